Context: an optimization exercise on an open-source flow, tuned for a short achievable clock period and few clock cycles. The choices shown serve that exercise and are no tape-out recipe. Where RTL was checked, it was by simulation tests only, not by an equivalence proof against the original. Order is by start time. A run may have started before the one above it ended, and the first run may already hold edits. Not every run is shown, and edits may drop behaviour that the tests do not exercise. Only the layout flow was run in run 2; the RTL was not checked for function there. Power and IR drop assume default switching activity.

`design/flow/config.mk`:
```
export PLATFORM = sky130hd
export DESIGN_NAME = chisel_engine
export DESIGN_NICKNAME = chisel_engine
export VERILOG_FILES = /design/flow/design.v
export SDC_FILE = /design/flow/constraint.sdc
export NUM_CORES = 8
export LEC_CHECK = 0
export CAP_MARGIN = 20
export CORE_MARGIN = 2
export CORE_UTILIZATION = 25
export SLEW_MARGIN = 20
```
`design/flow/run.sh`:
```
#!/bin/bash
# synth_recipe.tcl (not shown) runs the flow's synth.tcl, then flattens the netlist and writes it again
# the make line also repeats each setting of config.mk as NAME=value (left out here)
make -C /OpenROAD-flow-scripts/flow DESIGN_CONFIG=/design/flow/config.mk WORK_HOME=/design/flow/orfs CLKGATE_MAP_FILE= SYNTH_SCRIPT=/design/flow/synth_recipe.tcl finish
```
`design/flow/design.v`:
```
module chisel_engine (
    input  wire        clk,
    input  wire        rst,
    output wire        imem_en,
    output wire [11:0] imem_addr,
    input  wire [31:0] imem_rdata,
    output wire        dmem_en,
    output wire        dmem_we,
    output wire [3:0]  dmem_be,
    output wire [10:0] dmem_addr,
    output wire [31:0] dmem_wdata,
    input  wire [31:0] dmem_rdata,
    output wire        io_req,
    output wire        io_we,
    output wire        io_wait,
    output wire [11:0] io_addr,
    output wire [31:0] io_wdata,
    input  wire        io_ack,
    input  wire [31:0] io_rdata,
    output wire        halted,
    output wire        ill_op
);
    localparam S_FETCH = 3'd0;
    localparam S_EXEC  = 3'd1;
    localparam S_LOAD  = 3'd2;
    localparam S_IO    = 3'd3;
    localparam S_HALT  = 3'd4;
    reg [2:0]  state;
    reg [11:0] pc;
    reg [11:0] npc;
    reg        ill_q;
    reg [31:0] regs [1:31];
    reg        fz, fc, fn_, fv;
    localparam QD = 4;
    reg        q_vld  [0:QD-1];
    reg [2:0]  q_cnt  [0:QD-1];
    reg [4:0]  q_reg  [0:QD-1];
    reg [31:0] q_val  [0:QD-1];
    reg [3:0]  q_fmsk [0:QD-1];    
    reg [3:0]  q_fval [0:QD-1];
    wire head_ready = q_vld[0] && (q_cnt[0] == 3'd0);
    reg [2:0] tail_cnt;
    reg [1:0] q_num;              
    integer k;
    always @(*) begin
        tail_cnt = 3'd0;
        q_num    = 2'd0;
        for (k = 0; k < QD; k = k + 1)
            if (q_vld[k]) begin
                tail_cnt = q_cnt[k];
                q_num    = k[1:0] + 2'd1;
            end
    end
    wire [31:0] ir   = imem_rdata;
    wire [5:0]  op   = ir[31:26];
    wire [4:0]  rd_i = ir[25:21];
    wire [4:0]  ra_i = ir[20:16];
    wire [4:0]  rb_i = ir[15:11];
    wire [10:0] fnc  = ir[10:0];
    wire [15:0] imm  = ir[15:0];
    wire [31:0] simm = {{16{imm[15]}}, imm};
    wire [31:0] zimm = {16'd0, imm};
    wire [31:0] ra = (ra_i == 5'd0) ? 32'd0 : regs[ra_i];
    wire [31:0] rb = (rb_i == 5'd0) ? 32'd0 : regs[rb_i];
    wire [31:0] rd = (rd_i == 5'd0) ? 32'd0 : regs[rd_i];
    reg [31:0] add_b;
    reg        add_cin;
    always @(*) begin
        add_b   = rb;
        add_cin = 1'b0;
        if (op == 6'h01) begin
            case (fnc)
                11'h001: begin add_b = rb;  add_cin = fc;   end
                11'h002: begin add_b = ~rb; add_cin = 1'b1; end
                11'h003: begin add_b = ~rb; add_cin = fc;   end
                11'h004: begin add_b = ~rb; add_cin = 1'b1; end
                default: begin add_b = rb;  add_cin = 1'b0; end
            endcase
        end else if (op == 6'h08) begin
            add_b = simm; add_cin = 1'b0;
        end else begin
            add_b = ~simm; add_cin = 1'b1;
        end
    end
    wire [32:0] add_sum = {1'b0, ra} + {1'b0, add_b} + {32'd0, add_cin};
    wire [31:0] add_r   = add_sum[31:0];
    wire        add_c   = add_sum[32];
    wire        add_v   = (ra[31] ^ add_r[31]) & (add_b[31] ^ add_r[31]);
    function [31:0] do_shift(input [1:0] kind, input [31:0] x, input [4:0] s);
        begin
            case (kind)
                2'd0: do_shift = x << s;
                2'd1: do_shift = x >> s;
                2'd2: do_shift = $signed(x) >>> s;
                default: do_shift = (x >> s) | (x << (6'd32 - {1'b0, s}));
            endcase
        end
    endfunction
    wire        mul_signed = (fnc == 11'h019);
    wire signed [32:0] mul_a = {mul_signed & ra[31], ra};
    wire signed [32:0] mul_b = {mul_signed & rb[31], rb};
    wire signed [65:0] mul_p = mul_a * mul_b;
    function [31:0] crc_byte(input [2:0] poly, input [31:0] st_in, input [7:0] b);
        reg [31:0] st;
        integer i;
        begin
            st = st_in;
            case (poly)
                3'd0, 3'd1, 3'd2: begin
                    st = st ^ {24'd0, b};
                    for (i = 0; i < 8; i = i + 1) begin
                        if (st[0]) begin
                            case (poly)
                                3'd0:    st = (st >> 1) ^ 32'hEDB88320;
                                3'd1:    st = (st >> 1) ^ 32'h82F63B78;
                                default: st = (st >> 1) ^ 32'h0000A001;
                            endcase
                        end else begin
                            st = st >> 1;
                        end
                    end
                end
                3'd3: begin
                    st = st ^ {16'd0, b, 8'd0};
                    for (i = 0; i < 8; i = i + 1)
                        st = st[15] ? (((st << 1) ^ 32'h1021) & 32'hFFFF) : ((st << 1) & 32'hFFFF);
                end
                default: begin
                    st = st ^ {24'd0, b};
                    for (i = 0; i < 8; i = i + 1)
                        st = st[7] ? (((st << 1) ^ ((poly == 3'd4) ? 32'h1D : 32'h07)) & 32'hFF)
                                   : ((st << 1) & 32'hFF);
                end
            endcase
            crc_byte = st;
        end
    endfunction
    reg [31:0] crc_r;
    reg [31:0] crc_st;
    integer j;
    always @(*) begin
        case (fnc[10:8])
            3'd0, 3'd1: crc_st = ra;
            3'd2, 3'd3: crc_st = ra & 32'h0000FFFF;
            default:    crc_st = ra & 32'h000000FF;
        endcase
        for (j = 0; j < 4; j = j + 1)
            if (j <= fnc[1:0])
                crc_st = crc_byte(fnc[10:8], crc_st, rb[8*j +: 8]);
        crc_r = crc_st;
    end
    wire [4:0]  bf_w1   = fnc[9:5];
    wire [32:0] bf_m33  = (33'd1 << ({1'b0, bf_w1} + 6'd1)) - 33'd1;
    wire [31:0] bf_mask = bf_m33[31:0];
    wire [4:0]  bfx_pos = (op == 6'h05) ? rb[4:0] : fnc[4:0];
    wire [4:0]  bfi_pos = fnc[10] ? rb[4:0] : fnc[4:0];
    wire [31:0] bfx_raw = (ra >> bfx_pos) & bf_mask;
    wire        bfx_sgn = fnc[10] & bfx_raw[bf_w1];
    wire [31:0] bfx_r   = bfx_sgn ? (bfx_raw | ~bf_mask) : bfx_raw;
    wire [31:0] bfi_r   = (rd & ~(bf_mask << bfi_pos)) | ((ra & bf_mask) << bfi_pos);
    reg cond_t;
    always @(*) begin
        case (ir[24:22])
            3'd0: cond_t = 1'b1;
            3'd1: cond_t = fz;
            3'd2: cond_t = fc;
            3'd3: cond_t = fn_;
            3'd4: cond_t = fv;
            3'd5: cond_t = fc & ~fz;
            3'd6: cond_t = (fn_ == fv);
            default: cond_t = ~fz & (fn_ == fv);
        endcase
    end
    wire br_taken = cond_t ^ ir[25];
    localparam K_NONE  = 3'd0;    
    localparam K_ALU   = 3'd1;    
    localparam K_LOAD  = 3'd2;
    localparam K_STORE = 3'd3;
    localparam K_IO    = 3'd4;
    localparam K_HALT  = 3'd5;
    localparam K_MUL   = 3'd6;    
    reg [2:0]  kind;
    reg        ill;
    reg        wr_reg;            
    reg [4:0]  res_reg;
    reg [31:0] res_val;
    reg [3:0]  res_fmsk;
    reg [3:0]  res_fval;
    reg        xfer;
    reg [11:0] xfer_tgt;
    wire [31:0] logic_and  = ra & rb;
    wire [11:0] link_addr  = pc + 12'd2;
    always @(*) begin
        kind     = K_NONE;
        ill      = 1'b0;
        wr_reg   = 1'b0;
        res_reg  = rd_i;
        res_val  = 32'd0;
        res_fmsk = 4'b0000;
        res_fval = 4'b0000;
        xfer     = 1'b0;
        xfer_tgt = ra[11:0];
        case (op)
            6'h00: begin
                case (fnc)
                    11'h000: ;
                    11'h010: kind = K_HALT;
                    11'h050: xfer = 1'b1;
                    11'h051: begin
                        xfer = 1'b1; kind = K_ALU; wr_reg = 1'b1;
                        res_val = {20'd0, link_addr};
                    end
                    default: ill = 1'b1;
                endcase
            end
            6'h01: begin
                case (fnc)
                    11'h000, 11'h001, 11'h002, 11'h003, 11'h004: begin
                        kind = K_ALU; wr_reg = (fnc != 11'h004);
                        res_val = add_r;
                        res_fmsk = 4'b1111;
                        res_fval = {add_r == 32'd0, add_c, add_r[31], add_v};
                    end
                    11'h008, 11'h009, 11'h00A, 11'h00B, 11'h00C: begin
                        kind = K_ALU; wr_reg = (fnc != 11'h00C);
                        case (fnc)
                            11'h009: res_val = ra | rb;
                            11'h00A: res_val = ra ^ rb;
                            11'h00B: res_val = ra & ~rb;
                            default: res_val = logic_and;
                        endcase
                        res_fmsk = 4'b1010;
                        res_fval = {res_val == 32'd0, 1'b0, res_val[31], 1'b0};
                    end
                    11'h010, 11'h011, 11'h012, 11'h013: begin
                        kind = K_ALU; wr_reg = 1'b1;
                        res_val = do_shift(fnc[1:0], ra, rb[4:0]);
                        res_fmsk = 4'b1010;
                        res_fval = {res_val == 32'd0, 1'b0, res_val[31], 1'b0};
                    end
                    11'h018: begin kind = K_MUL; wr_reg = 1'b1; res_val = mul_p[31:0];  end
                    11'h019, 11'h01A: begin
                        kind = K_MUL; wr_reg = 1'b1; res_val = mul_p[63:32];
                    end
                    default: ill = 1'b1;
                endcase
            end
            6'h02: begin
                if (fnc[10:8] > 3'd5) ill = 1'b1;
                else begin kind = K_ALU; wr_reg = 1'b1; res_val = crc_r; end
            end
            6'h03, 6'h05: begin kind = K_ALU; wr_reg = 1'b1; res_val = bfx_r; end
            6'h04:        begin kind = K_ALU; wr_reg = 1'b1; res_val = bfi_r; end
            6'h08, 6'h09, 6'h0A: begin
                kind = K_ALU; wr_reg = (op != 6'h0A);
                res_val = add_r;
                res_fmsk = 4'b1111;
                res_fval = {add_r == 32'd0, add_c, add_r[31], add_v};
            end
            6'h0C, 6'h0D, 6'h0E, 6'h0F: begin
                kind = K_ALU; wr_reg = (op != 6'h0F);
                case (op)
                    6'h0D:   res_val = ra | zimm;
                    6'h0E:   res_val = ra ^ zimm;
                    default: res_val = ra & zimm;
                endcase
                res_fmsk = 4'b1010;
                res_fval = {res_val == 32'd0, 1'b0, res_val[31], 1'b0};
            end
            6'h10: begin kind = K_ALU; wr_reg = 1'b1; res_val = {imm, 16'd0}; end
            6'h11, 6'h12, 6'h13, 6'h14: begin
                kind = K_ALU; wr_reg = 1'b1;
                res_val = do_shift(op[1:0] - 2'd1, ra, imm[4:0]);
                res_fmsk = 4'b1010;
                res_fval = {res_val == 32'd0, 1'b0, res_val[31], 1'b0};
            end
            6'h18, 6'h19, 6'h1A, 6'h1B, 6'h1C: kind = K_LOAD;
            6'h1D, 6'h1E, 6'h1F:               kind = K_STORE;
            6'h20: begin
                if (br_taken) begin
                    xfer = 1'b1;
                    xfer_tgt = pc + ir[11:0];
                    if (ir[21]) begin
                        kind = K_ALU; wr_reg = 1'b1; res_reg = 5'd31;
                        res_val = {20'd0, link_addr};
                    end
                end
            end
            6'h30: begin
                if (ir[3]) ill = 1'b1;
                else kind = K_IO;
            end
            default: ill = 1'b1;
        endcase
    end
    wire [12:0] ea = ra[12:0] + imm[12:0];
    reg  [12:0] ea_q;
    reg  [5:0]  op_q;
    reg  [4:0]  rd_q;
    reg [3:0]  st_be;
    reg [31:0] st_data;
    always @(*) begin
        case (op)
            6'h1D:   begin st_be = 4'b1111;                  st_data = rd;              end
            6'h1E:   begin st_be = ea[1] ? 4'b1100 : 4'b0011; st_data = {2{rd[15:0]}}; end
            default: begin st_be = 4'b0001 << ea[1:0];       st_data = {4{rd[7:0]}};   end
        endcase
    end
    reg [31:0] ld_val;
    reg [15:0] ld_h;
    reg [7:0]  ld_b;
    always @(*) begin
        ld_h = ea_q[1] ? dmem_rdata[31:16] : dmem_rdata[15:0];
        ld_b = dmem_rdata[8*ea_q[1:0] +: 8];
        case (op_q)
            6'h18:   ld_val = dmem_rdata;
            6'h19:   ld_val = {16'd0, ld_h};
            6'h1A:   ld_val = {{16{ld_h[15]}}, ld_h};
            6'h1B:   ld_val = {24'd0, ld_b};
            default: ld_val = {{24{ld_b[7]}}, ld_b};
        endcase
    end
    wire exec_now = (state == S_EXEC) && !head_ready;
    assign imem_en   = (state == S_FETCH);
    assign imem_addr = pc;
    assign dmem_en    = exec_now && (kind == K_LOAD || kind == K_STORE);
    assign dmem_we    = exec_now && (kind == K_STORE);
    assign dmem_be    = st_be;
    assign dmem_addr  = ea[12:2];
    assign dmem_wdata = st_data;
    reg        io_req_q;
    reg        io_we_q;
    reg        io_wait_q;
    reg [11:0] io_addr_q;
    reg [31:0] io_wdata_q;
    assign io_req   = io_req_q;
    assign io_we    = io_we_q;
    assign io_wait  = io_wait_q;
    assign io_addr  = io_addr_q;
    assign io_wdata = io_wdata_q;
    assign halted = (state == S_HALT);
    assign ill_op = ill_q;
    reg        complete;
    reg        enq;
    reg [2:0]  enq_d;
    reg        enq_wr;
    reg [4:0]  enq_reg;
    reg [31:0] enq_val;
    reg [3:0]  enq_fmsk;
    reg [3:0]  enq_fval;
    always @(*) begin
        complete = 1'b0;
        enq      = 1'b0;
        enq_d    = 3'd2;
        enq_wr   = wr_reg;
        enq_reg  = res_reg;
        enq_val  = res_val;
        enq_fmsk = res_fmsk;
        enq_fval = res_fval;
        if (exec_now) begin
            case (kind)
                K_ALU:   begin complete = 1'b1; enq = 1'b1; enq_d = 3'd2; end
                K_MUL:   begin complete = 1'b1; enq = 1'b1; enq_d = 3'd4; end
                K_LOAD, K_IO, K_HALT: ;
                default: complete = 1'b1;
            endcase
        end else if (state == S_LOAD) begin
            complete = 1'b1; enq = 1'b1; enq_d = 3'd3;
            enq_wr = 1'b1; enq_reg = rd_q; enq_val = ld_val;
            enq_fmsk = 4'b0000;
        end else if (state == S_IO && io_ack) begin
            complete = 1'b1;
            enq = !io_we_q; enq_d = 3'd4;
            enq_wr = 1'b1; enq_reg = rd_q; enq_val = io_rdata;
            enq_fmsk = 4'b0000;
        end
    end
    wire [2:0] enq_slot = ((tail_cnt > enq_d) ? tail_cnt : enq_d) - 3'd1;
    integer i;
    always @(posedge clk) begin
        if (rst) begin
            state    <= S_FETCH;
            pc       <= 12'd0;
            npc      <= 12'd1;
            ill_q    <= 1'b0;
            fz <= 1'b0; fc <= 1'b0; fn_ <= 1'b0; fv <= 1'b0;
            for (i = 1; i < 32; i = i + 1) regs[i] <= 32'd0;
            for (i = 0; i < QD; i = i + 1) begin
                q_vld[i] <= 1'b0;
                q_cnt[i] <= 3'd0;
                q_reg[i] <= 5'd0;
                q_val[i] <= 32'd0;
                q_fmsk[i] <= 4'd0;
                q_fval[i] <= 4'd0;
            end
            io_req_q   <= 1'b0;
            io_we_q    <= 1'b0;
            io_wait_q  <= 1'b0;
            io_addr_q  <= 12'd0;
            io_wdata_q <= 32'd0;
            ea_q <= 13'd0;
            op_q <= 6'd0;
            rd_q <= 5'd0;
        end else begin
            if ((state == S_FETCH || state == S_EXEC) && head_ready) begin
                if (q_reg[0] != 5'd0) regs[q_reg[0]] <= q_val[0];
                if (q_fmsk[0][3]) fz  <= q_fval[0][3];
                if (q_fmsk[0][2]) fc  <= q_fval[0][2];
                if (q_fmsk[0][1]) fn_ <= q_fval[0][1];
                if (q_fmsk[0][0]) fv  <= q_fval[0][0];
                for (i = 0; i < QD - 1; i = i + 1) begin
                    q_vld[i]  <= q_vld[i+1];
                    q_cnt[i]  <= q_cnt[i+1];
                    q_reg[i]  <= q_reg[i+1];
                    q_val[i]  <= q_val[i+1];
                    q_fmsk[i] <= q_fmsk[i+1];
                    q_fval[i] <= q_fval[i+1];
                end
                q_vld[QD-1] <= 1'b0;
            end
            if (complete) begin
                for (i = 0; i < QD; i = i + 1)
                    if (q_vld[i]) q_cnt[i] <= q_cnt[i] - 3'd1;
                if (enq) begin
                    q_vld[q_num]  <= 1'b1;
                    q_cnt[q_num]  <= enq_slot;
                    q_reg[q_num]  <= enq_wr ? enq_reg : 5'd0;
                    q_val[q_num]  <= enq_val;
                    q_fmsk[q_num] <= enq_fmsk;
                    q_fval[q_num] <= enq_fval;
                end
                pc  <= npc;
                npc <= xfer ? xfer_tgt : npc + 12'd1;
            end
            if (exec_now && ill) ill_q <= 1'b1;
            case (state)
                S_FETCH: state <= S_EXEC;
                S_EXEC: begin
                    if (!head_ready) begin
                        ea_q <= ea;
                        op_q <= op;
                        rd_q <= rd_i;
                        case (kind)
                            K_LOAD: state <= S_LOAD;
                            K_IO: begin
                                state      <= S_IO;
                                io_req_q   <= 1'b1;
                                io_we_q    <= ir[1];
                                io_wait_q  <= ir[0];
                                io_addr_q  <= ir[2] ? (ir[15:4] + ra[11:0]) : ir[15:4];
                                io_wdata_q <= rd;
                            end
                            K_HALT:  state <= S_HALT;
                            default: state <= S_FETCH;
                        endcase
                    end
                end
                S_LOAD: state <= S_FETCH;
                S_IO: begin
                    if (io_ack) begin
                        io_req_q <= 1'b0;
                        state    <= S_FETCH;
                    end
                end
                default: state <= S_HALT;
            endcase
        end
    end
endmodule
```
`design/flow/constraint.sdc`:
```
create_clock -name core_clock -period 18.0 [get_ports {clk}]
set_input_delay 3.6000 -clock core_clock [delete_from_list [all_inputs] [get_ports {clk}]]
set_output_delay 3.6000 -clock core_clock [all_outputs]
set_load 0.01 [all_outputs]
```
==> results.txt, run 1 <==
Status = no timing/DRC/antenna violations
Startpoint types = input pin
Met2 WL = 341500 um
Reg2reg setup slack = 3.81 ns
Top FF cell, synth = edfxtp_1
GRT overflow = 0
Setup repair bufs after CTS = 0
Io pins = 210
Delay-heaviest family, CP = compound AO/OA/AOI/OAI gates
Starting density of the core = 25.05%
F_max = 57.77 MHz
Largest register FFs = 1024
Req. time, crit path = 18.49 ns
Slowest CP cell = a21oi_4
Clock root cell = clkbuf_16
Synth top area share = 23.35%
Worst path most repeated cell = o21ai_0
CP startpoint = imem_rdata[12]
Port Buffers = 209
Setup_tns = 0 ns
CP Max Fanout = 36
DRC = 0
Total number of vias = 141110
Die height = 785.7 um
Post-layout minimum cycle time = 17.31 ns
Total GRT Usage = 26.05%
Critical Path End = q_val[2][21]
Clock Sinks = 1304
Reg2reg start = regs[15][9]
CP endpoint kind = register
Fin util = 28.60%
Setup violations, final = 0
Worst hold path type = reg2reg
Library cells used by synthesis = 132
Most common cell after layout, fill and taps aside = nand2_1
DRT met1 WL = 308500 um
Antenna Nets Post-Route = 0
Worst-Margin Slew = 1.365 ns
First-pass GRT wire length = 1131000 um
Area growth syn-to-layout = 14.14%
# rows = 287
Leading area contributor after synthesis = edfxtp_1
WP buf/inv = 10
Most flops, register = regs
Die X = 785.7 um
Largest net degree at the start of global routing = 109
Fill count = 63958
Clock Tree Buf Depth = 4
Highest routing layer actually used = met5
RSZ-0062 raised after global routing = false
Slew HR = 8.714%
Endpoints failing hold = 0
Post-route clock period utilization = 96.16%
Vias in the first global route = 134912
HPWL after detailed placement = 619900 um
Commonest non-fill, non-tap cells in the layout = nand2_1 (2108), edfxtp_1 (1188), nor2_1 (1185)
Cells after Synth = 16015
Flip-flop and latch area = 0.03800 mm^2
Total die area = 0.6173 mm^2
R2R depth = 52
WP depth = 50
Share of cells above drive strength 1 = 16.33%
Wire length on met3 = 112300 um
Final Net Count = 17764
Initial DRT Pass Iterations = 6
Resized cells post-CTS = 0
Initial drt markers = 21879
Drt wl/cell = 34.08 um
Post-Route WL = 831900 um
Worst-Skew Late Latency = 0.85 ns
Max Cap Viol = 0
Clock Pin Slew Worst Setup and Hold Paths = 0.06 ns
Slew Viols, Final = 0
Sequential fraction of the synthesis area = 24.87%
Synth area leaders = edfxtp_1 (23%), fa_1 (15%), mux4_2 (13%)
Htree depth = 4
WP data arrival = 17.80 ns
Hold-fix buffers, CTS = 0
Initial antenna violation count = 106
Avg Cell Area, Syn = 9.539 um^2
RR Endpoint = q_val[2][21]
Post-synth ARST share = 0%
Area of the core = 0.6097 mm^2
Layout Skew = 0.1033 ns
Routed vias/inst = 5.781
Multi-input gate area = 0.1059 mm^2
Number of synthesized flops with an enable pin = 1188
Routability cong. = 1.060
Hold path depth = 2
Synth warn = 2
CTS tree = built
Worst path max stage delay = 0.98 ns
Synth Register Bits = 1304
Synth Cell Area = 0.1528 mm^2
Kind of critical path = in2reg
CTS Buf Count = 139
-- per-stage QoR --
stage | cell area, um^2 | instances | setup WS, ns | hold slack, ns
after floorplan | 152900 | 16046 | 0.2454 | 0.4363
after global placement | 169100 | 24073 | 0.06438 | 0.4432
after detailed placement | 169500 | 24096 | 0.4294 | 0.4486
after CTS | 174000 | 24330 | 1.102 | 0.4568
after global routing | 174200 | 24343 | 0.2242 | 0.4756
final | 174400 | 24410 | 0.6908 | 0.4575
-- Yosys cell counts, types with 158 or more instances --
cell type and count:
nor3_1 173, buf_1 225, inv_1 1161, o21ai_0 754, fa_1 1130, nand2_1 2112
and2_1 1057, ha_1 381, mux2i_1 382, xnor2_1 717, a21oi_1 885, mux4_2 853
nand3_1 189, nor2_1 1237, a211oi_1 158, clkbuf_1 992, edfxtp_1 1188
-- worst min path at each step --
stage | start | end | slack (ns)
finish | op_q[4] | op_q[4] | 0.46
global route | rd_q[4] | rd_q[4] | 0.48
global placement | op_q[4] | op_q[4] | 0.44
floorplan | op_q[2] | op_q[2] | 0.44
detailed placement | op_q[4] | op_q[4] | 0.45
CTS | op_q[4] | op_q[4] | 0.46
-- cell type report --
class                      count  share of cell area, %
multi-input combinational  12178                  60.76
tap                         8092                  5.807
clock inverter                64                 0.4083
antenna                       71                 0.1019
timing repair buffer        1323                  6.394
clock buffer                 170                  2.133
inverter                    1208                  2.605
sequential                  1304                  21.79
-- worst reg2reg max path: cells and delay by family (launching register included) --
family,cells,cell delay (ns)
AOI/OAI and AO/OA,28,6.87
xor gates and xnor gates,1,0.19
adders and majority gates,9,3.74
buffers and inverters,7,0.96
DFF,1,0.43
muxes,1,0.48
and+or+nand+nor,6,1.18
-- cell families after synthesis --
family                   after synthesis  synth area share, %
adder cells (fa/ha/maj)             1511                17.93
other                                  2             0.004916
buffers and inverters               2564                6.679
XOR/XNOR                             925                5.762
AO/OA/AOI/OAI                       3125                13.06
multiplexers                        1332                15.81
AND/OR/NAND/NOR                     5252                15.89
flip-flops                          1304                24.87
-- per-layer routing --
metal	track usage, %	vias up
met4	17.82	58
met3	8.835	2534
met1	33.02	71117
li1	-	56425
met5	0	-
met2	37.24	10976
Testbench counts, summed over its fixed seeds: cycles 45,352.
Power of run 1 is not shown: the default activity estimate is doubtful for this run.
## Run 2: large edit since run 1, in outline
design/flow/design.v: 469 -> 5038 lines; modules unchanged: 0
  chisel_engine: edited, 469 -> 5038 lines, shown in part
==> module chisel_engine, changes in run 2, first 58 of 5420 lines <==
@@ -21,317 +21,250 @@
     output wire        ill_op
 );
-    localparam S_FETCH = 3'd0;
-    localparam S_EXEC  = 3'd1;
-    localparam S_LOAD  = 3'd2;
-    localparam S_IO    = 3'd3;
-    localparam S_HALT  = 3'd4;
-    reg [2:0]  state;
-    reg [11:0] pc;
-    reg [11:0] npc;
-    reg        ill_q;
-    reg [31:0] regs [1:31];
+    integer i, j1, j2;
+    reg rst_q;
+    always @(posedge clk) rst_q <= rst;
+    reg        stall_q;       
+    reg        halting;       
+    reg        v1;            
+    wire       run = !stall_q;
+    wire       adv = v1 && !stall_q;     
+    reg [31:0] rf [1:31];
     reg        fz, fc, fn_, fv;
-    localparam QD = 4;
-    reg        q_vld  [0:QD-1];
-    reg [2:0]  q_cnt  [0:QD-1];
-    reg [4:0]  q_reg  [0:QD-1];
-    reg [31:0] q_val  [0:QD-1];
-    reg [3:0]  q_fmsk [0:QD-1];    
-    reg [3:0]  q_fval [0:QD-1];
-    wire head_ready = q_vld[0] && (q_cnt[0] == 3'd0);
-    reg [2:0] tail_cnt;
-    reg [1:0] q_num;              
-    integer k;
-    always @(*) begin
-        tail_cnt = 3'd0;
-        q_num    = 2'd0;
-        for (k = 0; k < QD; k = k + 1)
-            if (q_vld[k]) begin
-                tail_cnt = q_cnt[k];
-                q_num    = k[1:0] + 2'd1;
-            end
-    end
-    wire [31:0] ir   = imem_rdata;
+    reg        p2, p3, p4, p5;
+    reg        w2, w3, w4, w5;
+    reg [4:0]  d2, d3, d4, d5;
+    reg        e2_2, e2_3;
+    reg        e3_2, e3_3, e3_4;
+    reg [3:0]  fm2, fm3, fm4, fm5;
+    reg [3:0]  fl3, fl4, fl5;
+    reg [31:0] val3, val4, val5;
+    reg        ld2, ld3, ld4;         
+    reg [2:0]  lt2, lt3, lt4;         
+    reg [1:0]  la2, la3, la4;         
+    reg        in2, in3, in4;         
+    reg [1:0]  tg2, tg3, tg4;         
+    reg        mu2, mu3, mu4;         
==> results.txt, run 2 <==
Top FF cell, synth = edfxtp_1
Reg2reg setup slack = 10.54 ns (+6.73 ns)
GRT overflow = 0 (unchanged)
Endpoints failing hold = 0 (unchanged)
Slew HR = 3.258% (-5.5 points)
Synth warn = 1 (-1)
Worst-Margin Slew = 1.441 ns (+0.07572 ns)
Cells after Synth = 18496 (+15%)
Largest register FFs = 1024 (unchanged)
Io pins = 210 (unchanged)
Resized cells post-CTS = 0 (unchanged)
Routability cong. = 1.075 (+1.5%)
Sequential fraction of the synthesis area = 38.44% (+14 points)
Worst hold path type = reg2reg
Wire length on met3 = 169900 um (+51%)
Hold-fix buffers, CTS = 0 (unchanged)
Startpoint types = register
Clock Tree Buf Depth = 4 (unchanged)
Die height = 906.6 um (+15%)
Req. time, crit path = 18.81 ns (+0.32 ns)
Slowest CP cell = dfxtp_4
Final Net Count = 19315 (+8.7%)
Largest net degree at the start of global routing = 130 (+19%)
Initial drt markers = 33239 (+52%)
Share of cells above drive strength 1 = 15.43% (-0.90 points)
Clock Sinks = 2665 (+100%)
Met2 WL = 445800 um (+31%)
CP Max Fanout = 41 (+14%)
RR Endpoint = fa[9]
Htree depth = 5 (+1)
Routed vias/inst = 5.899 (+2.0%)
Status = no timing/DRC/antenna violations
DRT met1 WL = 381000 um (+24%)
Leading area contributor after synthesis = edfxtp_1
Setup_tns = 0 ns (unchanged)
Most common cell in the synthesized netlist = edfxtp_1
Max Cap Viol = 0 (unchanged)
# rows = 331 (+15%)
Setup violations, final = 0 (unchanged)
Most common cell after layout, fill and taps aside = edfxtp_1
Synth Cell Area = 0.2037 mm^2 (+33%)
Area of the core = 0.8121 mm^2 (+33%)
WP data arrival = 8.27 ns (-9.53 ns)
Clock Pin Slew Worst Setup and Hold Paths = 0.07 ns (about the same)
RSZ-0062 raised after global routing = false
Library cells used by synthesis = 100 (-24%)
Area growth syn-to-layout = 12.79%
Post-synth ARST share = 0% (unchanged)
Synth Register Bits = 2665 (+100%)
Drt wl/cell = 37.77 um (+11%)
Number of synthesized flops with an enable pin = 2493 (+110%)
CTS tree = built
R2R depth = 14 (-73%)
Initial antenna violation count = 208 (+96%)
Critical-path cell list = buf_4 > buf_4 > mux4_2 > mux4_2 > mux2i_1 > nor2_1 > a2111oi_0 > a311oi_2 > xnor2_1 > nand3_1 > o41ai_1 > a31oi_2 > and3_1 > a2111oi_0
Multi-input gate area = 0.1141 mm^2 (+7.7%)
Post-route clock period utilization = 41.45% (-55 points)
Synth cell count leaders = edfxtp_1 (2493), nor2_1 (1629), inv_1 (1367)
Commonest non-fill, non-tap cells in the layout = edfxtp_1 (2493), nor2_1 (1575), inv_1 (1359)
Total number of vias = 173244 (+23%)
CTS Buf Count = 298 (+110%)
Antenna Nets Post-Route = 0 (unchanged)
F_max = 134.0 MHz (+130%)
Slew Viols, Final = 0 (unchanged)
Post-layout minimum cycle time = 7.462 ns (-9.848 ns)
Avg Cell Area, Syn = 11.01 um^2 (+15%)
Critical Path End = fa[9]
Die X = 906.6 um (+15%)
Highest routing layer actually used = met5
Post-Route WL = 1109000 um (+33%)
HPWL after detailed placement = 737700 um (+19%)
Worst path max stage delay = 0.89 ns (-0.09 ns)
Port Buffers = 209 (unchanged)
Fill count = 83320 (+30%)
DRC = 0 (unchanged)
Synth area leaders = edfxtp_1 (37%), mux4_2 (13%), fa_1 (9.5%)
Setup repair bufs after CTS = 0 (unchanged)
Initial DRT Pass Iterations = 11 (+5)
Flip-flop and latch area = 0.07837 mm^2 (+110%)
Kind of critical path = reg2reg
Synth top area share = 36.75% (+13 points)
Starting density of the core = 25.08% (+0.026 points)
CP endpoint kind = register
Most flops, register = rf
Total GRT Usage = 25.81% (-0.23 points)
Clock root cell = clkbuf_16
Hold path depth = 0 (-2)
First-pass GRT wire length = 1463000 um (+29%)
Worst-Skew Late Latency = 1.07 ns (+0.22 ns)
Total die area = 0.8220 mm^2 (+33%)
Vias in the first global route = 162633 (+21%)
Layout Skew = 0.1439 ns (+0.04061 ns)
==> run 2: cell types whose count changed after synthesis, moves of 109 or more <==
cell,change
fa_1,-163
nand2_1,-781
edfxtp_1,+1305
mux4_2,+296
buf_1,+109
clkbuf_1,+142
ha_1,-148
inv_1,+206
xnor2_1,+416
xor2_1,+271
nor2_1,+392
==> run 2: kinds of logic (layout without fill, tap and decap cells) <==
family	after synthesis	after routing	share of synthesized area, %
buf+inv	3115	2873	6.061
simple gates	5095	5095	11.92
mux	1596	1596	14.99
flops	2665	2665	38.44
other cells	0	292	0
xor+xnor	1646	1646	7.660
fa+ha+maj	1202	1202	10.95
compound gates	3177	3177	9.979
==> run 2: metal layers <==
layer / vias to the layer above / global-route usage, %
li1: 65266 / -
met4: 94 / 20.20
met5: - / 1.538
met3: 4798 / 12.15
met1: 86939 / 30.38
met2: 16147 / 35.89
==> run 2: cell type report <==
class                      instances  area share [%]
inverter                        1407           2.304
clock buffer                     368           3.445
multi-input combinational      12716           49.68
tap                            10822           5.894
clock inverter                   170          0.7658
antenna                          292          0.3181
timing repair buffer             928           3.484
sequential                      2665           34.11
==> run 2: critical path, delay by kind of cell (launching register included) <==
family / cells / cell delay [ns]
DFF: 1 / 0.89
xor gates and xnor gates: 1 / 0.31
AOI/OAI and AO/OA: 5 / 2.43
buffers and inverters: 2 / 1.54
and+or+nand+nor: 3 / 0.56
muxes: 3 / 1.31
==> run 2: worst min-delay path by stage <==
stage,end,slack (ns),startpoint
after floorplan,ack_tag[0],0.32,io_tag_q[0]
after global placement,ack_tag[0],0.32,io_tag_q[0]
after detailed placement,ack_tag[0],0.35,io_tag_q[0]
after CTS,ack_tag[0],0.34,io_tag_q[0]
after global routing,ack_tag[0],0.35,io_tag_q[0]
final,ack_tag[0],0.35,io_tag_q[0]
==> run 2: per-stage QoR <==
step / hold slack [ns] / std cells / util [%] / setup WS, ns / area [um^2]
2_1_floorplan: 0.3233 / 18496 / - / 5.077 / 203700
3_3_place_gp: 0.3244 / 28529 / 26.96 / 10.66 / 219000
3_5_place_dp: 0.3472 / 28535 / 26.98 / 10.79 / 219100
4_1_cts: 0.3374 / 29073 / 28.17 / 10.75 / 228800
5_1_grt: 0.3497 / 29278 / 28.26 / 10.29 / 229500
6_report: 0.3479 / 29368 / 28.29 / 10.54 / 229700
Power of run 2 is not shown: the default activity estimate is doubtful for this run.
--- run 3: outline of the changes from run 2 ---
design/flow/design.v: 5038 -> 4975 lines; modules unchanged: 0
  chisel_engine: edited, 5038 -> 4975 lines, shown in part
==> module chisel_engine, changes in run 3, first 42 of 3777 lines <==
@@ -38,5 +38,7 @@
     reg [3:0]  fm2, fm3, fm4, fm5;
     reg [3:0]  fl3, fl4, fl5;
-    reg [31:0] val3, val4, val5;
+    reg [31:0] val3, val4, val5, val6;
+    reg        p6, w6;
+    reg [4:0]  d6;
     reg        ld2, ld3, ld4;         
     reg [2:0]  lt2, lt3, lt4;         
@@ -57,5 +59,6 @@
     reg [1:0]  tail;          
     assign imem_en   = imem_en_q;
-    assign imem_addr = fa;
+    reg [11:0] imem_addr_q;   
+    assign imem_addr = imem_addr_q;
     wire [5:0]  op   = ir[31:26];
     wire [4:0]  wd_i = ir[25:21];
@@ -140,19 +143,20 @@
     wire vis5 = p5;
     wire [31:0] f4val = ld4 ? ld_align(val4, lt4, la4) : val4;
-    wire [31:0] rf_a = (wa_i == 5'd0) ? 32'd0 : rf[wa_i];
-    wire [31:0] rf_b = (wb_i == 5'd0) ? 32'd0 : rf[wb_i];
-    wire [31:0] rf_d = (wd_i == 5'd0) ? 32'd0 : rf[wd_i];
-    wire ha3 = vis3 && w3 && (d3 == wa_i);
-    wire ha4 = vis4 && w4 && (d4 == wa_i);
-    wire ha5 = vis5 && w5 && (d5 == wa_i);
-    wire hb3 = vis3 && w3 && (d3 == wb_i);
-    wire hb4 = vis4 && w4 && (d4 == wb_i);
-    wire hb5 = vis5 && w5 && (d5 == wb_i);
-    wire hd3 = vis3 && w3 && (d3 == wd_i);
-    wire hd4 = vis4 && w4 && (d4 == wd_i);
-    wire hd5 = vis5 && w5 && (d5 == wd_i);
-    wire [31:0] ra = ha3 ? val3 : ha4 ? f4val : ha5 ? val5 : rf_a;
-    wire [31:0] rb = hb3 ? val3 : hb4 ? f4val : hb5 ? val5 : rf_b;
-    wire [31:0] rd = hd3 ? val3 : hd4 ? f4val : hd5 ? val5 : rf_d;
+    wire [4:0] ia_i = imem_rdata[20:16];
+    wire [4:0] ib_i = imem_rdata[15:11];
+    wire [4:0] id_i = imem_rdata[25:21];
+    wire       n_q3 = adv ? (p2 && e2_2 && w2) : (p3 && e2_3 && w3);
+    wire [4:0] n_d3 = adv ? d2 : d3;
+    wire       n_q4 = adv ? (p3 && e3_3 && w3) : (p4 && e3_4 && w4);
+    wire [4:0] n_d4 = adv ? d3 : d4;
removed: design/flow/run.sh
==> design/flow/flow/run.sh (new file) <==
#!/bin/bash
# Layout: the standard ORFS flow (standard synthesis, floorplan, placement,
# CTS, routing), with the setup repair steps aiming for 13.5 ns of slack
# instead of 0 so that cells are sized for a short clock period. The SDC,
# the clock period and everything else are the standard flow's.
set -euo pipefail
bash standard.sh SETUP_SLACK_MARGIN=13.5 finish > orfs_make.log 2>&1
==> design/flow/standard.sh (new file) <==
#!/bin/bash
# synth_recipe.tcl (not shown) runs the flow's synth.tcl, then flattens the netlist and writes it again
# the make line also repeats each setting of config.mk as NAME=value (left out here)
make -C /OpenROAD-flow-scripts/flow DESIGN_CONFIG=/design/flow/config.mk WORK_HOME=/design/flow/orfs CLKGATE_MAP_FILE= SYNTH_SCRIPT=/design/flow/synth_recipe.tcl "${@:-finish}"
--- a/design/flow/config.mk
+++ b/design/flow/config.mk
@@ -8,4 +8,4 @@
 export CAP_MARGIN = 20
 export CORE_MARGIN = 2
-export CORE_UTILIZATION = 25
+export CORE_UTILIZATION = 50
 export SLEW_MARGIN = 20
==> results.txt, run 3 <==
Status = no timing/DRC/antenna violations
Slowest CP cell = dfxtp_4
# rows = 232 (-30%)
Final Net Count = 20544 (+6.4%)
Critical-path cell list = buf_6
Mux cell area share after synthesis = 13.71% (-1.3 points)
Clock Sinks = 2523 (-5.3%)
Post-route clock period utilization = 28.30% (-13 points)
Initial DRT Pass Iterations = 12 (+1)
Most common cell in the synthesized netlist = edfxtp_1
CP startpoint = ill_q
Die X = 636.6 um (-30%)
WP data arrival = 1.49 ns (-6.78 ns)
Library cells used by synthesis = 117 (+17%)
Setup_tns = 0 ns (unchanged)
Worst-Skew Late Latency = 1.03 ns (-0.04 ns)
GRT overflow = 0 (unchanged)
Leading area contributor after synthesis = edfxtp_1
Total number of vias = 179813 (+3.8%)
Post-synthesis xor/xnor area fraction = 7.567% (-0.093 points)
Most flops, register = rf
Largest family of logic cells by synthesized area = simple AND/OR/NAND/NOR gates
Endpoints failing hold = 0 (unchanged)
Post-layout minimum cycle time = 5.093 ns (-2.368 ns)
Avg Cell Area, Syn = 10.47 um^2 (-4.9%)
Commonest non-fill, non-tap cells in the layout = edfxtp_1 (2277), and2_1 (1893), nand2_1 (1475)
Post-Layout Cell Count = 24905 (-15%)
Startpoint types = register
Fraction of the mapped netlist area in adder cells = 11.09% (+0.14 points)
Vias in the first global route = 168193 (+3.4%)
Clock root cell = clkbuf_16
VDD IR max = 0.1055 mV
Port Buffers = 209 (unchanged)
DRC = 0 (unchanged)
Share of synthesized cell area in and, or, nand and nor gates = 14.37% (+2.5 points)
Starting density of the core = 50.17% (+25 points)
Routability cong. = 1.090 (+1.4%)
Layout Skew = 0.1456 ns (+0.001696 ns)
Synth cell count leaders = edfxtp_1 (2277), and2_1 (1907), nand2_1 (1495)
Initial drt markers = 33529 (+0.87%)
Io pins = 210 (unchanged)
Total GRT Usage = 51.81% (+26 points)
Largest register FFs = 1024 (unchanged)
Slew Viols, Final = 0 (unchanged)
Die height = 636.6 um (-30%)
CP endpoint kind = output pin
Area growth syn-to-layout = 17.33%
Most common cell after layout, fill and taps aside = edfxtp_1
Share of cells above drive strength 1 = 20.66% (+5.2 points)
Synth area leaders = edfxtp_1 (34%), fa_1 (9.7%), mux4_2 (9.5%)
CP Max Fanout = 2 (-95%)
Post-synth ARST share = 0% (unchanged)
WP buf/inv = 1 (-1)
Req. time, crit path = 14.40 ns (-4.41 ns)
CTS Buf Count = 294 (-1.3%)
Antenna Nets Post-Route = 0 (unchanged)
Kind of critical path = reg2out
Post-synthesis compound-gate area fraction = 11.10% (+1.1 points)
Reg2reg start = mr1[16]
Total die area = 0.4053 mm^2 (-51%)
Delay-heaviest family, CP = flip-flops
Worst-Margin Slew = 1.417 ns (-0.02428 ns)
Largest net degree at the start of global routing = 105 (-19%)
Number of synthesized flops with an enable pin = 2277 (-8.7%)
HPWL after detailed placement = 681600 um (-7.6%)
Initial antenna violation count = 135 (-35%)
RSZ-0062 raised after global routing = true
F_max = 196.3 MHz (+46%)
Hold_sp = io_tag_q[0]
Synth warn = 1 (unchanged)
Power per cell area = 92.19 mW/mm^2
Clock Pin Slew Worst Setup and Hold Paths = 0.06 ns (about the same)
Routed vias/inst = 7.220 (+22%)
Cells after Synth = 19103 (+3.3%)
Post-Route WL = 1082000 um (-2.5%)
Synth top area share = 34.17% (-2.6 points)
Synth Cell Area = 0.2001 mm^2 (-1.8%)
Setup violations, final = 0 (unchanged)
First-pass GRT wire length = 1436000 um (-1.8%)
Area of the core = 0.3988 mm^2 (-51%)
Sequential fraction of the synthesis area = 36.63% (-1.8 points)
Top FF cell, synth = edfxtp_1
Max Cap Viol = 0 (unchanged)
Leak = 89.03 nW
Drt wl/cell = 43.44 um (+15%)
Synth Register Bits = 2523 (-5.3%)
Slew HR = 5.554% (+2.3 points)
Clock Tree Buf Depth = 4 (unchanged)
Worst path max stage delay = 0.38 ns (-0.51 ns)
Placed instance count = 23612 (-17%)
CTS tree = built
Htree depth = 5 (unchanged)
Worst hold path type = reg2reg
## run 3: cell count changes in the layout (fill, tap and decap cells not counted), sizes merged, moves of 88 or more
cell	before	now
o22ai	126	214
mux4	1149	845
a21oi	844	1005
buf	719	1420
nand2	1331	1496
edfxtp	2493	2277
inv	1401	1163
and2	1040	1911
clkdlybuf4s50	208	81
nor2	1632	1106
mux2i	307	619
diode	292	148
## run 3: final timing paths
check	end	slack (ns)	depth (start not counted)
min reg2reg	ack_tag[0]	0.34	0
min	ack_tag[0]	0.34	0
max	ill_op	12.91	1
max reg2reg	val4[13]	12.95	17
## run 3: timing repair
| item | 4_1_cts | 5_1_grt |
|---|---|---|
| pin swaps | 185 | 194 |
| endpoints found under the setup margin | 661 | 514 |
| setup buffers | 314 | 146 |
| hold buffers | 0 | 0 |
| cloned | 125 | 25 |
| gates resized for setup | 1707 | 506 |
## run 3: worst reg2reg max path, stage by stage (launching register included)
cell and delay [ns]:
edfxtp_1 0.39, fa_1 0.57, inv_2 0.06, fa_1 0.50
inv_2 0.05, ha_4 0.27, o21ai_2 0.06, o21bai_1 0.19
nand4_1 0.20, buf_4 0.20, a2111oi_4 0.42, a211oi_4 0.08
o41ai_4 0.35, a31oi_4 0.21, o211ai_1 0.24, xor2_1 0.29
mux2i_4 0.19, a21oi_4 0.50
## run 3: metal layers
| layer | vias to the layer above | part of all wire, % | routed length, um | GRT usage [%] |
|---|---|---|---|---|
| met5 | - | 0.14 | 1502 | 1.702 |
| met4 | 56 | 10 | 110300 | 41.63 |
| met3 | 5016 | 16 | 174600 | 23.10 |
| met2 | 17861 | 40 | 432000 | 70.84 |
| met1 | 88762 | 34 | 363500 | 62.85 |
| li1 | 68118 | - | - | - |
## run 3: metrics by stage
stage	instance area, um^2	hold slack (ns)	setup slack, ns	utilization (%)	total power, mW
6_report	234800	0.3391	12.91	58.86	21.64
4_1_cts	230300	0.3508	12.88	57.73	20.87
3_5_place_dp	209200	0.3316	10.09	52.44	14.21
2_1_floorplan	202100	0.3233	11.56	-	11.05
5_1_grt	234500	0.3605	12.84	58.78	21.81
3_3_place_gp	209100	0.3304	10.09	52.43	14.23
## run 3: cell type report
| cell class | instances | area (um^2) |
|---|---|---|
| repair buffers | 1560 | 18540 |
| inverters | 1161 | 4432 |
| fillers | 32989 | 164100 |
| multi-input cells | 13714 | 121600 |
| flip-flops and latches | 2523 | 73440 |
| well taps | 5265 | 6588 |
| clock buffers | 369 | 7938 |
| diodes | 148 | 370.4 |
| clock inverters | 165 | 1812 |
## run 3: cells by family (layout without fill, tap and decap cells)
logic type	after synthesis	count (layout)
AO/OA/AOI/OAI	3491	3491
XOR/XNOR	1701	1701
adder cells (fa/ha/maj)	1194	1194
buffers and inverters	2871	3255
flip-flops	2523	2523
multiplexers	1658	1658
other	0	148
AND/OR/NAND/NOR	5665	5670
## run 3: power by group
| group | internal [mW] | switching (mW) | total [mW] |
|---|---|---|---|
| Clock | 3.55 | 2.71 | 6.27 |
| Combinational | 2.64 | 5.36 | 8.00 |
| Sequential | 6.95 | 0.426 | 7.38 |
Testbench counts for the RTL of run 3, summed over its fixed seeds: cycles 19,872.
==> run 4: too many edits to list; what changed since run 3 <==
design/flow/design.v: 4975 -> 3966 lines; modules unchanged: 0
  chisel_engine: edited, 4975 -> 3966 lines, shown in part
==> module chisel_engine, changes in run 4, first 42 of 2854 lines <==
@@ -234,9 +234,29 @@
     wire q_bfi = o_bfi;
     wire q_pb  = o_lih | lnk_w;
-    reg [23:0] crcsel1;
+    wire [2:0]  c_poly = fnc[10:8];
+    wire [1:0]  c_n1   = fnc[1:0];           
+    wire [31:0] c_sm   = (c_poly <= 3'd1) ? ra :
+                         (c_poly <= 3'd3) ? {16'd0, ra[15:0]} : {24'd0, ra[7:0]};
+    wire        c_refl = (c_poly <= 3'd2);
+    wire [31:0] c_sb   = c_refl ? c_sm :
+                         (c_poly == 3'd3) ? {16'd0, c_sm[7:0], c_sm[15:8]} : c_sm;
+    wire [31:0] c_x    = rb ^ c_sb;
+    reg  [31:0] c_xa, c_res;
     always @(*) begin
-        crcsel1 = 24'd0;
-        crcsel1[{fnc[10:8], fnc[1:0]}] = c_ok;
+        case (c_n1)
+            2'd0:    c_xa = {c_x[7:0], 24'd0};
+            2'd1:    c_xa = {c_x[15:0], 16'd0};
+            2'd2:    c_xa = {c_x[23:0], 8'd0};
+            default: c_xa = c_x;
+        endcase
+        case (c_n1)
+            2'd0:    c_res = c_refl ? {8'd0, c_sm[31:8]} : {16'd0, c_sm[7:0], 8'd0} & ((c_poly == 3'd3) ? 32'h0000FFFF : 32'd0);
+            2'd1:    c_res = c_refl ? {16'd0, c_sm[31:16]} : 32'd0;
+            2'd2:    c_res = c_refl ? {24'd0, c_sm[31:24]} : 32'd0;
+            default: c_res = 32'd0;
+        endcase
     end
+    wire [5:0] c_ps1 = {c_poly == 3'd5, c_poly == 3'd4, c_poly == 3'd3,
+                        c_poly == 3'd2, c_poly == 3'd1, c_poly == 3'd0};
     wire [12:0] ea = ra[12:0] + imm[12:0];
     reg  [3:0]  st_be;
@@ -2833,1920 +2853,891 @@
     reg [5:0]  top2;
     reg        bsg2;
-    reg [23:0] crcsel2;
+    reg [5:0]  cps2;        
     reg        q2_add, q2_and, q2_or, q2_xor, q2_shl, q2_shr, q2_sar, q2_ror,
                q2_crc, q2_bfx, q2_bfi, q2_pb;
-    wire [63:0] crc_in = {cb2, ca2};
     wire [31:0] crc_r;
--- a/design/flow/config.mk
+++ b/design/flow/config.mk
@@ -8,4 +8,5 @@
 export CAP_MARGIN = 20
 export CORE_MARGIN = 2
-export CORE_UTILIZATION = 50
+export CORE_UTILIZATION = 60
+export PLACE_DENSITY = 0.7
 export SLEW_MARGIN = 20
==> results.txt, run 4 <==
Fill count = 21222 (-36%)
HPWL after detailed placement = 504500 um (-26%)
Routability cong. = 1.081 (-0.80%)
Initial drt markers = 30429 (-9.2%)
Synth Cell Area = 0.1831 mm^2 (-8.5%)
Leading area contributor after synthesis = edfxtp_1
DRC = 0 (unchanged)
Hold-fix buffers, CTS = 0 (unchanged)
Req. time, crit path = 14.40 ns (about the same)
Final instance area = 0.2111 mm^2 (-10%)
Sequential share of power = 37.7% (+3.6 points)
Met1 usage = 65.82% (+3.0 points)
Synth area leaders = edfxtp_1 (37%), mux4_2 (13%), fa_1 (11%)
VDD IR max = 0.1081 mV (+2.5%)
# rows = 202 (-13%)
Setup WS pre-CTS = 10.33 ns (+0.2454 ns)
Total GRT Usage = 52.82% (+1.0 points)
Area growth syn-to-layout = 15.32%
Post-Layout Cell Count = 20707 (-17%)
CTS tree = built
Reg2reg start = mr1[46]
GRT overflow = 0 (unchanged)
Power Internal = 12.56 mW (-4.4%)
Setup_tns = 0 ns (unchanged)
CP startpoint = ill_q
Status = no timing/DRC/antenna violations
Commonest non-fill, non-tap cells in the layout = edfxtp_1 (2251), and2_1 (1890), inv_1 (1138)
Fin util = 69.62% (+11 points)
Synth Register Bits = 2497 (-1.0%)
Clock root cell = clkbuf_16
Leak = 80.45 nW (-9.6%)
Routing usage on met2 = 72.30% (+1.5 points)
Total die area = 0.3096 mm^2 (-24%)
Sequential fraction of the synthesis area = 39.61% (+3.0 points)
Dpl cell area = 0.1896 mm^2 (-9.3%)
Htree depth = 5 (unchanged)
F_max = 198.3 MHz (+1.0%)
Final Total Pwr = 20.13 mW (-7.0%)
Switch share = 37.59% (-1.7 points)
Slew HR = 4.299% (-1.3 points)
Avg Cell Area, Syn = 11.27 um^2 (+7.6%)
Clock Sinks = 2497 (-1.0%)
Port Buffers = 209 (unchanged)
Top FF cell, synth = edfxtp_1
Critical-path cell list = buf_6
Power per cell area = 95.32 mW/mm^2 (+3.4%)
Worst hold path type = reg2reg
Largest register FFs = 1024 (unchanged)
Synth cell count leaders = edfxtp_1 (2251), and2_1 (1900), inv_1 (1154)
Power share of the combinational group = 32.1% (-4.9 points)
Synth top area share = 36.92% (+2.7 points)
Initial antenna violation count = 107 (-21%)
Final Net Count = 17630 (-14%)
Vias in the first global route = 143933 (-14%)
Slew Viols, Final = 0 (unchanged)
Starting density of the core = 60.37% (+10 points)
Die X = 556.4 um (-13%)
Most flops, register = rf
Max Cap Viol = 0 (unchanged)
Antenna Nets Post-Route = 0 (unchanged)
Cells after Synth = 16243 (-15%)
Layout Skew = 0.1079 ns (-0.03773 ns)
Post-synth ARST share = 0% (unchanged)
Library cells used by synthesis = 99 (-15%)
Largest net degree at the start of global routing = 100 (-4.8%)
CP endpoint kind = output pin
WP data arrival = 1.44 ns (-0.05 ns)
Setup violations, final = 0 (unchanged)
Die height = 556.4 um (-13%)
WP buf/inv = 1 (unchanged)
Placed instance count = 19575 (-17%)
Post-Route WL = 837000 um (-23%)
Hold_sp = io_tag_q[1]
Initial DRT Pass Iterations = 12 (unchanged)
First-pass GRT wire length = 1132000 um (-21%)
Most common cell after layout, fill and taps aside = edfxtp_1
Worst-Skew Late Latency = 1.00 ns (-0.03 ns)
Clock power frac = 30.2% (+1.2 points)
Io pins = 210 (unchanged)
Post-route clock period utilization = 28.02% (-0.28 points)
Startpoint types = register
Worst path max stage delay = 0.37 ns (about the same)
Most common cell in the synthesized netlist = edfxtp_1
Number of synthesized flops with an enable pin = 2251 (-1.1%)
CTS Buf Count = 279 (-5.1%)
Endpoints failing hold = 0 (unchanged)
Routed vias/inst = 7.449 (+3.2%)
Synth warn = 1 (unchanged)
Kind of critical path = reg2out
Clock Pin Slew Worst Setup and Hold Paths = 0.06 ns (about the same)
Share of cells above drive strength 1 = 20.11% (-0.55 points)
Delay-heaviest family, CP = flip-flops
Sw power = 7.565 mW (-11%)
Hold slack = 0.3516 ns (+0.01254 ns)
Post-layout minimum cycle time = 5.043 ns (-0.05060 ns)
Final worst slack = 12.96 ns (+0.05060 ns)
Worst-Margin Slew = 1.425 ns (+0.008771 ns)
Total number of vias = 154239 (-14%)
Slowest CP cell = dfxtp_4
GRT met3 Usage = 23.29% (+0.19 points)
CP Max Fanout = 2 (unchanged)
RSZ-0062 raised after global routing = true
Area of the core = 0.3033 mm^2 (-24%)
Most Crowded Layer GR = met2
Clock Tree Buf Depth = 4 (unchanged)
Drt wl/cell = 40.42 um (-6.9%)
run 4: cell types whose count changed after synthesis, sizes merged, moves of 124 or more:
cell / before / now
mux4: 845 / 1021
xor2: 468 / 324
buf: 412 / 253
o21ai: 882 / 662
xnor2: 1217 / 690
nand2: 1495 / 1134
mux2i: 619 / 495
clkbuf: 1298 / 1118
a21oi: 1005 / 831
run 4: cell families (layout without fill, tap and decap cells):
kind of cell,count (synthesis),count (layout),share of synthesized area (%)
adder cells (fa/ha/maj),1189,1189,12.08
multiplexers,1664,1664,16.17
buffers and inverters,2542,2867,5.271
AND/OR/NAND/NOR,4754,4763,13.25
flip-flops,2497,2497,39.61
XOR/XNOR,1015,1015,4.863
AO/OA/AOI/OAI,2582,2582,8.756
other,0,152,0
run 4: worst paths after layout:
kind                            depth (start not counted)  slack [ns]    endpoint
worst min-delay path                                    0        0.35  ack_tag[1]
worst max-delay path                                    1       12.96      ill_op
worst max register to register                         16       13.24    val4[16]
worst min register to register                          0        0.35  ack_tag[1]
run 4: power groups by stage:
stage	Sequential, mW	Clock (mW)	Combinational, mW
after global routing	7.56	6.23	6.51
after floorplan	7.30	0	3.26
after CTS	7.50	6.00	5.91
after detailed placement	7.62	0	5.56
after global placement	7.62	0	5.57
final	7.58	6.08	6.47
run 4: area by class of cell:
class / instances / area, um^2 / share of cell area (%)
Antenna cell: 152 / 380.4 / 0.1801
Multi-Input combinational cell: 11213 / 104400 / 49.46
Sequential cell: 2497 / 72640 / 34.40
Clock inverter: 177 / 2091 / 0.9902
Timing Repair Buffer: 1182 / 14810 / 7.015
Tap cell: 3978 / 4977 / 2.357
Clock buffer: 337 / 7392 / 3.501
Inverter: 1171 / 4429 / 2.098
run 4: timing repair:
action / in CTS / in global routing
gates resized for setup: 1300 / 356
cloned: 126 / 22
pin swaps: 113 / 148
endpoints found under the setup margin: 1070 / 671
setup buffers: 205 / 106
run 4: layer usage:
layer	vias to the layer above	part of all wire (%)	routed length (um)
met2	16637	40	336900
li1	58006	-	-
met3	4773	17	145100
met1	74776	32	268800
met4	47	10	85320
met5	-	0.12	976
Testbench counts for the RTL of run 4, summed over its fixed seeds: cycles 19,872.
==> run 5, diff against run 4 <==
--- a/design/flow/design.v
+++ b/design/flow/design.v
@@ -51,4 +51,5 @@
     reg        imem_en_q;
     reg [11:0] fa;            
+    reg [11:0] ia;            
     reg        iv;            
     reg        pred_v;        
@@ -319,5 +320,10 @@
                           ((io_occ + {1'b0, io_leave}) >= 2'd2);
     wire       halt_adv = adv && s_halt;
-    wire [11:0] fa_nx   = (v1 && (!iv || mism)) ? nn : (pred_v ? pred_t : fa + 12'd1);
+    wire        i_br    = (imem_rdata[31:26] == 6'h20);
+    wire        i_alw   = (imem_rdata[24:22] == 3'd0);
+    wire        i_sp    = iv && i_br && (i_alw ? !imem_rdata[25] : imem_rdata[20]);
+    wire [11:0] i_tgt   = ia + imem_rdata[11:0];
+    wire [11:0] fa_nx   = (v1 && (!iv || mism)) ? nn :
+                          pred_v ? pred_t : i_sp ? i_tgt : fa + 12'd1;
     wire       halting_n = halting || halt_adv;
     localparam NB = 4;
@@ -358,5 +364,5 @@
     wire m_sb = msg2 & mb2[31];
     reg [247:0] mr1;
-    wire [63:0] mr2s, mr2c;
+    reg [63:0] mr2s, mr2c;
     wire m_s1, m_c2, m_s3, m_c4, m_s5, m_c6, m_s7, m_c8, m_s9, m_c10, m_s11, m_c12, m_s13, m_c14, m_s15, m_c16;
     wire m_s17, m_c18, m_s19, m_c20, m_s21, m_c22, m_s23, m_c24, m_s25, m_c26, m_s27, m_c28, m_s29, m_c30, m_s31, m_c32;
@@ -2718,133 +2724,135 @@
             mr1[247] <= ~(m_sb & ma2[31]);
         end
+        if (adv && mu3) begin
+            mr2s[0] <= mr1[0];
+            mr2c[0] <= 1'b0;
+            mr2s[1] <= mr1[1];
+            mr2c[1] <= mr1[2];
+            mr2s[2] <= mr1[5];
+            mr2c[2] <= m_s1861;
+            mr2s[3] <= m_s1863;
+            mr2c[3] <= m_c1862;
+            mr2s[4] <= m_s1865;
+            mr2c[4] <= m_c1864;
+            mr2s[5] <= m_s1867;
+            mr2c[5] <= m_c1866;
+            mr2s[6] <= m_s1869;
+            mr2c[6] <= m_c1868;
+            mr2s[7] <= m_s1871;
+            mr2c[7] <= m_c1870;
+            mr2s[8] <= m_s1873;
+            mr2c[8] <= m_c1872;
+            mr2s[9] <= m_s1875;
+            mr2c[9] <= m_c1874;
+            mr2s[10] <= m_s1877;
+            mr2c[10] <= m_c1876;
+            mr2s[11] <= m_s1879;
+            mr2c[11] <= m_c1878;
+            mr2s[12] <= m_s1881;
+            mr2c[12] <= m_c1880;
+            mr2s[13] <= m_s1883;
+            mr2c[13] <= m_c1882;
+            mr2s[14] <= m_s1885;
+            mr2c[14] <= m_c1884;
+            mr2s[15] <= m_s1887;
+            mr2c[15] <= m_c1886;
+            mr2s[16] <= m_s1889;
+            mr2c[16] <= m_c1888;
+            mr2s[17] <= m_s1891;
+            mr2c[17] <= m_c1890;
+            mr2s[18] <= m_s1893;
+            mr2c[18] <= m_c1892;
+            mr2s[19] <= m_s1895;
+            mr2c[19] <= m_c1894;
+            mr2s[20] <= m_s1897;
+            mr2c[20] <= m_c1896;
+            mr2s[21] <= m_s1899;
+            mr2c[21] <= m_c1898;
+            mr2s[22] <= m_s1901;
+            mr2c[22] <= m_c1900;
+            mr2s[23] <= m_s1903;
+            mr2c[23] <= m_c1902;
+            mr2s[24] <= m_s1905;
+            mr2c[24] <= m_c1904;
+            mr2s[25] <= m_s1907;
+            mr2c[25] <= m_c1906;
+            mr2s[26] <= m_s1909;
+            mr2c[26] <= m_c1908;
+            mr2s[27] <= m_s1911;
+            mr2c[27] <= m_c1910;
+            mr2s[28] <= m_s1913;
+            mr2c[28] <= m_c1912;
+            mr2s[29] <= m_s1915;
+            mr2c[29] <= m_c1914;
+            mr2s[30] <= m_s1917;
+            mr2c[30] <= m_c1916;
+            mr2s[31] <= m_s1919;
+            mr2c[31] <= m_c1918;
+            mr2s[32] <= m_s1921;
+            mr2c[32] <= m_c1920;
+            mr2s[33] <= m_s1923;
+            mr2c[33] <= m_c1922;
+            mr2s[34] <= m_s1925;
+            mr2c[34] <= m_c1924;
+            mr2s[35] <= m_s1927;
+            mr2c[35] <= m_c1926;
+            mr2s[36] <= m_s1929;
+            mr2c[36] <= m_c1928;
+            mr2s[37] <= m_s1931;
+            mr2c[37] <= m_c1930;
+            mr2s[38] <= m_s1933;
+            mr2c[38] <= m_c1932;
+            mr2s[39] <= m_s1935;
+            mr2c[39] <= m_c1934;
+            mr2s[40] <= m_s1937;
+            mr2c[40] <= m_c1936;
+            mr2s[41] <= m_s1939;
+            mr2c[41] <= m_c1938;
+            mr2s[42] <= m_s1941;
+            mr2c[42] <= m_c1940;
+            mr2s[43] <= m_s1943;
+            mr2c[43] <= m_c1942;
+            mr2s[44] <= m_s1945;
+            mr2c[44] <= m_c1944;
+            mr2s[45] <= m_s1947;
+            mr2c[45] <= m_c1946;
+            mr2s[46] <= m_s1949;
+            mr2c[46] <= m_c1948;
+            mr2s[47] <= m_s1951;
+            mr2c[47] <= m_c1950;
+            mr2s[48] <= m_s1953;
+            mr2c[48] <= m_c1952;
+            mr2s[49] <= m_s1955;
+            mr2c[49] <= m_c1954;
+            mr2s[50] <= m_s1957;
+            mr2c[50] <= m_c1956;
+            mr2s[51] <= m_s1959;
+            mr2c[51] <= m_c1958;
+            mr2s[52] <= m_s1961;
+            mr2c[52] <= m_c1960;
+            mr2s[53] <= m_s1963;
+            mr2c[53] <= m_c1962;
+            mr2s[54] <= m_s1965;
+            mr2c[54] <= m_c1964;
+            mr2s[55] <= m_s1967;
+            mr2c[55] <= m_c1966;
+            mr2s[56] <= m_s1969;
+            mr2c[56] <= m_c1968;
+            mr2s[57] <= m_s1971;
+            mr2c[57] <= m_c1970;
+            mr2s[58] <= m_s1973;
+            mr2c[58] <= m_c1972;
+            mr2s[59] <= m_s1975;
+            mr2c[59] <= m_c1974;
+            mr2s[60] <= m_s1977;
+            mr2c[60] <= m_c1976;
+            mr2s[61] <= m_s1979;
+            mr2c[61] <= m_c1978;
+            mr2s[62] <= m_s1981;
+            mr2c[62] <= m_c1980;
+            mr2s[63] <= m_s1983;
+            mr2c[63] <= m_c1982;
+        end
     end
-    assign mr2s[0] = mr1[0];
-    assign mr2c[0] = 1'b0;
-    assign mr2s[1] = mr1[1];
-    assign mr2c[1] = mr1[2];
-    assign mr2s[2] = mr1[5];
-    assign mr2c[2] = m_s1861;
-    assign mr2s[3] = m_s1863;
-    assign mr2c[3] = m_c1862;
-    assign mr2s[4] = m_s1865;
-    assign mr2c[4] = m_c1864;
-    assign mr2s[5] = m_s1867;
-    assign mr2c[5] = m_c1866;
-    assign mr2s[6] = m_s1869;
-    assign mr2c[6] = m_c1868;
-    assign mr2s[7] = m_s1871;
-    assign mr2c[7] = m_c1870;
-    assign mr2s[8] = m_s1873;
-    assign mr2c[8] = m_c1872;
-    assign mr2s[9] = m_s1875;
-    assign mr2c[9] = m_c1874;
-    assign mr2s[10] = m_s1877;
-    assign mr2c[10] = m_c1876;
-    assign mr2s[11] = m_s1879;
-    assign mr2c[11] = m_c1878;
-    assign mr2s[12] = m_s1881;
-    assign mr2c[12] = m_c1880;
-    assign mr2s[13] = m_s1883;
-    assign mr2c[13] = m_c1882;
-    assign mr2s[14] = m_s1885;
-    assign mr2c[14] = m_c1884;
-    assign mr2s[15] = m_s1887;
-    assign mr2c[15] = m_c1886;
-    assign mr2s[16] = m_s1889;
-    assign mr2c[16] = m_c1888;
-    assign mr2s[17] = m_s1891;
-    assign mr2c[17] = m_c1890;
-    assign mr2s[18] = m_s1893;
-    assign mr2c[18] = m_c1892;
-    assign mr2s[19] = m_s1895;
-    assign mr2c[19] = m_c1894;
-    assign mr2s[20] = m_s1897;
-    assign mr2c[20] = m_c1896;
-    assign mr2s[21] = m_s1899;
-    assign mr2c[21] = m_c1898;
-    assign mr2s[22] = m_s1901;
-    assign mr2c[22] = m_c1900;
-    assign mr2s[23] = m_s1903;
-    assign mr2c[23] = m_c1902;
-    assign mr2s[24] = m_s1905;
-    assign mr2c[24] = m_c1904;
-    assign mr2s[25] = m_s1907;
-    assign mr2c[25] = m_c1906;
-    assign mr2s[26] = m_s1909;
-    assign mr2c[26] = m_c1908;
-    assign mr2s[27] = m_s1911;
-    assign mr2c[27] = m_c1910;
-    assign mr2s[28] = m_s1913;
-    assign mr2c[28] = m_c1912;
-    assign mr2s[29] = m_s1915;
-    assign mr2c[29] = m_c1914;
-    assign mr2s[30] = m_s1917;
-    assign mr2c[30] = m_c1916;
-    assign mr2s[31] = m_s1919;
-    assign mr2c[31] = m_c1918;
-    assign mr2s[32] = m_s1921;
-    assign mr2c[32] = m_c1920;
-    assign mr2s[33] = m_s1923;
-    assign mr2c[33] = m_c1922;
-    assign mr2s[34] = m_s1925;
-    assign mr2c[34] = m_c1924;
-    assign mr2s[35] = m_s1927;
-    assign mr2c[35] = m_c1926;
-    assign mr2s[36] = m_s1929;
-    assign mr2c[36] = m_c1928;
-    assign mr2s[37] = m_s1931;
-    assign mr2c[37] = m_c1930;
-    assign mr2s[38] = m_s1933;
-    assign mr2c[38] = m_c1932;
-    assign mr2s[39] = m_s1935;
-    assign mr2c[39] = m_c1934;
-    assign mr2s[40] = m_s1937;
-    assign mr2c[40] = m_c1936;
-    assign mr2s[41] = m_s1939;
-    assign mr2c[41] = m_c1938;
-    assign mr2s[42] = m_s1941;
-    assign mr2c[42] = m_c1940;
-    assign mr2s[43] = m_s1943;
-    assign mr2c[43] = m_c1942;
-    assign mr2s[44] = m_s1945;
-    assign mr2c[44] = m_c1944;
-    assign mr2s[45] = m_s1947;
-    assign mr2c[45] = m_c1946;
-    assign mr2s[46] = m_s1949;
-    assign mr2c[46] = m_c1948;
-    assign mr2s[47] = m_s1951;
-    assign mr2c[47] = m_c1950;
-    assign mr2s[48] = m_s1953;
-    assign mr2c[48] = m_c1952;
-    assign mr2s[49] = m_s1955;
-    assign mr2c[49] = m_c1954;
-    assign mr2s[50] = m_s1957;
-    assign mr2c[50] = m_c1956;
-    assign mr2s[51] = m_s1959;
-    assign mr2c[51] = m_c1958;
-    assign mr2s[52] = m_s1961;
-    assign mr2c[52] = m_c1960;
-    assign mr2s[53] = m_s1963;
-    assign mr2c[53] = m_c1962;
-    assign mr2s[54] = m_s1965;
-    assign mr2c[54] = m_c1964;
-    assign mr2s[55] = m_s1967;
-    assign mr2c[55] = m_c1966;
-    assign mr2s[56] = m_s1969;
-    assign mr2c[56] = m_c1968;
-    assign mr2s[57] = m_s1971;
-    assign mr2c[57] = m_c1970;
-    assign mr2s[58] = m_s1973;
-    assign mr2c[58] = m_c1972;
-    assign mr2s[59] = m_s1975;
-    assign mr2c[59] = m_c1974;
-    assign mr2s[60] = m_s1977;
-    assign mr2c[60] = m_c1976;
-    assign mr2s[61] = m_s1979;
-    assign mr2c[61] = m_c1978;
-    assign mr2s[62] = m_s1981;
-    assign mr2c[62] = m_c1980;
-    assign mr2s[63] = m_s1983;
-    assign mr2c[63] = m_c1982;
     wire [63:0] prod = mr2s + mr2c;
     reg        cin2;
@@ -3808,4 +3816,5 @@
                     iv <= !halt_adv && !(v1 && iv && mism);
                     fa <= fa_nx;
+                    ia <= fa;
                     pred_v <= lk_hit;
                     pred_t <= lk_tgt;
@@ -3947,6 +3956,7 @@
             mh3 <= mh2; mh4 <= mh3;
             val3 <= res2;
-            val4 <= (fresh3 && ld3) ? dmem_rdata : mu3 ? (mh3 ? prod[63:32] : prod[31:0]) : val3;
-            val5 <= ld4 ? ld_align(val4, lt4, la4) :
+            val4 <= (fresh3 && ld3) ? dmem_rdata : val3;
+            val5 <= mu4 ? (mh4 ? prod[63:32] : prod[31:0]) :
+                    ld4 ? ld_align(val4, lt4, la4) :
                     in4 ? in_data[tg4] : val4;
         end else if (fresh3 && ld3) begin
==> results.txt, run 5 <==
Clock Pin Slew Worst Setup and Hold Paths = 0.07 ns (about the same)
Dpl cell area = 0.1943 mm^2 (+2.5%)
Layout Skew = 0.1010 ns (-0.006827 ns)
Reg2reg start = val4[8]
Post-Route WL = 840800 um (+0.45%)
Hold_sp = io_tag_q[0]
Endpoints failing hold = 0 (unchanged)
Synth top area share = 37.77% (+0.86 points)
WP data arrival = 1.50 ns (+0.06 ns)
Share of synthesized cell area in and, or, nand and nor gates = 13.29% (+0.042 points)
Mux cell area share after synthesis = 15.89% (-0.28 points)
CTS Buf Count = 290 (+3.9%)
Clock Sinks = 2638 (+5.6%)
Layout check faults = antenna rules
Req. time, crit path = 14.40 ns (about the same)
Die height = 563.2 um (+1.2%)
WP buf/inv = 1 (unchanged)
Die X = 563.2 um (+1.2%)
Clock power frac = 30.2% (about the same)
Fraction of the mapped netlist area in adder cells = 11.89% (-0.20 points)
Largest family of logic cells by synthesized area = multiplexers
Final instance area = 0.2159 mm^2 (+2.2%)
CP startpoint = dmem_en_q
Largest net degree at the start of global routing = 132 (+32%)
Slew Viols, Final = 0 (unchanged)
Placed instance count = 19921 (+1.8%)
Most common cell after layout, fill and taps aside = edfxtp_1
Worst hold path type = reg2reg
Htree depth = 5 (unchanged)
Post-route clock period utilization = 28.35% (+0.33 points)
Share of cells above drive strength 1 = 19.59% (-0.52 points)
Most common cell in the synthesized netlist = edfxtp_1
Setup WS pre-CTS = 9.673 ns (-0.6587 ns)
Io pins = 210 (unchanged)
Synth warn = 1 (unchanged)
Slowest CP cell = dfxtp_4
Initial antenna violation count = 106 (-0.93%)
Post-synthesis compound-gate area fraction = 8.349% (-0.41 points)
Starting density of the core = 60.25% (-0.12 points)
Clock Tree Buf Depth = 4 (unchanged)
Synth area leaders = edfxtp_1 (38%), mux4_2 (12%), fa_1 (10%)
F_max = 196.0 MHz (-1.2%)
Hold-fix buffers, CTS = 0 (unchanged)
HPWL after detailed placement = 507300 um (+0.56%)
Area of the core = 0.3114 mm^2 (+2.7%)
Drt wl/cell = 39.78 um (-1.6%)
Critical-path cell list = buf_6
Switch share = 36.36% (-1.2 points)
Power Internal = 12.90 mW (+2.7%)
# rows = 205 (+1.5%)
RSZ-0062 raised after global routing = true
Delay-heaviest family, CP = flip-flops
Most flops, register = rf
Area growth syn-to-layout = 15.07%
Total die area = 0.3172 mm^2 (+2.4%)
Slew HR = 9.293% (+5.0 points)
Commonest non-fill, non-tap cells in the layout = edfxtp_1 (2360), and2_1 (1891), nand2_1 (1277)
Routability cong. = 1.086 (+0.46%)
Sequential share of power = 38.7% (+1.0 points)
Avg Cell Area, Syn = 11.40 um^2 (+1.1%)
Total GRT Usage = 51.69% (-1.1 points)
Final Net Count = 17907 (+1.6%)
Cells after Synth = 16455 (+1.3%)
DRC = 0 (unchanged)
CP Max Fanout = 1 (-1)
Setup_tns = 0 ns (unchanged)
Worst path max stage delay = 0.44 ns (+0.07 ns)
Kind of critical path = reg2out
Top FF cell, synth = edfxtp_1
Leak = 82.18 nW (+2.2%)
Total number of vias = 155785 (+1.0%)
Synth Cell Area = 0.1876 mm^2 (+2.5%)
Sw power = 7.371 mW (-2.6%)
CTS tree = built
Initial DRT Pass Iterations = 12 (unchanged)
Port Buffers = 209 (unchanged)
Leading area contributor after synthesis = edfxtp_1
Worst-Margin Slew = 1.361 ns (-0.06468 ns)
Startpoint types = register
Status = failed layout checks
Routed vias/inst = 7.370 (-1.1%)
Final worst slack = 12.90 ns (-0.05950 ns)
Worst-Skew Late Latency = 1.01 ns (about the same)
Antenna Nets Post-Route = 1 (+1)
CP endpoint kind = output pin
GRT overflow = 0 (unchanged)
Post-Layout Cell Count = 21137 (+2.1%)
Vias in the first global route = 145330 (+0.97%)
Post-synthesis xor/xnor area fraction = 4.840% (-0.023 points)
Post-layout minimum cycle time = 5.102 ns (+0.05950 ns)
Max Cap Viol = 0 (unchanged)
Power share of the combinational group = 31.2% (-0.9 points)
Largest register FFs = 1024 (unchanged)
Power per cell area = 93.90 mW/mm^2 (-1.5%)
Initial drt markers = 30733 (+1.0%)
Clock root cell = clkbuf_16
Synth Register Bits = 2638 (+5.6%)
Sequential fraction of the synthesis area = 40.74% (+1.1 points)
Setup violations, final = 0 (unchanged)
VDD IR max = 0.08888 mV (-18%)
Post-synth ARST share = 0% (unchanged)
Number of synthesized flops with an enable pin = 2360 (+4.8%)
Synth cell count leaders = edfxtp_1 (2360), and2_1 (1901), nand2_1 (1288)
First-pass GRT wire length = 1136000 um (+0.36%)
Library cells used by synthesis = 95 (-4.0%)
run 5: cells by family after synthesis:
family,count (synthesis)
and+or+nand+nor,4924
DFF,2638
AOI/OAI and AO/OA,2495
buffers and inverters,2477
muxes,1687
adders and majority gates,1203
xor gates and xnor gates,1031
run 5: cell type report:
cell class | count | area, um^2
Antenna cell | 156 | 390.4
Clock buffer | 369 | 7699
Clock inverter | 155 | 1708
Fill cell | 22124 | 95500
Inverter | 1093 | 4173
Multi-Input combinational cell | 11346 | 104300
Sequential cell | 2638 | 76570
Tap cell | 4140 | 5180
Timing Repair Buffer | 1239 | 15890
Timing Repair inverter | 1 | 7.507
run 5: per-stage QoR:
| step | total power, mW | hold WS [ns] | utilization (%) |
|---|---|---|---|
| 4_1_cts | 19.58 | 0.3302 | 68.10 |
| 3_3_place_gp | 13.21 | 0.3275 | 62.40 |
| 6_report | 20.27 | 0.3438 | 69.33 |
| 3_5_place_dp | 13.23 | 0.3375 | 62.41 |
| 2_1_floorplan | 10.77 | 0.3233 | - |
| 5_1_grt | 20.49 | 0.3565 | 69.22 |
run 5: routing by layer:
layer  GRT usage (%)  vias to the layer above  routed length, um
met5           1.295                        -               1563
met4           35.13                       78              77740
met3           23.94                     4307             150600
met2           70.50                    16134             335800
met1           65.36                    76353             275000
li1                -                    58913                  -
run 5: power groups by stage:
| stage | clock, mW | sequential [mW] | combinational (mW) |
|---|---|---|---|
| 3_3_place_gp | 0 | 7.90 | 5.31 |
| 4_1_cts | 6.05 | 7.78 | 5.74 |
| 2_1_floorplan | 0 | 7.65 | 3.12 |
| 5_1_grt | 6.29 | 7.82 | 6.38 |
| 3_5_place_dp | 0 | 7.90 | 5.33 |
| 6_report | 6.12 | 7.84 | 6.32 |
run 5: what timing repair did:
item	in CTS	in global routing
resized for setup	1200	323
pin swaps	71	100
setup endpoints to repair	1024	558
setup buffers	227	138
gates cloned	137	28
run 5: final timing paths:
| check | slack, ns | end | depth (start not counted) |
|---|---|---|---|
| worst max register to register | 13.32 | io_addr_q[10] | 20 |
| worst min-delay path | 0.34 | ack_tag[0] | 0 |
| worst min register to register | 0.34 | ack_tag[0] | 0 |
| worst max-delay path | 12.90 | dmem_en | 1 |
Testbench counts for the RTL of run 5, summed over its fixed seeds: cycles 19,832.

## separate check: timing with driven ports
Ports are ideal in the flow. The routed layouts listed here were re-timed in OpenROAD.
Step 1: set_driving_cell puts a clkbuf_16 on clk and a buf_2 on each other input, an assumption about the parent block.
Step 2 also shifts input and output timing later by t, the mid clock arrival at the registers, as if the neighbouring blocks saw the same clock.
Three values: no drivers, after step 1, after step 2; two values: the first two.
| run | t, ns | slack for setup (ns) | worst setup path after step 2 | slew at the worst register clock pin (ns) |
|---|---|---|---|---|
| run 1 | 0.859 | 0.691 / 0.701 / -0.158 | input to register | 0.07 / 0.07 |
| run 2 | 1.127 | 10.538 / 10.538 / 10.538 | register to register | 0.08 / 0.08 |
| run 3 | 1.085 | 12.907 / 12.782 / 11.745 | input to register | 0.08 / 0.08 |
| run 4 | 1.069 | 12.957 / 12.767 / 11.699 | input to register | 0.08 / 0.08 |
| run 5 | 1.083 | 12.898 / 12.713 / 11.630 | input to register | 0.07 / 0.07 |
Met with ideal ports but missed after step 2: setup timing in run 1. For run 5, which loses most, drivers alone change the setup slack by -0.185 ns; drivers and shift together by -1.268 ns.
